Background: an optimization exercise with open tools, aiming at small area, a short achievable clock period and few clock cycles per item. Do not read the settings as production practice.
In this exercise RTL edits were held to simulation tests only and were not proved equivalent to the original.
Runs are listed by start time; runs that overlapped did not see each other's results, and the first one shown may already differ from the original design.
Not every run is shown, and edits may drop behaviour that the tests do not exercise.

## design.v

```verilog
module wire_model (
    input  wire        clk,
    input  wire        rst,
    input  wire        req_valid,
    output wire        req_ready,
    input  wire [1:0]  req_op,       
    input  wire [2:0]  req_ch,
    input  wire [31:0] req_data,     
    input  wire [7:0]  t_die,        
    output reg         res_valid,
    output reg  [2:0]  res_ch,
    output reg  [39:0] res_temp,     
    output reg         res_warn,
    output reg         res_latch,
    output reg         res_trip
);
    localparam OP_STEP  = 2'd0;
    localparam OP_WIRE  = 2'd1;
    localparam OP_CUST0 = 2'd2;
    localparam OP_CUST1 = 2'd3;
    localparam [36:0] K_RESET = 37'd87741027897;
    localparam [4:0]  E_RESET = 5'd13;
    reg [7:0]  cfg_trip  [0:7];
    reg [7:0]  cfg_rel   [0:7];
    reg [7:0]  cfg_amb   [0:7];
    reg        cfg_src   [0:7];
    reg [3:0]  cfg_code  [0:7];
    reg [15:0] cfg_rw20  [0:7];
    reg [7:0]  cfg_rth   [0:7];
    reg [9:0]  cfg_tau   [0:7];
    reg [36:0] cfg_k     [0:7];    
    reg [4:0]  cfg_e     [0:7];
    reg        cfg_kbusy [0:7];    
    reg [39:0] ch_temp   [0:7];
    reg        ch_latch  [0:7];
    reg        ch_init   [0:7];    
    reg        ch_pend   [0:7];    
    reg        in_valid;
    reg [1:0]  in_op;
    reg [2:0]  in_ch;
    reg [31:0] in_data;
    reg [7:0]  in_tdie;
    reg        s1_valid;
    reg [2:0]  s1_ch;
    reg        s1_on;
    reg [23:0] s1_i2;
    reg [24:0] s1_g;
    reg [7:0]  s1_amb;
    reg [7:0]  s1_trip;
    reg [7:0]  s1_rel;
    reg [36:0] s1_k;
    reg [4:0]  s1_e;
    reg        s1_init;
    reg        s1_pend;
    reg        s2_valid;
    reg [2:0]  s2_ch;
    reg        s2_on;
    reg [39:0] s2_t;
    reg [24:0] s2_f;
    reg [24:0] s2_p;
    reg [7:0]  s2_amb;
    reg [7:0]  s2_trip;
    reg [7:0]  s2_rel;
    reg [36:0] s2_k;
    reg [4:0]  s2_e;
    reg        s3_valid;
    reg [2:0]  s3_ch;
    reg        s3_on;
    reg [39:0] s3_t;
    reg        s3_neg;
    reg [36:0] s3_n;
    reg [7:0]  s3_trip;
    reg [7:0]  s3_rel;
    reg [36:0] s3_k;
    reg [4:0]  s3_e;
    reg        kb_busy;
    reg [2:0]  kb_ch;
    reg [3:0]  kb_cnt;
    reg [16:0] kb_d;
    reg [17:0] kb_rem;
    reg [39:0] kb_q;
    reg [4:0]  kb_e;
    wire [3:0]  c_code = cfg_code[in_ch];
    wire [15:0] c_rw20 = cfg_rw20[in_ch];
    wire [7:0]  c_rth  = cfg_rth[in_ch];
    wire [9:0]  c_tau  = cfg_tau[in_ch];
    wire        c_cust = (c_code == 4'd15);
    wire in_step  = in_valid && (in_op == OP_STEP);
    wire in_write = in_valid && (in_op != OP_STEP);
    wire tau_chg  = (in_data[9:0] != c_tau);
    wire s1_hold = s1_valid && ((s2_valid && s2_ch == s1_ch) || (s3_valid && s3_ch == s1_ch));
    wire s1_free = !s1_valid || !s1_hold;
    wire in_step_go  = in_step && s1_free && !(c_cust && cfg_kbusy[in_ch]);
    wire in_write_go = in_write && !(in_op == OP_CUST1 && tau_chg && kb_busy);
    wire kb_start    = in_write && in_op == OP_CUST1 && tau_chg && !kb_busy;
    assign req_ready = !in_valid || in_step_go || in_write_go;
    wire accept = req_valid && req_ready;
    reg [24:0] t_g;
    reg [36:0] t_k;
    reg [4:0]  t_e;
    always @(*) begin
        case (c_code)
            4'd1: begin t_g = 25'd10083427; t_k = 37'd50211031002; t_e = 5'd13; end
            4'd2: begin t_g = 25'd5884432; t_k = 37'd17857585403; t_e = 5'd13; end
            4'd3: begin t_g = 25'd4159065; t_k = 37'd127478671668; t_e = 5'd14; end
            4'd4: begin t_g = 25'd2429001; t_k = 37'd77018171641; t_e = 5'd14; end
            4'd5: begin t_g = 25'd1211313; t_k = 37'd26328305706; t_e = 5'd14; end
            4'd6: begin t_g = 25'd615051; t_k = 37'd119909596664; t_e = 5'd15; end
            4'd7: begin t_g = 25'd338060; t_k = 37'd68439886637; t_e = 5'd15; end
            4'd8: begin t_g = 25'd155725; t_k = 37'd19207990089; t_e = 5'd15; end
            4'd9: begin t_g = 25'd79792; t_k = 37'd102753026655; t_e = 5'd16; end
            default: begin t_g = 25'd16488623; t_k = 37'd87741027897; t_e = 5'd13; end
        endcase
    end
    wire [15:0] cu_r   = (c_rw20 == 16'd0) ? 16'd1 : c_rw20;
    wire [7:0]  cu_t   = (c_rth == 8'd0) ? 8'd1 : c_rth;
    wire [23:0] cu_raw = cu_r * cu_t;
    wire [41:0] cu_prod = ({18'd0, cu_raw} << 17) - ({18'd0, cu_raw} << 14) - ({18'd0, cu_raw} << 12)
                        - ({18'd0, cu_raw} << 9) - ({18'd0, cu_raw} << 7) - {18'd0, cu_raw};
    wire [24:0] cu_g   = cu_prod[40:16];
    wire [7:0]  c_trip_raw = cfg_trip[in_ch];
    wire [7:0]  c_rel_raw  = cfg_rel[in_ch];
    wire [7:0]  c_trip = (c_trip_raw < 8'd124) ? 8'd124 :
                         (c_trip_raw > 8'd214) ? 8'd214 : c_trip_raw;
    wire [7:0]  c_rel  = (c_rel_raw >= c_trip) ? c_trip - 8'd5 : c_rel_raw;
    wire [7:0]  c_amb  = cfg_src[in_ch] ? in_tdie : cfg_amb[in_ch];
    wire [9:0]  kb_tau  = (in_data[9:0] == 10'd0) ? 10'd1 : in_data[9:0];
    wire [16:0] kb_dn   = {kb_tau, 7'd0} - {6'd0, kb_tau, 1'd0} - {7'd0, kb_tau};   
    reg  [4:0]  kb_elen;
    reg  [16:0] kb_dnorm;
    integer b;
    always @(*) begin
        kb_elen = 5'd0;
        for (b = 0; b < 17; b = b + 1)
            if (kb_dn[b]) kb_elen = b[4:0] + 5'd1;
        kb_dnorm = kb_dn << (5'd17 - kb_elen);
    end
    reg [17:0] kb_r;
    reg [3:0]  kb_bits;
    reg [18:0] kb_try;
    integer j;
    always @(*) begin
        kb_r = kb_rem;
        for (j = 3; j >= 0; j = j - 1) begin
            kb_try = {kb_r, 1'b0} - {2'd0, kb_d};
            if (!kb_try[18]) begin
                kb_bits[j] = 1'b1;
                kb_r = kb_try[17:0];
            end else begin
                kb_bits[j] = 1'b0;
                kb_r = {kb_r[16:0], 1'b0};
            end
        end
    end
    wire [39:0] kb_qn = {kb_q[35:0], kb_bits};
    wire [36:0] kb_k  = kb_qn[39:3] + 37'd1;
    wire [39:0] s1_tmem = ch_temp[s1_ch];
    wire [39:0] s1_t0   = (s1_init || (s1_pend && s1_tmem[39:32] < s1_amb)) ? {s1_amb, 32'd0} : s1_tmem;
    wire signed [24:0] t_off = $signed({1'b0, s1_t0[39:16]}) - $signed(25'd84 << 16);
    wire signed [42:0] t_ext  = t_off;
    wire signed [42:0] f_prod = (t_ext <<< 16) + (t_ext <<< 9) - (t_ext <<< 7) + (t_ext <<< 4) - (t_ext <<< 1);
    wire signed [42:0] f_shift = f_prod >>> 16;
    wire        [24:0] f_val   = 25'd16777216 + f_shift[24:0];
    wire        [48:0] p_prod  = s1_i2 * s1_g;
    wire        [24:0] p_val   = (p_prod[48:41] != 8'd0) ? 25'h1FFFFFF : p_prod[40:16];
    wire        [49:0] r_prod  = s2_p * s2_f;
    wire        [25:0] r_val   = r_prod[49:24];
    wire        [26:0] tgt_sum = {3'd0, s2_amb, 16'd0} + {1'b0, r_val};
    wire        [23:0] tgt     = (tgt_sum[26:24] != 3'd0) ? 24'hFFFFFF : tgt_sum[23:0];
    wire        [40:0] d_pos   = {1'b0, tgt, 16'd0} - {1'b0, s2_t};
    wire        [40:0] d_neg   = {1'b0, s2_t} - {1'b0, tgt, 16'd0};
    wire               d_sign  = d_pos[40];
    wire        [36:0] n_val   = d_sign ? d_neg[39:3] : d_pos[39:3];
    wire        [74:0] q_prod  = s3_n * {1'b1, s3_k};
    wire        [30:0] q_hi    = q_prod[74:44];             
    wire        [30:0] q_val   = q_hi >> (s3_e - 5'd7);
    wire        [39:0] t_new   = s3_neg ? s3_t - {9'd0, q_val} : s3_t + {9'd0, q_val};
    wire               new_hot  = t_new[39:32] >= s3_trip;
    wire               new_warm = t_new[39:32] >= s3_rel;
    wire               new_cool = (t_new[39:32] < s3_rel) || (t_new[39:32] == s3_rel && t_new[31:0] == 32'd0);
    wire               new_latch = new_hot | (ch_latch[s3_ch] & ~new_cool);
    integer i;
    always @(posedge clk) begin
        if (rst) begin
            in_valid  <= 1'b0;
            s1_valid  <= 1'b0;
            s2_valid  <= 1'b0;
            s3_valid  <= 1'b0;
            kb_busy   <= 1'b0;
            res_valid <= 1'b0;
            for (i = 0; i < 8; i = i + 1) begin
                cfg_trip[i]  <= 8'd169;
                cfg_rel[i]   <= 8'd149;
                cfg_amb[i]   <= 8'd129;
                cfg_src[i]   <= 1'b1;
                cfg_code[i]  <= 4'd0;
                cfg_rw20[i]  <= 16'd52000;
                cfg_rth[i]   <= 8'd189;
                cfg_tau[i]   <= 10'd40;
                cfg_k[i]     <= K_RESET;
                cfg_e[i]     <= E_RESET;
                cfg_kbusy[i] <= 1'b0;
                ch_latch[i]  <= 1'b0;
                ch_init[i]   <= 1'b1;
                ch_pend[i]   <= 1'b0;
            end
        end else begin
            if (accept) begin
                in_valid <= 1'b1;
                in_op    <= req_op;
                in_ch    <= req_ch;
                in_data  <= req_data;
                in_tdie  <= t_die;
            end else if (in_step_go || in_write_go) begin
                in_valid <= 1'b0;
            end
            if (in_write_go) begin
                case (in_op)
                    OP_WIRE: begin
                        cfg_trip[in_ch] <= in_data[31:24];
                        cfg_rel[in_ch]  <= in_data[23:16];
                        cfg_amb[in_ch]  <= in_data[15:8];
                        cfg_src[in_ch]  <= in_data[7];
                        cfg_code[in_ch] <= in_data[3:0];
                        if (in_data[3:0] != c_code)
                            ch_pend[in_ch] <= 1'b1;
                    end
                    OP_CUST0: begin
                        cfg_rw20[in_ch] <= in_data[31:16];
                        cfg_rth[in_ch]  <= in_data[7:0];
                        if (in_data[31:16] != c_rw20 || in_data[7:0] != c_rth)
                            ch_pend[in_ch] <= 1'b1;
                    end
                    default: begin
                        cfg_tau[in_ch] <= in_data[9:0];
                        if (tau_chg) begin
                            ch_pend[in_ch]   <= 1'b1;
                            cfg_kbusy[in_ch] <= 1'b1;
                        end
                    end
                endcase
            end
            if (kb_start) begin
                kb_busy <= 1'b1;
                kb_ch   <= in_ch;
                kb_cnt  <= 4'd0;
                kb_d    <= kb_dnorm;
                kb_rem  <= {1'b0, 17'h10000 - {1'b0, kb_dnorm[15:0]}} ;
                kb_e    <= kb_elen;
                kb_q    <= 40'd0;
            end else if (kb_busy) begin
                kb_rem <= kb_r;
                kb_q   <= kb_qn;
                kb_cnt <= kb_cnt + 4'd1;
                if (kb_cnt == 4'd9) begin
                    kb_busy          <= 1'b0;
                    cfg_kbusy[kb_ch] <= 1'b0;
                    cfg_k[kb_ch]     <= kb_k;
                    cfg_e[kb_ch]     <= kb_e;
                end
            end
            if (in_step_go) begin
                ch_init[in_ch] <= 1'b0;
                ch_pend[in_ch] <= 1'b0;
            end
            if (s1_free) begin
                s1_valid <= in_step_go;
                s1_ch    <= in_ch;
                s1_on    <= in_data[31];
                s1_i2    <= in_data[31] ? in_data[23:0] : 24'd0;
                s1_g     <= c_cust ? cu_g : t_g;
                s1_amb   <= c_amb;
                s1_trip  <= c_trip;
                s1_rel   <= c_rel;
                s1_k     <= c_cust ? cfg_k[in_ch] : t_k;
                s1_e     <= c_cust ? cfg_e[in_ch] : t_e;
                s1_init  <= ch_init[in_ch];
                s1_pend  <= ch_pend[in_ch];
            end
            s2_valid <= s1_valid && !s1_hold;
            s2_ch    <= s1_ch;
            s2_on    <= s1_on;
            s2_t     <= s1_t0;
            s2_f     <= f_val;
            s2_p     <= p_val;
            s2_amb   <= s1_amb;
            s2_trip  <= s1_trip;
            s2_rel   <= s1_rel;
            s2_k     <= s1_k;
            s2_e     <= s1_e;
            s3_valid <= s2_valid;
            s3_ch    <= s2_ch;
            s3_on    <= s2_on;
            s3_t     <= s2_t;
            s3_neg   <= d_sign;
            s3_n     <= n_val;
            s3_trip  <= s2_trip;
            s3_rel   <= s2_rel;
            s3_k     <= s2_k;
            s3_e     <= s2_e;
            if (s3_valid) begin
                ch_temp[s3_ch]  <= t_new;
                ch_latch[s3_ch] <= new_latch;
            end
            res_valid <= s3_valid;
            res_ch    <= s3_ch;
            res_temp  <= t_new;
            res_warn  <= new_warm;
            res_latch <= new_latch;
            res_trip  <= new_hot & s3_on;
        end
    end
endmodule
```

## run.sh

```bash
#!/bin/bash
# synth_recipe.tcl (not shown) runs the flow's synth.tcl, then flattens the netlist and writes it again
# the make line also repeats each setting of config.mk as NAME=value (left out here)
make -C /OpenROAD-flow-scripts/flow DESIGN_CONFIG=/design/flow/config.mk WORK_HOME=/design/flow/orfs CLKGATE_MAP_FILE= SYNTH_SCRIPT=/design/flow/synth_recipe.tcl finish
```

## config.mk

```make
export PLATFORM = sky130hd
export DESIGN_NAME = wire_model
export DESIGN_NICKNAME = wire_model
export VERILOG_FILES = /design/flow/design.v
export SDC_FILE = /design/flow/constraint.sdc
export NUM_CORES = 4
export LEC_CHECK = 0
export CAP_MARGIN = 20
export CORE_MARGIN = 2
export CORE_UTILIZATION = 40
export SLEW_MARGIN = 20
```

## constraint.sdc

```tcl
create_clock -name core_clock -period 14.0 [get_ports {clk}]
set_input_delay 2.8000 -clock core_clock [delete_from_list [all_inputs] [get_ports {clk}]]
set_output_delay 2.8000 -clock core_clock [all_outputs]
set_load 0.01 [all_outputs]
```

==> run_results.csv, run 1 <==
group,metric,value,unit
run_status,status,"failed layout checks",
run_status,violations,"negative setup slack",
sta,max_slew.worst_pin.slew,1.25,ns
synth,ys_seq_elements,1802,
detailed_routing,vias_per_cell,5.27,
sta,fin_skew,0.101,ns
placed_design,gp_congestion,0.939,
clock_network,cts_buffers,198,
critical_path,worst_ep_arrival_time,17.57,ns
critical_path,cp_slowest_cell,"fa_1",
clock_network,clockBufferDepth,4,
detailed_routing,detail_route.wl_per_cell,21.4,µm
global_routing,grt_use_total,22.5,%
clock_network,cts_root_buf,"clkbuf_16",
finish,final_cell_area,206000,µm²
detailed_routing,firstDrtPassIters,6,
finish,fill_cells,41600,
global_routing,grt_remaining_overflow,0,
floorplanning,die_height,676,µm
synth,netlist_area,181000,µm²
detailed_routing,vias,126000,
critical_path,worstSetupEndpointType,"flip-flop",
critical_path,cp-start-kind,"flip-flop",
finish,syn2layout_area_growth,13.8,%
critical_path,crit_required,14.67,ns
sta,fin_hold_ws,0.369,ns
floorplanning,core_area,450000,µm²
sta,fin_crit_sh,121,%
sta,finalWorstPathRequiredPeriod,16.90,ns
clock_network,cts.sinks,1802,
detailed_routing,drt-initial-drc-count,10100,
synth,synth_warnings,1,
floorplanning,dieArea,457000,µm²
placed_design,io_buffers,95,
finish,drive_above_1_share,14.1,%
sta,fin_ws,-2.90,ns
critical_path,worst_path_dominant_cell_family,"compound AO/OA/AOI/OAI gates",
finish,final_cells,23900,
synth,ys_seq_area_share,29.8,%
synth,yosysUniqueCellTypes,115,
sta,rsz0062_at_grt,"yes",
critical_path,critPathKind,"reg2reg",
floorplanning,rows,246,
synth,synth.most_common_cell,"inv_1",
synth,syn_inst,17000,
sta,slew_headroom,16.0,%
finish,multi_input_area,114000,µm²
sta,timing.setup.tns,-26.62,ns
synth,synth_edf_count,1771,
sta,finalMaxSlewViolations,0,
synth,yosysTopAreaCellShare,29.4,%
finish,seq_area,53800,µm²
critical_path,cp.buffers_inverters,14,
synth,synth.net_count,20600,
run,cap_viol_max_count,0,
critical_path,path_max_fanout,17,
placed_design,placed_cell_area,198000,µm²
placed_design,hpwl,394,mm
sta,setup_violations,11,
floorplanning,die_x,676,µm
sta,fmax,59.2,MHz
clock_network,cts_tree,"built",
global_routing,grt_pass1_vias,132000,
global_routing,grt_pass1_wl,798,mm
synth,synth_flop_cell,"edfxtp_1",
synth,synth.avg_cell_area,10.6,µm²
clock_network,htree_levels,4,
hold_path,hold_class,"reg2reg",
global_routing,antenna_found_initial,11,
detailed_routing,drc,0,
clock_network,clk_latency,0.95,ns
clock_network,path_clk_slew,0.07,ns
synth,synth.area.top_cells,"edfxtp_1, fa_1, ha_1",
critical_path,max_stage_delay,0.54,ns
detailed_routing,ant_nets,0,
sta,hold_viol,0,
synth,synth_common_cells,"inv_1, fa_1, nand2_1, edfxtp_1, and2_1",
finish,fin_nets,21400,
synth,yosysTopAreaCell,"edfxtp_1",
floorplanning,start_util,40.2,%
synth,synthArstFlopShare,0,%
global_routing,grt_max_degree,90,
floorplanning,ioPinCount,96,
detailed_routing,routed_wl,513,mm
placed_design,place_inst,23500,
## placed cells by master, fill, tap and decap left out, types with 37 or more instances in the layout
cell / count
a211oi_1: 55
a21o_1: 143
a21oi_1: 342
a31oi_1: 42
and2_1: 1375
and3_1: 52
buf_12: 87
buf_4: 1311
clkbuf_16: 202
clkdlybuf4s50_1: 94
clkinv_1: 48
edfxtp_1: 1771
fa_1: 2492
ha_1: 1052
inv_1: 2883
mux2_2: 82
mux2i_1: 166
mux4_2: 299
nand2_1: 2235
nand2b_1: 87
nand3_1: 134
nand4_1: 67
nor2_1: 588
nor2b_1: 102
nor3_1: 241
o211ai_1: 37
o21a_1: 44
o21ai_0: 297
o21bai_1: 53
or2_2: 68
or3_1: 167
xnor2_1: 273
xor2_1: 135
## cells by family (layout without fill, tap and decap cells)
kind of cell	after synthesis	after routing	synth area share [%]
AO/OA/AOI/OAI	1503	1503	5.51
multiplexers	562	562	5.24
buffers and inverters	3818	4775	7.96
flip-flops	1802	1802	29.8
adder cells (fa/ha/maj)	3591	3591	35.3
AND/OR/NAND/NOR	5293	5293	14.2
other	0	7	0
XOR/XNOR	423	423	2.06
## layer usage
metal	part of all wire (%)	wire length [µm]	GRT usage, %
met1	42	216000	30.6
met2	48	245000	37.2
met3	5.9	30300	2.56
met4	4.1	20900	8.06
met5	0.0023	12	0
## flip-flops by register name, indices dropped and copies added, names as in the netlist, 37 cells and up, named ones only
name,flops
cfg_amb,64
cfg_e,40
cfg_k,296
cfg_rel,64
cfg_rth,64
cfg_rw20,128
cfg_tau,80
cfg_trip,64
ch_temp,320
res_temp,40
s1_k,37
s2_k,37
s2_t,40
s3_k,37
s3_n,37
s3_t,40
## cell type report
type	instances	share of cell area, %
diodes	7	0.00851
clock buffers	241	2.54
clock inverters	123	0.587
well taps	5952	3.62
repair buffers	1507	6.19
inverters	2904	5.30
flip-flops and latches	1802	26.2
multi-input cells	11400	55.6
## through the flow
stage | util, % | worst slack [ns]
6_report | 45.8 | -2.90
5_1_grt | 45.8 | -3.54
4_1_cts | 45.6 | -2.74
3_5_place_dp | 44.0 | -3.40
3_3_place_gp | 44.0 | -3.25
2_1_floorplan | - | -1.59
## what timing repair did
| action | in CTS | in global routing |
|---|---|---|
| cloned | 3 | 1 |
| setup endpoints to repair | 48 | 74 |
| gates resized for setup | 118 | 110 |
| setup buffers | 49 | 20 |
| pin swaps | 51 | 63 |
| hold buffers | 0 | 0 |
## path summary, 6_finish.rpt
path / end / startpoint / depth (start not counted) / slack (ns)
max: ch_latch[6] / s3_n[4] / 69 / -2.90
min: s3_trip[7] / s2_trip[7] / 0 / 0.37
max reg2reg: ch_latch[6] / s3_n[4] / 69 / -2.90
min reg2reg: s3_trip[7] / s2_trip[7] / 0 / 0.37
Testbench counts, summed over its fixed seeds: cycles 31,207, items 24,000.
Power of run 1 is not shown: default switching activity piles up to over one toggle a cycle in this logic, so the estimate is an artifact.
## Run 2: large edit since run 1, in outline
design.v: 313 -> 5293 lines; modules unchanged: 0
  wire_model: edited, 313 -> 389 lines, not shown
  wm_mul_rt: new, 248 lines, not shown
  wm_mul_g: new, 201 lines
  wm_f: new, 157 lines
  wm_mul_pw: new, 1022 lines, not shown
  wm_mul_r: new, 1043 lines, not shown
  wm_mul_q: new, 2233 lines, shown in part
==> module wm_mul_g as of run 2 <==
module wm_mul_g (
    input  wire [23:0] x,
    output wire [24:0] g
);
    wire m_t0 = ~x[0] ^ ~x[3];
    wire m_t1 = ~x[0] & ~x[3];
    wire m_t2 = ~x[1] ^ ~x[4];
    wire m_t3 = ~x[1] & ~x[4];
    wire m_t4 = ~x[0] ^ ~x[2] ^ ~x[5];
    wire m_t5 = (~x[0] & ~x[2]) | (~x[0] & ~x[5]) | (~x[2] & ~x[5]);
    wire m_t6 = ~x[7] ^ ~x[14];
    wire m_t7 = ~x[7] & ~x[14];
    wire m_t8 = ~x[1] ^ ~x[3] ^ ~x[6];
    wire m_t9 = (~x[1] & ~x[3]) | (~x[1] & ~x[6]) | (~x[3] & ~x[6]);
    wire m_t10 = ~x[8] ^ ~x[15];
    wire m_t11 = ~x[8] & ~x[15];
    wire m_t12 = ~x[2] ^ ~x[4] ^ ~x[7];
    wire m_t13 = (~x[2] & ~x[4]) | (~x[2] & ~x[7]) | (~x[4] & ~x[7]);
    wire m_t14 = ~x[9] ^ ~x[16];
    wire m_t15 = ~x[9] & ~x[16];
    wire m_t16 = x[0] ^ ~x[3] ^ ~x[5];
    wire m_t17 = (x[0] & ~x[3]) | (x[0] & ~x[5]) | (~x[3] & ~x[5]);
    wire m_t18 = ~x[8] ^ ~x[10] ^ ~x[17];
    wire m_t19 = (~x[8] & ~x[10]) | (~x[8] & ~x[17]) | (~x[10] & ~x[17]);
    wire m_t20 = x[1] ^ ~x[4] ^ ~x[6];
    wire m_t21 = (x[1] & ~x[4]) | (x[1] & ~x[6]) | (~x[4] & ~x[6]);
    wire m_t22 = ~x[9] ^ ~x[11] ^ ~x[18];
    wire m_t23 = (~x[9] & ~x[11]) | (~x[9] & ~x[18]) | (~x[11] & ~x[18]);
    wire m_t24 = x[2] ^ ~x[5] ^ ~x[7];
    wire m_t25 = (x[2] & ~x[5]) | (x[2] & ~x[7]) | (~x[5] & ~x[7]);
    wire m_t26 = ~x[10] ^ ~x[12] ^ ~x[19];
    wire m_t27 = (~x[10] & ~x[12]) | (~x[10] & ~x[19]) | (~x[12] & ~x[19]);
    wire m_t28 = x[3] ^ ~x[6] ^ ~x[8];
    wire m_t29 = (x[3] & ~x[6]) | (x[3] & ~x[8]) | (~x[6] & ~x[8]);
    wire m_t30 = ~x[11] ^ ~x[13] ^ ~x[20];
    wire m_t31 = (~x[11] & ~x[13]) | (~x[11] & ~x[20]) | (~x[13] & ~x[20]);
    wire m_t32 = x[4] ^ ~x[7] ^ ~x[9];
    wire m_t33 = (x[4] & ~x[7]) | (x[4] & ~x[9]) | (~x[7] & ~x[9]);
    wire m_t34 = ~x[12] ^ ~x[14] ^ ~x[21];
    wire m_t35 = (~x[12] & ~x[14]) | (~x[12] & ~x[21]) | (~x[14] & ~x[21]);
    wire m_t36 = x[5] ^ ~x[8] ^ ~x[10];
    wire m_t37 = (x[5] & ~x[8]) | (x[5] & ~x[10]) | (~x[8] & ~x[10]);
    wire m_t38 = ~x[13] ^ ~x[15] ^ ~x[22];
    wire m_t39 = (~x[13] & ~x[15]) | (~x[13] & ~x[22]) | (~x[15] & ~x[22]);
    wire m_t40 = x[6] ^ ~x[9] ^ ~x[11];
    wire m_t41 = (x[6] & ~x[9]) | (x[6] & ~x[11]) | (~x[9] & ~x[11]);
    wire m_t42 = ~x[14] ^ ~x[16] ^ ~x[23];
    wire m_t43 = (~x[14] & ~x[16]) | (~x[14] & ~x[23]) | (~x[16] & ~x[23]);
    wire m_t44 = x[7] ^ ~x[10] ^ ~x[12];
    wire m_t45 = (x[7] & ~x[10]) | (x[7] & ~x[12]) | (~x[10] & ~x[12]);
    wire m_t46 = ~x[15] ^ ~x[17] ^ 1'b1;
    wire m_t47 = (~x[15] & ~x[17]) | (~x[15] & 1'b1) | (~x[17] & 1'b1);
    wire m_t48 = x[8] ^ ~x[11] ^ ~x[13];
    wire m_t49 = (x[8] & ~x[11]) | (x[8] & ~x[13]) | (~x[11] & ~x[13]);
    wire m_t50 = ~x[16] ^ ~x[18] ^ 1'b1;
    wire m_t51 = (~x[16] & ~x[18]) | (~x[16] & 1'b1) | (~x[18] & 1'b1);
    wire m_t52 = x[9] ^ ~x[12] ^ ~x[14];
    wire m_t53 = (x[9] & ~x[12]) | (x[9] & ~x[14]) | (~x[12] & ~x[14]);
    wire m_t54 = ~x[17] ^ ~x[19] ^ 1'b1;
    wire m_t55 = (~x[17] & ~x[19]) | (~x[17] & 1'b1) | (~x[19] & 1'b1);
    wire m_t56 = x[10] ^ ~x[13] ^ ~x[15];
    wire m_t57 = (x[10] & ~x[13]) | (x[10] & ~x[15]) | (~x[13] & ~x[15]);
    wire m_t58 = ~x[18] ^ ~x[20] ^ 1'b1;
    wire m_t59 = (~x[18] & ~x[20]) | (~x[18] & 1'b1) | (~x[20] & 1'b1);
    wire m_t60 = x[11] ^ ~x[14] ^ ~x[16];
    wire m_t61 = (x[11] & ~x[14]) | (x[11] & ~x[16]) | (~x[14] & ~x[16]);
    wire m_t62 = ~x[19] ^ ~x[21] ^ 1'b1;
    wire m_t63 = (~x[19] & ~x[21]) | (~x[19] & 1'b1) | (~x[21] & 1'b1);
    wire m_t64 = x[12] ^ ~x[15] ^ ~x[17];
    wire m_t65 = (x[12] & ~x[15]) | (x[12] & ~x[17]) | (~x[15] & ~x[17]);
    wire m_t66 = ~x[20] ^ ~x[22] ^ 1'b1;
    wire m_t67 = (~x[20] & ~x[22]) | (~x[20] & 1'b1) | (~x[22] & 1'b1);
    wire m_t68 = x[13] ^ ~x[16] ^ ~x[18];
    wire m_t69 = (x[13] & ~x[16]) | (x[13] & ~x[18]) | (~x[16] & ~x[18]);
    wire m_t70 = ~x[21] ^ ~x[23] ^ 1'b1;
    wire m_t71 = (~x[21] & ~x[23]) | (~x[21] & 1'b1) | (~x[23] & 1'b1);
    wire m_t72 = x[14] ^ ~x[17] ^ ~x[19];
    wire m_t73 = (x[14] & ~x[17]) | (x[14] & ~x[19]) | (~x[17] & ~x[19]);
    wire m_t74 = x[15] ^ ~x[18] ^ ~x[20];
    wire m_t75 = (x[15] & ~x[18]) | (x[15] & ~x[20]) | (~x[18] & ~x[20]);
    wire m_t76 = ~x[0] ^ ~x[2];
    wire m_t77 = ~x[0] & ~x[2];
    wire m_t78 = ~x[1] ^ ~x[3];
    wire m_t79 = ~x[1] & ~x[3];
    wire m_t80 = ~x[2] ^ ~x[4];
    wire m_t81 = ~x[2] & ~x[4];
    wire m_t82 = ~x[5] ^ ~x[12] ^ 1'b1;
    wire m_t83 = (~x[5] & ~x[12]) | (~x[5] & 1'b1) | (~x[12] & 1'b1);
    wire m_t84 = ~x[6] ^ ~x[13] ^ m_t1;
    wire m_t85 = (~x[6] & ~x[13]) | (~x[6] & m_t1) | (~x[13] & m_t1);
    wire m_t86 = 1'b1 ^ m_t3 ^ m_t4;
    wire m_t87 = (1'b1 & m_t3) | (1'b1 & m_t4) | (m_t3 & m_t4);
    wire m_t88 = m_t5 ^ m_t7 ^ m_t8;
    wire m_t89 = (m_t5 & m_t7) | (m_t5 & m_t8) | (m_t7 & m_t8);
    wire m_t90 = m_t9 ^ m_t11 ^ m_t12;
    wire m_t91 = (m_t9 & m_t11) | (m_t9 & m_t12) | (m_t11 & m_t12);
    wire m_t92 = m_t13 ^ m_t15 ^ m_t16;
    wire m_t93 = (m_t13 & m_t15) | (m_t13 & m_t16) | (m_t15 & m_t16);
    wire m_t94 = m_t17 ^ m_t19 ^ m_t20;
    wire m_t95 = (m_t17 & m_t19) | (m_t17 & m_t20) | (m_t19 & m_t20);
    wire m_t96 = m_t21 ^ m_t23 ^ m_t24;
    wire m_t97 = (m_t21 & m_t23) | (m_t21 & m_t24) | (m_t23 & m_t24);
    wire m_t98 = m_t25 ^ m_t27 ^ m_t28;
    wire m_t99 = (m_t25 & m_t27) | (m_t25 & m_t28) | (m_t27 & m_t28);
    wire m_t100 = m_t29 ^ m_t31 ^ m_t32;
    wire m_t101 = (m_t29 & m_t31) | (m_t29 & m_t32) | (m_t31 & m_t32);
    wire m_t102 = m_t33 ^ m_t35 ^ m_t36;
    wire m_t103 = (m_t33 & m_t35) | (m_t33 & m_t36) | (m_t35 & m_t36);
    wire m_t104 = m_t37 ^ m_t39 ^ m_t40;
    wire m_t105 = (m_t37 & m_t39) | (m_t37 & m_t40) | (m_t39 & m_t40);
    wire m_t106 = m_t41 ^ m_t43 ^ m_t44;
    wire m_t107 = (m_t41 & m_t43) | (m_t41 & m_t44) | (m_t43 & m_t44);
    wire m_t108 = m_t45 ^ m_t47 ^ m_t48;
    wire m_t109 = (m_t45 & m_t47) | (m_t45 & m_t48) | (m_t47 & m_t48);
    wire m_t110 = m_t49 ^ m_t51 ^ m_t52;
    wire m_t111 = (m_t49 & m_t51) | (m_t49 & m_t52) | (m_t51 & m_t52);
    wire m_t112 = m_t53 ^ m_t55 ^ m_t56;
    wire m_t113 = (m_t53 & m_t55) | (m_t53 & m_t56) | (m_t55 & m_t56);
    wire m_t114 = m_t57 ^ m_t59 ^ m_t60;
    wire m_t115 = (m_t57 & m_t59) | (m_t57 & m_t60) | (m_t59 & m_t60);
    wire m_t116 = m_t61 ^ m_t63 ^ m_t64;
    wire m_t117 = (m_t61 & m_t63) | (m_t61 & m_t64) | (m_t63 & m_t64);
    wire m_t118 = m_t65 ^ m_t67 ^ m_t68;
    wire m_t119 = (m_t65 & m_t67) | (m_t65 & m_t68) | (m_t67 & m_t68);
    wire m_t120 = ~x[22] ^ m_t69 ^ m_t71;
    wire m_t121 = (~x[22] & m_t69) | (~x[22] & m_t71) | (m_t69 & m_t71);
    wire m_t122 = ~x[23] ^ 1'b1 ^ m_t73;
    wire m_t123 = (~x[23] & 1'b1) | (~x[23] & m_t73) | (1'b1 & m_t73);
    wire m_t124 = x[16] ^ ~x[19] ^ ~x[21];
    wire m_t125 = (x[16] & ~x[19]) | (x[16] & ~x[21]) | (~x[19] & ~x[21]);
    wire m_t126 = x[17] ^ ~x[20] ^ ~x[22];
    wire m_t127 = (x[17] & ~x[20]) | (x[17] & ~x[22]) | (~x[20] & ~x[22]);
    wire m_t128 = x[18] ^ ~x[21] ^ ~x[23];
    wire m_t129 = (x[18] & ~x[21]) | (x[18] & ~x[23]) | (~x[21] & ~x[23]);
    wire m_t130 = ~x[0] ^ ~x[7];
    wire m_t131 = ~x[0] & ~x[7];
    wire m_t132 = ~x[1] ^ ~x[8];
    wire m_t133 = ~x[1] & ~x[8];
    wire m_t134 = ~x[9] ^ 1'b1 ^ m_t76;
    wire m_t135 = (~x[9] & 1'b1) | (~x[9] & m_t76) | (1'b1 & m_t76);
    wire m_t136 = ~x[10] ^ m_t77 ^ m_t78;
    wire m_t137 = (~x[10] & m_t77) | (~x[10] & m_t78) | (m_t77 & m_t78);
    wire m_t138 = ~x[11] ^ m_t79 ^ m_t80;
    wire m_t139 = (~x[11] & m_t79) | (~x[11] & m_t80) | (m_t79 & m_t80);
    wire m_t140 = m_t0 ^ m_t81 ^ m_t82;
    wire m_t141 = (m_t0 & m_t81) | (m_t0 & m_t82) | (m_t81 & m_t82);
    wire m_t142 = m_t2 ^ m_t83 ^ m_t84;
    wire m_t143 = (m_t2 & m_t83) | (m_t2 & m_t84) | (m_t83 & m_t84);
    wire m_t144 = m_t6 ^ m_t85 ^ m_t86;
    wire m_t145 = (m_t6 & m_t85) | (m_t6 & m_t86) | (m_t85 & m_t86);
    wire m_t146 = m_t10 ^ m_t87 ^ m_t88;
    wire m_t147 = (m_t10 & m_t87) | (m_t10 & m_t88) | (m_t87 & m_t88);
    wire m_t148 = m_t14 ^ m_t89 ^ m_t90;
    wire m_t149 = (m_t14 & m_t89) | (m_t14 & m_t90) | (m_t89 & m_t90);
    wire m_t150 = m_t18 ^ m_t91 ^ m_t92;
    wire m_t151 = (m_t18 & m_t91) | (m_t18 & m_t92) | (m_t91 & m_t92);
    wire m_t152 = m_t22 ^ m_t93 ^ m_t94;
    wire m_t153 = (m_t22 & m_t93) | (m_t22 & m_t94) | (m_t93 & m_t94);
    wire m_t154 = m_t26 ^ m_t95 ^ m_t96;
    wire m_t155 = (m_t26 & m_t95) | (m_t26 & m_t96) | (m_t95 & m_t96);
    wire m_t156 = m_t30 ^ m_t97 ^ m_t98;
    wire m_t157 = (m_t30 & m_t97) | (m_t30 & m_t98) | (m_t97 & m_t98);
    wire m_t158 = m_t34 ^ m_t99 ^ m_t100;
    wire m_t159 = (m_t34 & m_t99) | (m_t34 & m_t100) | (m_t99 & m_t100);
    wire m_t160 = m_t38 ^ m_t101 ^ m_t102;
    wire m_t161 = (m_t38 & m_t101) | (m_t38 & m_t102) | (m_t101 & m_t102);
    wire m_t162 = m_t42 ^ m_t103 ^ m_t104;
    wire m_t163 = (m_t42 & m_t103) | (m_t42 & m_t104) | (m_t103 & m_t104);
    wire m_t164 = m_t46 ^ m_t105 ^ m_t106;
    wire m_t165 = (m_t46 & m_t105) | (m_t46 & m_t106) | (m_t105 & m_t106);
    wire m_t166 = m_t50 ^ m_t107 ^ m_t108;
    wire m_t167 = (m_t50 & m_t107) | (m_t50 & m_t108) | (m_t107 & m_t108);
    wire m_t168 = m_t54 ^ m_t109 ^ m_t110;
    wire m_t169 = (m_t54 & m_t109) | (m_t54 & m_t110) | (m_t109 & m_t110);
    wire m_t170 = m_t58 ^ m_t111 ^ m_t112;
    wire m_t171 = (m_t58 & m_t111) | (m_t58 & m_t112) | (m_t111 & m_t112);
    wire m_t172 = m_t62 ^ m_t113 ^ m_t114;
    wire m_t173 = (m_t62 & m_t113) | (m_t62 & m_t114) | (m_t113 & m_t114);
    wire m_t174 = m_t66 ^ m_t115 ^ m_t116;
    wire m_t175 = (m_t66 & m_t115) | (m_t66 & m_t116) | (m_t115 & m_t116);
    wire m_t176 = m_t70 ^ m_t117 ^ m_t118;
    wire m_t177 = (m_t70 & m_t117) | (m_t70 & m_t118) | (m_t117 & m_t118);
    wire m_t178 = m_t72 ^ m_t119 ^ m_t120;
    wire m_t179 = (m_t72 & m_t119) | (m_t72 & m_t120) | (m_t119 & m_t120);
    wire m_t180 = m_t74 ^ m_t121 ^ m_t122;
    wire m_t181 = (m_t74 & m_t121) | (m_t74 & m_t122) | (m_t121 & m_t122);
    wire m_t182 = m_t75 ^ m_t123 ^ m_t124;
    wire m_t183 = (m_t75 & m_t123) | (m_t75 & m_t124) | (m_t123 & m_t124);
    wire m_t184 = 1'b1 ^ m_t125 ^ m_t126;
    wire m_t185 = (1'b1 & m_t125) | (1'b1 & m_t126) | (m_t125 & m_t126);
    wire m_t186 = 1'b1 ^ m_t127 ^ m_t128;
    wire m_t187 = (1'b1 & m_t127) | (1'b1 & m_t128) | (m_t127 & m_t128);
    wire m_t188 = x[19] ^ ~x[22] ^ m_t129;
    wire m_t189 = (x[19] & ~x[22]) | (x[19] & m_t129) | (~x[22] & m_t129);
    wire m_t190 = x[20] ^ ~x[23] ^ 1'b1;
    wire m_t191 = (x[20] & ~x[23]) | (x[20] & 1'b1) | (~x[23] & 1'b1);
    wire [40:0] m_v0 = {x[23], x[22], x[21], m_t189, m_t187, m_t185, m_t183, m_t181, m_t179, m_t177, m_t175, m_t173, m_t171, m_t169, m_t167, m_t165, m_t163, m_t161, m_t159, m_t157, m_t155, m_t153, m_t151, m_t149, m_t147, m_t145, m_t143, m_t141, m_t139, m_t137, m_t135, m_t133, m_t131, 1'b1, ~x[6], ~x[5], ~x[4], ~x[3], ~x[2], ~x[1], ~x[0]};
    wire [40:0] m_v1 = {1'b1, 1'b1, m_t191, m_t190, m_t188, m_t186, m_t184, m_t182, m_t180, m_t178, m_t176, m_t174, m_t172, m_t170, m_t168, m_t166, m_t164, m_t162, m_t160, m_t158, m_t156, m_t154, m_t152, m_t150, m_t148, m_t146, m_t144, m_t142, m_t140, m_t138, m_t136, m_t134, m_t132, m_t130, 1'b0, 1'b0, 1'b0, 1'b0, 1'b0, 1'b0, 1'b1};
    wire [40:0] s = m_v0 + m_v1;
    assign g = s[40:16];
endmodule
==> module wm_f as of run 2 <==
module wm_f (
    input  wire [23:0] h,
    output wire [24:0] f
);
    wire m_t0 = h[0] ^ h[7];
    wire m_t1 = h[0] & h[7];
    wire m_t2 = h[1] ^ h[8] ^ ~h[10];
    wire m_t3 = (h[1] & h[8]) | (h[1] & ~h[10]) | (h[8] & ~h[10]);
    wire m_t4 = h[2] ^ h[9] ^ ~h[11];
    wire m_t5 = (h[2] & h[9]) | (h[2] & ~h[11]) | (h[9] & ~h[11]);
    wire m_t6 = h[3] ^ h[10] ^ ~h[12];
    wire m_t7 = (h[3] & h[10]) | (h[3] & ~h[12]) | (h[10] & ~h[12]);
    wire m_t8 = h[15] ^ ~h[18];
    wire m_t9 = h[15] & ~h[18];
    wire m_t10 = h[4] ^ h[11] ^ ~h[13];
    wire m_t11 = (h[4] & h[11]) | (h[4] & ~h[13]) | (h[11] & ~h[13]);
    wire m_t12 = h[16] ^ ~h[19];
    wire m_t13 = h[16] & ~h[19];
    wire m_t14 = h[5] ^ h[12] ^ ~h[14];
    wire m_t15 = (h[5] & h[12]) | (h[5] & ~h[14]) | (h[12] & ~h[14]);
    wire m_t16 = h[17] ^ ~h[20] ^ 1'b1;
    wire m_t17 = (h[17] & ~h[20]) | (h[17] & 1'b1) | (~h[20] & 1'b1);
    wire m_t18 = h[6] ^ h[13] ^ ~h[15];
    wire m_t19 = (h[6] & h[13]) | (h[6] & ~h[15]) | (h[13] & ~h[15]);
    wire m_t20 = h[18] ^ ~h[21] ^ 1'b1;
    wire m_t21 = (h[18] & ~h[21]) | (h[18] & 1'b1) | (~h[21] & 1'b1);
    wire m_t22 = h[7] ^ h[14] ^ ~h[16];
    wire m_t23 = (h[7] & h[14]) | (h[7] & ~h[16]) | (h[14] & ~h[16]);
    wire m_t24 = h[19] ^ ~h[22];
    wire m_t25 = h[19] & ~h[22];
    wire m_t26 = h[8] ^ h[15] ^ ~h[17];
    wire m_t27 = (h[8] & h[15]) | (h[8] & ~h[17]) | (h[15] & ~h[17]);
    wire m_t28 = h[20] ^ ~h[23] ^ 1'b1;
    wire m_t29 = (h[20] & ~h[23]) | (h[20] & 1'b1) | (~h[23] & 1'b1);
    wire m_t30 = h[9] ^ h[16] ^ ~h[18];
    wire m_t31 = (h[9] & h[16]) | (h[9] & ~h[18]) | (h[16] & ~h[18]);
    wire m_t32 = h[21] ^ 1'b1;
    wire m_t33 = h[21] & 1'b1;
    wire m_t34 = h[10] ^ h[17] ^ ~h[19];
    wire m_t35 = (h[10] & h[17]) | (h[10] & ~h[19]) | (h[17] & ~h[19]);
    wire m_t36 = h[11] ^ h[18] ^ ~h[20];
    wire m_t37 = (h[11] & h[18]) | (h[11] & ~h[20]) | (h[18] & ~h[20]);
    wire m_t38 = h[12] ^ h[19];
    wire m_t39 = h[12] & h[19];
    wire m_t40 = h[13] ^ h[20];
    wire m_t41 = h[13] & h[20];
    wire m_t42 = h[14] ^ h[21];
    wire m_t43 = h[14] & h[21];
    wire m_t44 = ~h[0] ^ h[3];
    wire m_t45 = ~h[0] & h[3];
    wire m_t46 = ~h[1] ^ h[4];
    wire m_t47 = ~h[1] & h[4];
    wire m_t48 = h[0] ^ ~h[2] ^ h[5];
    wire m_t49 = (h[0] & ~h[2]) | (h[0] & h[5]) | (~h[2] & h[5]);
    wire m_t50 = h[1] ^ ~h[3] ^ h[6];
    wire m_t51 = (h[1] & ~h[3]) | (h[1] & h[6]) | (~h[3] & h[6]);
    wire m_t52 = h[2] ^ ~h[4] ^ h[7];
    wire m_t53 = (h[2] & ~h[4]) | (h[2] & h[7]) | (~h[4] & h[7]);
    wire m_t54 = h[3] ^ ~h[5] ^ h[8];
    wire m_t55 = (h[3] & ~h[5]) | (h[3] & h[8]) | (~h[5] & h[8]);
    wire m_t56 = h[4] ^ ~h[6] ^ h[9];
    wire m_t57 = (h[4] & ~h[6]) | (h[4] & h[9]) | (~h[6] & h[9]);
    wire m_t58 = h[5] ^ ~h[7] ^ h[10];
    wire m_t59 = (h[5] & ~h[7]) | (h[5] & h[10]) | (~h[7] & h[10]);
    wire m_t60 = h[6] ^ ~h[8] ^ h[11];
    wire m_t61 = (h[6] & ~h[8]) | (h[6] & h[11]) | (~h[8] & h[11]);
    wire m_t62 = ~h[9] ^ h[12] ^ ~h[15];
    wire m_t63 = (~h[9] & h[12]) | (~h[9] & ~h[15]) | (h[12] & ~h[15]);
    wire m_t64 = h[13] ^ ~h[16] ^ m_t1;
    wire m_t65 = (h[13] & ~h[16]) | (h[13] & m_t1) | (~h[16] & m_t1);
    wire m_t66 = h[14] ^ ~h[17] ^ m_t3;
    wire m_t67 = (h[14] & ~h[17]) | (h[14] & m_t3) | (~h[17] & m_t3);
    wire m_t68 = 1'b1 ^ m_t5 ^ m_t6;
    wire m_t69 = (1'b1 & m_t5) | (1'b1 & m_t6) | (m_t5 & m_t6);
    wire m_t70 = m_t7 ^ m_t9 ^ m_t10;
    wire m_t71 = (m_t7 & m_t9) | (m_t7 & m_t10) | (m_t9 & m_t10);
    wire m_t72 = m_t11 ^ m_t13 ^ m_t14;
    wire m_t73 = (m_t11 & m_t13) | (m_t11 & m_t14) | (m_t13 & m_t14);
    wire m_t74 = m_t15 ^ m_t17 ^ m_t18;
    wire m_t75 = (m_t15 & m_t17) | (m_t15 & m_t18) | (m_t17 & m_t18);
    wire m_t76 = m_t19 ^ m_t21 ^ m_t22;
    wire m_t77 = (m_t19 & m_t21) | (m_t19 & m_t22) | (m_t21 & m_t22);
    wire m_t78 = m_t23 ^ m_t25 ^ m_t26;
    wire m_t79 = (m_t23 & m_t25) | (m_t23 & m_t26) | (m_t25 & m_t26);
    wire m_t80 = m_t27 ^ m_t29 ^ m_t30;
    wire m_t81 = (m_t27 & m_t29) | (m_t27 & m_t30) | (m_t29 & m_t30);
    wire m_t82 = h[22] ^ m_t31 ^ m_t33;
    wire m_t83 = (h[22] & m_t31) | (h[22] & m_t33) | (m_t31 & m_t33);
    wire m_t84 = h[23] ^ 1'b1 ^ m_t35;
    wire m_t85 = (h[23] & 1'b1) | (h[23] & m_t35) | (1'b1 & m_t35);
    wire m_t86 = ~h[21] ^ 1'b1 ^ m_t37;
    wire m_t87 = (~h[21] & 1'b1) | (~h[21] & m_t37) | (1'b1 & m_t37);
    wire m_t88 = ~h[22] ^ 1'b1 ^ m_t39;
    wire m_t89 = (~h[22] & 1'b1) | (~h[22] & m_t39) | (1'b1 & m_t39);
    wire m_t90 = ~h[23] ^ 1'b1 ^ m_t41;
    wire m_t91 = (~h[23] & 1'b1) | (~h[23] & m_t41) | (1'b1 & m_t41);
    wire m_t92 = h[15] ^ h[22] ^ 1'b1;
    wire m_t93 = (h[15] & h[22]) | (h[15] & 1'b1) | (h[22] & 1'b1);
    wire m_t94 = ~h[6] ^ 1'b1;
    wire m_t95 = ~h[6] & 1'b1;
    wire m_t96 = ~h[7] ^ m_t45 ^ m_t46;
    wire m_t97 = (~h[7] & m_t45) | (~h[7] & m_t46) | (m_t45 & m_t46);
    wire m_t98 = ~h[8] ^ m_t47 ^ m_t48;
    wire m_t99 = (~h[8] & m_t47) | (~h[8] & m_t48) | (m_t47 & m_t48);
    wire m_t100 = ~h[9] ^ m_t49 ^ m_t50;
    wire m_t101 = (~h[9] & m_t49) | (~h[9] & m_t50) | (m_t49 & m_t50);
    wire m_t102 = ~h[10] ^ m_t51 ^ m_t52;
    wire m_t103 = (~h[10] & m_t51) | (~h[10] & m_t52) | (m_t51 & m_t52);
    wire m_t104 = ~h[11] ^ m_t53 ^ m_t54;
    wire m_t105 = (~h[11] & m_t53) | (~h[11] & m_t54) | (m_t53 & m_t54);
    wire m_t106 = ~h[12] ^ m_t55 ^ m_t56;
    wire m_t107 = (~h[12] & m_t55) | (~h[12] & m_t56) | (m_t55 & m_t56);
    wire m_t108 = ~h[13] ^ m_t57 ^ m_t58;
    wire m_t109 = (~h[13] & m_t57) | (~h[13] & m_t58) | (m_t57 & m_t58);
    wire m_t110 = ~h[14] ^ m_t59 ^ m_t60;
    wire m_t111 = (~h[14] & m_t59) | (~h[14] & m_t60) | (m_t59 & m_t60);
    wire m_t112 = m_t0 ^ m_t61 ^ m_t62;
    wire m_t113 = (m_t0 & m_t61) | (m_t0 & m_t62) | (m_t61 & m_t62);
    wire m_t114 = m_t2 ^ m_t63 ^ m_t64;
    wire m_t115 = (m_t2 & m_t63) | (m_t2 & m_t64) | (m_t63 & m_t64);
    wire m_t116 = m_t4 ^ m_t65 ^ m_t66;
    wire m_t117 = (m_t4 & m_t65) | (m_t4 & m_t66) | (m_t65 & m_t66);
    wire m_t118 = m_t8 ^ m_t67 ^ m_t68;
    wire m_t119 = (m_t8 & m_t67) | (m_t8 & m_t68) | (m_t67 & m_t68);
    wire m_t120 = m_t12 ^ m_t69 ^ m_t70;
    wire m_t121 = (m_t12 & m_t69) | (m_t12 & m_t70) | (m_t69 & m_t70);
    wire m_t122 = m_t16 ^ m_t71 ^ m_t72;
    wire m_t123 = (m_t16 & m_t71) | (m_t16 & m_t72) | (m_t71 & m_t72);
    wire m_t124 = m_t20 ^ m_t73 ^ m_t74;
    wire m_t125 = (m_t20 & m_t73) | (m_t20 & m_t74) | (m_t73 & m_t74);
    wire m_t126 = m_t24 ^ m_t75 ^ m_t76;
    wire m_t127 = (m_t24 & m_t75) | (m_t24 & m_t76) | (m_t75 & m_t76);
    wire m_t128 = m_t28 ^ m_t77 ^ m_t78;
    wire m_t129 = (m_t28 & m_t77) | (m_t28 & m_t78) | (m_t77 & m_t78);
    wire m_t130 = m_t32 ^ m_t79 ^ m_t80;
    wire m_t131 = (m_t32 & m_t79) | (m_t32 & m_t80) | (m_t79 & m_t80);
    wire m_t132 = m_t34 ^ m_t81 ^ m_t82;
    wire m_t133 = (m_t34 & m_t81) | (m_t34 & m_t82) | (m_t81 & m_t82);
    wire m_t134 = m_t36 ^ m_t83 ^ m_t84;
    wire m_t135 = (m_t36 & m_t83) | (m_t36 & m_t84) | (m_t83 & m_t84);
    wire m_t136 = m_t38 ^ m_t85 ^ m_t86;
    wire m_t137 = (m_t38 & m_t85) | (m_t38 & m_t86) | (m_t85 & m_t86);
    wire m_t138 = m_t40 ^ m_t87 ^ m_t88;
    wire m_t139 = (m_t40 & m_t87) | (m_t40 & m_t88) | (m_t87 & m_t88);
    wire m_t140 = m_t42 ^ m_t89 ^ m_t90;
    wire m_t141 = (m_t42 & m_t89) | (m_t42 & m_t90) | (m_t89 & m_t90);
    wire m_t142 = m_t43 ^ m_t91 ^ m_t92;
    wire m_t143 = (m_t43 & m_t91) | (m_t43 & m_t92) | (m_t91 & m_t92);
    wire m_t144 = h[16] ^ h[23] ^ m_t93;
    wire m_t145 = (h[16] & h[23]) | (h[16] & m_t93) | (h[23] & m_t93);
    wire m_t146 = h[17] ^ 1'b1;
    wire m_t147 = h[17] & 1'b1;
    wire [40:0] m_v0 = {1'b0, h[23], h[22], h[21], h[20], h[19], h[18], m_t145, m_t143, m_t141, m_t139, m_t137, m_t135, m_t133, m_t131, m_t129, m_t127, m_t125, m_t123, m_t121, m_t119, m_t117, m_t115, m_t113, m_t111, m_t109, m_t107, m_t105, m_t103, m_t101, m_t99, m_t97, m_t95, m_t44, h[2], h[1], h[0], ~h[2], ~h[1], ~h[0], 1'b0};
    wire [40:0] m_v1 = {1'b0, 1'b1, 1'b0, 1'b1, 1'b0, 1'b1, m_t147, m_t146, m_t144, m_t142, m_t140, m_t138, m_t136, m_t134, m_t132, m_t130, m_t128, m_t126, m_t124, m_t122, m_t120, m_t118, m_t116, m_t114, m_t112, m_t110, m_t108, m_t106, m_t104, m_t102, m_t100, m_t98, m_t96, m_t94, ~h[5], ~h[4], ~h[3], 1'b0, 1'b0, 1'b1, 1'b0};
    wire [40:0] s = m_v0 + m_v1;
    assign f = s[40:16];
endmodule
==> module wm_mul_q as of run 2, first 30 of 2233 lines <==
module wm_mul_q (
    input  wire [36:0] k,
    input  wire [36:0] n,
    output wire [74:0] q0,
    output wire [74:0] q1
);
    wire [37:0] kk = {1'b1, k};
    wire m_d0_one = n[0] ^ 1'b0;
    wire m_d0_two = (n[1] & ~n[0] & ~1'b0) | (~n[1] & n[0] & 1'b0);
    wire m_d0_s = n[1];
    wire [38:0] m_d0_x;
    assign m_d0_x[0] = ((m_d0_one & kk[0]) | (m_d0_two & 1'b0)) ^ m_d0_s;
    assign m_d0_x[1] = ((m_d0_one & kk[1]) | (m_d0_two & kk[0])) ^ m_d0_s;
    assign m_d0_x[2] = ((m_d0_one & kk[2]) | (m_d0_two & kk[1])) ^ m_d0_s;
    assign m_d0_x[3] = ((m_d0_one & kk[3]) | (m_d0_two & kk[2])) ^ m_d0_s;
    assign m_d0_x[4] = ((m_d0_one & kk[4]) | (m_d0_two & kk[3])) ^ m_d0_s;
    assign m_d0_x[5] = ((m_d0_one & kk[5]) | (m_d0_two & kk[4])) ^ m_d0_s;
    assign m_d0_x[6] = ((m_d0_one & kk[6]) | (m_d0_two & kk[5])) ^ m_d0_s;
    assign m_d0_x[7] = ((m_d0_one & kk[7]) | (m_d0_two & kk[6])) ^ m_d0_s;
    assign m_d0_x[8] = ((m_d0_one & kk[8]) | (m_d0_two & kk[7])) ^ m_d0_s;
    assign m_d0_x[9] = ((m_d0_one & kk[9]) | (m_d0_two & kk[8])) ^ m_d0_s;
    assign m_d0_x[10] = ((m_d0_one & kk[10]) | (m_d0_two & kk[9])) ^ m_d0_s;
    assign m_d0_x[11] = ((m_d0_one & kk[11]) | (m_d0_two & kk[10])) ^ m_d0_s;
    assign m_d0_x[12] = ((m_d0_one & kk[12]) | (m_d0_two & kk[11])) ^ m_d0_s;
    assign m_d0_x[13] = ((m_d0_one & kk[13]) | (m_d0_two & kk[12])) ^ m_d0_s;
    assign m_d0_x[14] = ((m_d0_one & kk[14]) | (m_d0_two & kk[13])) ^ m_d0_s;
    assign m_d0_x[15] = ((m_d0_one & kk[15]) | (m_d0_two & kk[14])) ^ m_d0_s;
    assign m_d0_x[16] = ((m_d0_one & kk[16]) | (m_d0_two & kk[15])) ^ m_d0_s;
    assign m_d0_x[17] = ((m_d0_one & kk[17]) | (m_d0_two & kk[16])) ^ m_d0_s;
    assign m_d0_x[18] = ((m_d0_one & kk[18]) | (m_d0_two & kk[17])) ^ m_d0_s;
==> run 2 against run 1 <==
Effect of this change: now clean on timing, DRC and antenna; via count increased by 24%; global-route usage is 5.0 points higher; non-clock buffer count decreased by 974; clock skew grew 0.033 ns; synthesized cell count increased by 23%; critical path type unchanged; critical endpoint is now kb_d3[17]; largest cell class unchanged; highest routed layer unchanged.
==> run_results.csv, run 2 <==
group,metric,value,unit
run_status,status,"finished clean",
floorplanning,die_height,678,µm
finish,max_flop_register,"ch_temp",
finish,drive_above_1_share,7.71,%
floorplanning,rows,247,
global_routing,grt_pass1_wl,970,mm
finish,layout_commonest_cell,"nand2_1",
global_routing,grt_pass1_vias,148000,
sta,timing.setup.tns,0,ns
synth,synth.area.top_cells,"edfxtp_1, fa_1, dfxtp_1",
critical_path,cp.buffers_inverters,4,
synth,synthSimpleGateAreaFrac,15.6,%
detailed_routing,drt-initial-drc-count,18700,
floorplanning,start_util,40.2,%
detailed_routing,drc,0,
clock_network,clockBufferDepth,4,
finish,largest_register_ffs,320,
clock_network,postCtsHoldBufs,0,
critical_path,crit_required,14.69,ns
sta,fin_skew,0.134,ns
global_routing,antenna_found_initial,34,
clock_network,cts_resized,0,
clock_network,cts_buffers,218,
synth,synth_flop_cell,"edfxtp_1",
synth,synth_compound_area_share,18.0,%
critical_path,crit_top_cell,"a21oi_1",
critical_path,cp_slowest_cell,"edfxtp_1",
synth,synth_xor_area_share,2.61,%
synth,syn_inst,20900,
floorplanning,dieArea,460000,µm²
clock_network,htree_levels,4,
clock_network,cts.sinks,2038,
placed_design,io_buffers,95,
sta,fmax,92.7,MHz
synth,synth_edf_count,1281,
critical_path,worstSetupEndpointType,"flip-flop",
critical_path,path_max_fanout,17,
finish,top_regs,"ch_temp (320), cfg_k (296), cfg_rw20 (128)",
sta,hold_viol,0,
synth,netlist_area,182000,µm²
detailed_routing,routed_wl,652,mm
finish,post-route-util,43.0,%
synth,synth.net_count,23000,
finish,multi_input_area,115000,µm²
finish,seq_area,53800,µm²
synth,synth.avg_cell_area,8.70,µm²
sta,finalMaxSlewViolations,0,
critical_path,max_stage_delay,0.55,ns
floorplanning,ioPinCount,96,
clock_network,path_clk_slew,0.06,ns
detailed_routing,vias_per_cell,6.04,
synth,ys_seq_elements,2038,
finish,syn2layout_area_growth,6.90,%
placed_design,gp_congestion,0.972,
finish,fill_cells,44200,
global_routing,grt_max_degree,114,
synth,synth_fa_ha_area_share,21.2,%
clock_network,cts_setup_buffers,0,
sta,setup_violations,0,
synth,synth_common_cells,"nand2_1, inv_1, nor2_1, clkbuf_1, o21ai_0",
critical_path,cp-start-kind,"flip-flop",
synth,yosysTopAreaCell,"edfxtp_1",
global_routing,grt_remaining_overflow,0,
sta,finalWorstPathRequiredPeriod,10.78,ns
sta,slew_headroom,19.4,%
synth,synthArstFlopShare,0,%
floorplanning,core_area,452000,µm²
run,cap_viol_max_count,0,
global_routing,grt_use_total,27.5,%
finish,fin_nets,21800,
detailed_routing,firstDrtPassIters,9,
sta,fin_crit_sh,77.0,%
synth,synth_comb_area_leader,"adder cells",
detailed_routing,detail_route.wl_per_cell,25.2,µm
placed_design,hpwl,445,mm
synth,yosysTopAreaCellShare,21.2,%
critical_path,worst_ep_arrival_time,11.47,ns
clock_network,clk_latency,0.99,ns
detailed_routing,ant_nets,0,
synth,synth.most_common_cell,"nand2_1",
clock_network,cts_root_buf,"clkbuf_16",
sta,rsz0062_at_grt,"no",
floorplanning,die_x,678,µm
critical_path,critPathKind,"reg2reg",
synth,muxShareOfSynthArea,5.19,%
clock_network,cts_tree,"built",
synth,synth_warnings,1,
synth,yosysUniqueCellTypes,108,
finish,final_cell_mix,"nand2_1, inv_1, nor2_1, o21ai_0, a21oi_1",
sta,max_slew.worst_pin.slew,1.17,ns
synth,ys_seq_area_share,29.5,%
hold_path,hold_class,"reg2reg",
critical_path,worst_path_dominant_cell_family,"compound AO/OA/AOI/OAI gates",
detailed_routing,vias,156000,
## run 2: cell types whose count changed in the layout (fill, tap and decap cells not counted), sizes merged, moves of 726 or more
cell / previous run / this run
a21oi: 380 / 1361
and2: 1381 / 334
buf: 1410 / 438
dfxtp: 31 / 757
fa: 2513 / 1314
inv: 2914 / 1812
nor2: 610 / 1706
o21ai: 347 / 1475
## run 2: final cells by class
class                      instances  share of cell area (%)
tap                             5976                    3.85
multi-input combinational      15100                    59.0
antenna                           23                  0.0296
clock buffer                     293                    3.18
clock inverter                   115                   0.525
timing repair buffer             533                    2.19
sequential                      2038                    27.7
inverter                        1815                    3.51
## run 2: cell families (layout without fill, tap and decap cells)
kind of cell / count (synthesis) / after routing
other cells: 0 / 23
mux: 564 / 564
simple gates: 6462 / 6462
compound gates: 5178 / 5178
buf+inv: 3754 / 2756
xor+xnor: 540 / 540
fa+ha+maj: 2352 / 2352
flops: 2038 / 2038
## run 2: path summary, 6_finish.rpt
| path | from | endpoint | slack [ns] | depth (start not counted) |
|---|---|---|---|---|
| max | in_data[8] | kb_d3[17] | 3.22 | 41 |
| max reg2reg | in_data[8] | kb_d3[17] | 3.22 | 41 |
| min reg2reg | s1_code[1] | s2_code[1] | 0.28 | 0 |
| min | s1_code[1] | s2_code[1] | 0.28 | 0 |
## run 2: worst reg2reg max path, delay by kind of cell, from the launching register on
| kind | cells | cell delay, ns |
|---|---|---|
| adder cells (fa/ha/maj) | 6 | 2.03 |
| flip-flops | 1 | 0.55 |
| AO/OA/AOI/OAI | 18 | 3.96 |
| AND/OR/NAND/NOR | 10 | 2.04 |
| XOR/XNOR | 3 | 0.88 |
| buffers and inverters | 4 | 1.09 |
## run 2: stage by stage
step	hold WS (ns)	setup WS (ns)	area [µm²]	instances
floorplan	0.310	5.03	182000	20900
global placement	0.310	3.41	187000	25500
detailed placement	0.312	3.37	187000	25500
CTS	0.273	3.33	194000	25900
global route	0.266	2.19	194000	25900
finish	0.280	3.22	194000	25900
## run 2: routing by layer
metal / share of wire [%] / vias to the layer above / track usage, %
li1: - / 70100 / -
met1: 40 / 76100 / 36.4
met2: 45 / 8444 / 43.4
met3: 9.5 / 1735 / 4.88
met4: 5.9 / 18 / 13.5
met5: 0.019 / - / 0
Testbench counts for the RTL of run 2, summed over its fixed seeds: cycles 37,262, items 24,000.
Power of run 2 is left out for the same reason.
==> run 3, diff against run 2 <==
--- a/design.v
+++ b/design.v
@@ -33,2 +33,6 @@
     reg        cfg_kbusy [0:7];    
+    reg        cfg_wdef  [0:7];    
+    reg        cfg_c0def [0:7];    
+    reg        cfg_c1def [0:7];    
+    reg        cfg_kdef  [0:7];    
     reg [39:0] ch_temp   [0:7];
@@ -54,2 +58,3 @@
     reg        p_pend;
+    reg [39:0] s1_tmem;     
     reg        s1_valid;
@@ -108,6 +113,8 @@
     reg [4:0]  kb_e;
-    wire [3:0]  c_code = cfg_code[in_ch];
-    wire [15:0] c_rw20 = cfg_rw20[in_ch];
-    wire [7:0]  c_rth  = cfg_rth[in_ch];
-    wire [9:0]  c_tau  = cfg_tau[in_ch];
+    wire        c_wdef  = cfg_wdef[in_ch];
+    wire        c_c0def = cfg_c0def[in_ch];
+    wire [3:0]  c_code = c_wdef  ? 4'd0      : cfg_code[in_ch];
+    wire [15:0] c_rw20 = c_c0def ? 16'd52000 : cfg_rw20[in_ch];
+    wire [7:0]  c_rth  = c_c0def ? 8'd189    : cfg_rth[in_ch];
+    wire [9:0]  c_tau  = cfg_c1def[in_ch] ? 10'd40 : cfg_tau[in_ch];
     wire        c_cust = (c_code == 4'd15);
@@ -142,4 +149,4 @@
     wm_mul_rt u_rt (.a(cu_r), .b(cu_t), .p(cu_raw));
-    wire [7:0]  c_trip_raw = cfg_trip[in_ch];
-    wire [7:0]  c_rel_raw  = cfg_rel[in_ch];
+    wire [7:0]  c_trip_raw = c_wdef ? 8'd169 : cfg_trip[in_ch];
+    wire [7:0]  c_rel_raw  = c_wdef ? 8'd149 : cfg_rel[in_ch];
     wire [7:0]  c_trip = (c_trip_raw < 8'd124) ? 8'd124 :
@@ -147,3 +154,3 @@
     wire [7:0]  c_rel  = (c_rel_raw >= c_trip) ? c_trip - 8'd5 : c_rel_raw;
-    wire [7:0]  c_amb  = cfg_src[in_ch] ? in_tdie : cfg_amb[in_ch];
+    wire [7:0]  c_amb  = (c_wdef || cfg_src[in_ch]) ? in_tdie : cfg_amb[in_ch];
     wire [9:0]  kb_tau  = (in_data[9:0] == 10'd0) ? 10'd1 : in_data[9:0];
@@ -187,3 +194,2 @@
     wire [24:0] pre_g = p_cust ? cu_g : p_g;
-    wire [39:0] s1_tmem = ch_temp[s1_ch];
     wire [39:0] s1_t0   = (s1_init || (s1_pend && s1_tmem[39:32] < s1_amb)) ? {s1_amb, 32'd0} : s1_tmem;
@@ -209,3 +215,6 @@
             4'd9:    begin t_k = 37'd102753026655; t_e = 5'd16; end
-            4'd15:   begin t_k = cfg_k[s2_ch];     t_e = cfg_e[s2_ch]; end
+            4'd15:   begin
+                t_k = cfg_kdef[s2_ch] ? K_RESET : cfg_k[s2_ch];
+                t_e = cfg_kdef[s2_ch] ? E_RESET : cfg_e[s2_ch];
+            end
             default: begin t_k = 37'd87741027897;  t_e = 5'd13; end
@@ -245,12 +254,6 @@
             for (i = 0; i < 8; i = i + 1) begin
-                cfg_trip[i]  <= 8'd169;
-                cfg_rel[i]   <= 8'd149;
-                cfg_amb[i]   <= 8'd129;
-                cfg_src[i]   <= 1'b1;
-                cfg_code[i]  <= 4'd0;
-                cfg_rw20[i]  <= 16'd52000;
-                cfg_rth[i]   <= 8'd189;
-                cfg_tau[i]   <= 10'd40;
-                cfg_k[i]     <= K_RESET;
-                cfg_e[i]     <= E_RESET;
+                cfg_wdef[i]  <= 1'b1;
+                cfg_c0def[i] <= 1'b1;
+                cfg_c1def[i] <= 1'b1;
+                cfg_kdef[i]  <= 1'b1;
                 cfg_kbusy[i] <= 1'b0;
@@ -274,7 +277,3 @@
                     OP_WIRE: begin
-                        cfg_trip[in_ch] <= in_data[31:24];
-                        cfg_rel[in_ch]  <= in_data[23:16];
-                        cfg_amb[in_ch]  <= in_data[15:8];
-                        cfg_src[in_ch]  <= in_data[7];
-                        cfg_code[in_ch] <= in_data[3:0];
+                        cfg_wdef[in_ch] <= 1'b0;
                         if (in_data[3:0] != c_code)
@@ -283,4 +282,3 @@
                     OP_CUST0: begin
-                        cfg_rw20[in_ch] <= in_data[31:16];
-                        cfg_rth[in_ch]  <= in_data[7:0];
+                        cfg_c0def[in_ch] <= 1'b0;
                         if (in_data[31:16] != c_rw20 || in_data[7:0] != c_rth)
@@ -289,3 +287,3 @@
                     default: begin
-                        cfg_tau[in_ch] <= in_data[9:0];
+                        cfg_c1def[in_ch] <= 1'b0;
                         if (tau_chg) begin
@@ -306,4 +304,3 @@
                 cfg_kbusy[kb_ch] <= 1'b0;
-                cfg_k[kb_ch]     <= kb_k;
-                cfg_e[kb_ch]     <= kb_e;
+                cfg_kdef[kb_ch]  <= 1'b0;
             end
@@ -314,2 +311,23 @@
     always @(posedge clk) begin
+        if (in_write_go) begin
+            case (in_op)
+                OP_WIRE: begin
+                    cfg_trip[in_ch] <= in_data[31:24];
+                    cfg_rel[in_ch]  <= in_data[23:16];
+                    cfg_amb[in_ch]  <= in_data[15:8];
+                    cfg_src[in_ch]  <= in_data[7];
+                    cfg_code[in_ch] <= in_data[3:0];
+                end
+                OP_CUST0: begin
+                    cfg_rw20[in_ch] <= in_data[31:16];
+                    cfg_rth[in_ch]  <= in_data[7:0];
+                end
+                default:
+                    cfg_tau[in_ch] <= in_data[9:0];
+            endcase
+        end
+        if (kb_busy && kb_cnt == 4'd9) begin
+            cfg_k[kb_ch] <= kb_k;
+            cfg_e[kb_ch] <= kb_e;
+        end
         if (accept) begin
@@ -322,5 +340,3 @@
             kb_ch  <= in_ch;
-            kb_cnt <= 4'd0;
             kb_d   <= kb_dnorm;
-            kb_d3  <= {2'b0, kb_dnorm} + {1'b0, kb_dnorm, 1'b0};
             kb_rem <= {1'b0, 17'h10000 - {1'b0, kb_dnorm[15:0]}};
@@ -328,2 +344,6 @@
             kb_q   <= 40'd0;
+            kb_cnt <= 4'd15;
+        end else if (kb_busy && kb_cnt == 4'd15) begin
+            kb_d3  <= {2'b0, kb_d} + {1'b0, kb_d, 1'b0};
+            kb_cnt <= 4'd0;
         end else if (kb_busy) begin
@@ -344,2 +364,3 @@
         p_pend  <= ch_pend[in_ch];
+        s1_tmem  <= (s4_valid && s4_ch == p_ch) ? t_new : ch_temp[p_ch];
         s1_ch    <= p_ch;
--- a/config.mk
+++ b/config.mk
@@ -7,5 +7,7 @@
 export LEC_CHECK = 0
+export ABC_AREA = 1
 export CAP_MARGIN = 20
 export CORE_MARGIN = 2
-export CORE_UTILIZATION = 40
+export CORE_UTILIZATION = 35
+export SETUP_SLACK_MARGIN = 5
 export SLEW_MARGIN = 20
==> run 3 against run 2 <==
Effect of this change: still clean on timing, DRC and antenna; wire length decreased by 15%; synthesized cell count decreased by 12%; hold slack got worse by 0.048 ns; sequential share of layout area increased by 3.2 points; flip-flop and latch count increased by 73; via count decreased by 15%.
==> run_results.csv, run 3 <==
group,metric,value,unit
run,cap_viol_max_count,0,
floorplanning,dieArea,472000,µm²
synth,synth.area.top_cells,"edfxtp_1, fa_1, dfxtp_1",
synth,synth_warnings,1,
critical_path,crit_top_cell,"inv_1",
finish,max_flop_register,"ch_temp",
critical_path,worstSetupEndpointType,"flip-flop",
placed_design,gp_congestion,0.964,
global_routing,grt_pass1_vias,131000,
floorplanning,start_util,35.2,%
critical_path,timing.rr.start,"s3_t[25]",
finish,top_regs,"ch_temp (320), cfg_k (296), cfg_rw20 (128)",
detailed_routing,drc,0,
sta,slew_headroom,21.9,%
clock_network,cts_buffers,232,
clock_network,cts_root_buf,"clkbuf_16",
sta,finalMaxSlewViolations,0,
synth,synth_edf_count,1290,
finish,largest_register_ffs,320,
global_routing,grt_remaining_overflow,0,
critical_path,critPathKind,"reg2reg",
run_status,status,"finished clean",
critical_path,r2r-end,"s4_q1[41]",
finish,drive_above_1_share,5.79,%
synth,ys_seq_area_share,33.8,%
finish,multi_input_area,94300,µm²
critical_path,worst_ep_arrival_time,9.62,ns
sta,finalWorstPathRequiredPeriod,8.79,ns
synth,syn_inst,18400,
critical_path,max_stage_delay,0.66,ns
synth,synth.most_common_cell,"inv_1",
sta,timing.setup.tns,0,ns
synth,synth_common_cells,"inv_1, nand2_1, xor2_1, o22ai_1, nor2_1",
finish,seq_area,55200,µm²
sta,fin_crit_sh,62.8,%
global_routing,antenna_found_initial,19,
global_routing,grt_max_degree,165,
critical_path,setup.worst_path.end,"s4_q1[41]",
critical_path,crit_required,14.83,ns
synth,synth.net_count,20500,
clock_network,clockBufferDepth,4,
synth,netlist_area,163000,µm²
detailed_routing,drt-initial-drc-count,14700,
clock_network,cts_tree,"built",
finish,fin_nets,20200,
sta,hold_viol,0,
clock_network,clk_latency,0.99,ns
detailed_routing,vias_per_cell,5.44,
critical_path,cp_slowest_cell,"buf_4",
clock_network,cts.sinks,2111,
critical_path,critPathLaunch,"s3_t[25]",
synth,synth_flop_cell,"edfxtp_1",
global_routing,grt_use_total,22.9,%
finish,syn2layout_area_growth,9.47,%
critical_path,r2r_cells,29,
detailed_routing,ant_nets,0,
synth,synthArstFlopShare,0,%
synth,synth.avg_cell_area,8.90,µm²
floorplanning,ioPinCount,96,
clock_network,path_clk_slew,0.08,ns
synth,yosysUniqueCellTypes,88,
sta,fmax,114,MHz
finish,layout_commonest_cell,"inv_1",
synth,yosysTopAreaCellShare,23.7,%
placed_design,hpwl,385,mm
detailed_routing,firstDrtPassIters,7,
detailed_routing,detail_route.wl_per_cell,22.7,µm
floorplanning,rows,250,
global_routing,grt_pass1_wl,831,mm
critical_path,regToRegSetupSlack,5.21,ns
sta,fin_skew,0.106,ns
hold_path,hold_class,"reg2reg",
detailed_routing,vias,133000,
detailed_routing,routed_wl,555,mm
critical_path,path_max_fanout,37,
floorplanning,core_area,464000,µm²
floorplanning,die_x,687,µm
synth,yosysTopAreaCell,"edfxtp_1",
floorplanning,die_height,687,µm
synth,ys_seq_elements,2111,
sta,setup_violations,0,
clock_network,htree_levels,4,
hold_path,hold_depth,0,
critical_path,cp-start-kind,"flip-flop",
finish,fill_cells,46600,
sta,max_slew.worst_pin.slew,1.17,ns
finish,final_cell_mix,"inv_1, nand2_1, xor2_1, o22ai_1, nor2_1",
placed_design,io_buffers,95,
sta,rsz0062_at_grt,"yes",
==> run 3: cell count changes after synthesis, moves of 322 or more <==
cell,change
a221oi_1,-342
o22ai_1,+1218
inv_1,+879
nand3_1,+374
nand2_1,-609
xor2_1,+1415
and2_1,-322
clkbuf_1,-1000
a21oi_1,-624
a22oi_1,-394
==> run 3: cell families after synthesis <==
group                      synth area share, %
buffers and inverters                     8.92
and+or+nand+nor                           12.1
DFF                                       33.8
adders and majority gates                 21.9
xor gates and xnor gates                  9.40
AOI/OAI and AO/OA                         13.8
muxes                                    0.160
==> run 3: layer usage <==
metal | global-route usage, % | routed length [µm] | vias to the layer above
met5 | 0 | 111 | -
li1 | - | - | 60200
met1 | 30.8 | 232000 | 64700
met3 | 4.95 | 53700 | 1375
met2 | 35.6 | 243000 | 6563
met4 | 9.45 | 26100 | 14
==> run 3: layout make-up <==
| class | instances | area share [%] |
|---|---|---|
| diodes | 9 | 0.0126 |
| flip-flops and latches | 2111 | 30.9 |
| clock inverters | 105 | 0.564 |
| repair buffers | 420 | 1.93 |
| clock buffers | 329 | 3.73 |
| inverters | 2802 | 5.89 |
| multi-input cells | 12500 | 52.7 |
| well taps | 6174 | 4.32 |
==> run 3: what timing repair did <==
action                                  4_1_cts  5_1_grt
pin swaps                                     1        0
gates cloned                                  1        0
setup buffers                                 0        9
endpoints found under the setup margin       22       39
hold buffers                                  0        0
gates resized for setup                       2        4
==> run 3: critical path: cells and delay by family (launching register included) <==
kind	cells	cell delay [ns]
adders and majority gates	7	3.09
buffers and inverters	10	2.23
AOI/OAI and AO/OA	8	1.73
xor gates and xnor gates	2	0.58
and+or+nand+nor	2	0.56
DFF	1	0.36
==> run 3: through the flow <==
step | hold WS [ns] | cells | setup slack [ns] | utilization [%] | cell area [µm²]
2_1_floorplan | 0.310 | 18400 | 7.07 | - | 163000
3_3_place_gp | 0.310 | 24000 | 4.81 | 36.8 | 171000
3_5_place_dp | 0.312 | 24000 | 4.79 | 36.8 | 171000
4_1_cts | 0.242 | 24400 | 5.07 | 38.5 | 179000
5_1_grt | 0.247 | 24400 | 4.99 | 38.5 | 179000
6_report | 0.232 | 24400 | 5.21 | 38.5 | 179000
==> run 3: worst min-delay path by stage <==
stage	startpoint	endpoint	slack, ns
global route	s3_ch[1]	s4_ch[1]	0.25
finish	s3_ch[1]	s4_ch[1]	0.23
floorplan	p_amb[0]	s1_amb[0]	0.31
global placement	s1_trip[1]	s2_trip[1]	0.31
CTS	s3_ch[1]	s4_ch[1]	0.24
detailed placement	s2_t[15]	s3_t[15]	0.31
Testbench counts for the RTL of run 3, summed over its fixed seeds: cycles 37,323, items 24,000.
Power of run 3 is left out for the same reason.
==> run 4, diff against run 3 <==
--- a/config.mk
+++ b/config.mk
@@ -10,3 +10,3 @@
 export CORE_MARGIN = 2
-export CORE_UTILIZATION = 35
+export CORE_UTILIZATION = 40
 export SETUP_SLACK_MARGIN = 5
==> run 4 against run 3 <==
Effect of this change: non-clock buffer count fell by 28; critical path depth fell by 12; flip-flop and latch count did not move; via count fell by 0.42%; first-iteration DRC count fell by 3.6%; final area fell by 0.52%; clock skew fell by 0.030 ns; wire length rose by 0.48%; largest cell class unchanged; register-to-register slack improved by 0.14 ns; still clean on timing, DRC and antenna; synthesized area did not move; global-route usage rose by 3.3 points; synthesized cell count did not move.
==> run_results.csv, run 4 <==
group,metric,value,unit
run_status,status,"finished clean",
global_routing,grt_remaining_overflow,0,
critical_path,regToRegSetupSlack,5.35,ns
finish,fill_cells,39700,
finish,top_regs,"ch_temp (320), cfg_k (296), cfg_rw20 (128)",
hold_path,hold_class,"reg2reg",
clock_network,clockBufferDepth,4,
critical_path,path_cells,"inv_12 > buf_8 > nand2_1 > a221oi_1 > or2_2 > nand2_1 > inv_1 > ha_1 > inv_1 > nor3_2 > buf_4 > o211ai_1 > nand2_2 > inv_1 > nor3_1 > inv_1 > clkdlybuf4s50_1",
critical_path,path_max_fanout,119,
clock_network,cts_root_buf,"clkbuf_16",
floorplanning,rows,234,
detailed_routing,routed_wl,557,mm
synth,netlist_area,163000,µm²
detailed_routing,detail_route.wl_per_cell,23.6,µm
synth,synthArstFlopShare,0,%
placed_design,hpwl,388,mm
clock_network,htree_levels,4,
placed_design,gp_congestion,0.967,
critical_path,worstSetupEndpointType,"output port",
detailed_routing,firstDrtPassIters,8,
synth,synth.most_common_cell,"inv_1",
critical_path,cp-start-kind,"flip-flop",
run,cap_viol_max_count,0,
sta,fin_skew,0.0766,ns
sta,fmax,114,MHz
global_routing,grt_pass1_vias,130000,
sta,hold_viol,0,
critical_path,crit_top_cell,"inv_1",
detailed_routing,drc,0,
placed_design,io_buffers,95,
synth,yosysTopAreaCell,"edfxtp_1",
synth,synth.net_count,20500,
sta,slew_headroom,9.06,%
clock_network,clk_latency,0.96,ns
sta,finalWorstPathRequiredPeriod,8.74,ns
detailed_routing,ant_nets,0,
synth,synth_warnings,1,
synth,yosysTopAreaCellShare,23.7,%
sta,fin_ws,5.26,ns
sta,setup_violations,0,
sta,rsz0062_at_grt,"yes",
clock_network,cts_tree,"built",
sta,finalMaxSlewViolations,0,
critical_path,timing.rr.start,"s3_t[27]",
critical_path,critPathKind,"reg2out",
finish,fin_nets,20100,
critical_path,cp_slowest_cell,"clkdlybuf4s50_1",
detailed_routing,drt-initial-drc-count,14200,
critical_path,crit_required,11.20,ns
synth,synth.area.top_cells,"edfxtp_1, fa_1, dfxtp_1",
clock_network,path_clk_slew,0.06,ns
synth,synth_edf_count,1290,
critical_path,max_stage_delay,0.54,ns
critical_path,setup.worst_path.end,"req_ready",
sta,timing.setup.tns,0,ns
finish,max_flop_register,"ch_temp",
floorplanning,start_util,40.2,%
sta,fin_crit_sh,62.4,%
placed_design,pre_cts_slack,5.03,ns
synth,ys_seq_elements,2111,
synth,syn_inst,18400,
floorplanning,die_height,643,µm
global_routing,grt_max_degree,120,
critical_path,r2r_cells,27,
floorplanning,die_x,643,µm
finish,drive_above_1_share,5.74,%
finish,largest_register_ffs,320,
detailed_routing,vias,132000,
floorplanning,ioPinCount,96,
synth,synth_flop_cell,"edfxtp_1",
floorplanning,dieArea,414000,µm²
synth,synth_common_cells,"inv_1, nand2_1, xor2_1, o22ai_1, nor2_1",
finish,syn2layout_area_growth,8.90,%
finish,layout_commonest_cell,"inv_1",
clock_network,cts.sinks,2111,
synth,ys_seq_area_share,33.8,%
floorplanning,core_area,406000,µm²
synth,yosysUniqueCellTypes,88,
finish,final_cell_mix,"inv_1, nand2_1, xor2_1, o22ai_1, nor2_1",
synth,synth.avg_cell_area,8.90,µm²
global_routing,grt_pass1_wl,831,mm
clock_network,cts_buffers,231,
critical_path,r2r-end,"s4_q1[40]",
global_routing,grt_use_total,26.2,%
detailed_routing,vias_per_cell,5.59,
global_routing,antenna_found_initial,18,
critical_path,worst_ep_arrival_time,5.94,ns
sta,max_slew.worst_pin.slew,1.34,ns
## run 4: cell counts after synthesis
Identical to the previous run, type by type.
## run 4: kinds of logic (layout without fill, tap and decap cells)
logic type	Yosys count	after routing	synth area share, %
buf+inv	3781	3628	8.92
mux	25	25	0.160
compound gates	3884	3884	13.8
simple gates	4738	4739	12.1
fa+ha+maj	2073	2073	21.9
xor+xnor	1743	1743	9.40
other cells	0	8	0
flops	2111	2111	33.8
## run 4: worst min-delay path by stage
stage,end,start,cells after the start
after global placement,s4_ch[0],s3_ch[0],0
after floorplan,s1_amb[0],p_amb[0],0
after detailed placement,s1_amb[2],p_amb[2],0
after global routing,s3_trip[6],s2_trip[6],0
final,s3_t[17],s2_t[17],0
after CTS,s4_on,s3_on,0
## run 4: timing repair
item                                   in CTS  in global routing
hold buffers                                0                  0
gates resized for setup                     7                 13
setup buffers                               2                  0
endpoints found under the hold margin       0                  0
cloned                                      2                  0
pin swaps                                   1                  0
setup endpoints to repair                   2                 45
## run 4: worst max-delay path, delay by kind of cell (launching register included)
family	cells	cell delay, ns
AOI/OAI and AO/OA	2	0.44
adders and majority gates	1	0.22
buffers and inverters	8	2.41
DFF	1	0.47
and+or+nand+nor	6	1.33
## run 4: per-layer routing
metal | global-route usage [%] | part of all wire, % | vias to the layer above
met5 | 0 | 0.012 | -
met4 | 11.9 | 5.4 | 10
met3 | 5.59 | 9.2 | 1342
met2 | 40.6 | 44 | 6280
met1 | 35.2 | 42 | 64500
li1 | - | - | 60100
## run 4: cell type report
type	count	area [µm²]	area share, %
antenna	8	20.0	0.0112
clock buffer	302	6430	3.61
clock inverter	132	1380	0.776
inverter	2802	10500	5.92
multi-input combinational	12500	94300	53.0
sequential	2111	55200	31.0
tap	5428	6790	3.82
timing repair buffer	392	3310	1.86
## run 4: metrics by stage
step           cells  util, %  instance area (µm²)  hold WS (ns)
2_1_floorplan  18400        -               163000         0.310
5_1_grt        23600     43.8               178000         0.298
4_1_cts        23600     43.8               178000         0.287
6_report       23600     43.8               178000         0.291
3_5_place_dp   23200     41.8               170000         0.312
3_3_place_gp   23200     41.8               170000         0.311
Power of run 4 is left out for the same reason.
==> run 5, diff against run 4 <==
--- a/config.mk
+++ b/config.mk
@@ -10,3 +10,3 @@
 export CORE_MARGIN = 2
-export CORE_UTILIZATION = 40
+export CORE_UTILIZATION = 50
 export SETUP_SLACK_MARGIN = 5
==> run 5 against run 4 <==
Effect of this change: still clean; final cell count is 4.6% lower; synthesized area did not move; non-clock buffer count increased by 22; largest cell class unchanged; clock skew is 0.0077 ns higher; synthesized cell count is the same; critical endpoint is now s4_q1[40]; clock-buffer cell count grew 9; core utilization is 11 points higher; die area shrank 20%; global-route usage is 6.8 points higher; maximum frequency grew 1.2%; final area decreased by 0.71%.
==> run_results.csv, run 5 <==
group,metric,value,unit
sta,max_slew.worst_pin.slew,1.25,ns
finish,fin_nets,20100,
synth,ys_seq_area_share,33.8,%
critical_path,cp-start-kind,"flip-flop",
floorplanning,core_area,325000,µm²
critical_path,cp_slowest_cell,"xor2_4",
finish,final_cell_mix,"inv_1, nand2_1, xor2_1, o22ai_1, nor2_1",
synth,synth_warnings,1,
finish,final_cells,22600,
placed_design,pre_cts_slack,5.06,ns
global_routing,grt_remaining_overflow,0,
detailed_routing,ant_nets,0,
run_status,status,"finished clean",
critical_path,r2r-end,"s4_q1[40]",
critical_path,worstSetupEndpointType,"flip-flop",
synth,synth_common_cells,"inv_1, nand2_1, xor2_1, o22ai_1, nor2_1",
synth,synth.area.top_cells,"edfxtp_1, fa_1, dfxtp_1",
finish,syn2layout_area_growth,8.13,%
finish,drive_above_1_share,5.79,%
finish,max_flop_register,"ch_temp",
floorplanning,dieArea,331000,µm²
clock_network,cts_setup_buffers,0,
detailed_routing,drc,0,
critical_path,regToRegSetupSlack,5.36,ns
synth,synth.net_count,20500,
synth,synth.most_common_cell,"inv_1",
global_routing,grt_max_degree,98,
finish,fill_cells,30000,
floorplanning,die_height,576,µm
detailed_routing,routed_wl,557,mm
critical_path,timing.rr.start,"s3_t[18]",
sta,fin_crit_sh,61.7,%
floorplanning,die_x,576,µm
critical_path,path_max_fanout,38,
synth,ys_seq_elements,2111,
sta,finalMaxSlewViolations,0,
critical_path,critPathLaunch,"s3_t[18]",
sta,timing.setup.tns,0,ns
placed_design,hpwl,387,mm
detailed_routing,detail_route.wl_per_cell,24.7,µm
clock_network,cts_tree,"built",
synth,yosysUniqueCellTypes,88,
placed_design,place_inst,22100,
finish,largest_register_ffs,320,
floorplanning,ioPinCount,96,
clock_network,clockBufferDepth,4,
synth,yosysTopAreaCell,"edfxtp_1",
sta,finalWorstPathRequiredPeriod,8.64,ns
placed_design,io_buffers,95,
synth,netlist_area,163000,µm²
detailed_routing,vias_per_cell,5.88,
hold_path,hold_depth,0,
sta,fin_ws,5.36,ns
clock_network,htree_levels,4,
clock_network,clk_latency,0.93,ns
floorplanning,rows,209,
detailed_routing,firstDrtPassIters,9,
sta,fmax,116,MHz
synth,synth_flop_cell,"edfxtp_1",
clock_network,cts.sinks,2111,
placed_design,gp_congestion,0.977,
global_routing,grt_pass1_vias,129000,
clock_network,cts_root_buf,"clkbuf_16",
synth,synth_edf_count,1290,
placed_design,placed_cell_area,169000,µm²
global_routing,antenna_found_initial,11,
sta,slew_headroom,16.2,%
global_routing,grt_use_total,33.0,%
sta,fin_skew,0.0843,ns
floorplanning,start_util,50.3,%
sta,rsz0062_at_grt,"no",
clock_network,path_clk_slew,0.07,ns
global_routing,grt_pass1_wl,830,mm
critical_path,crit_required,14.76,ns
sta,setup_violations,0,
critical_path,max_stage_delay,0.65,ns
clock_network,postCtsHoldBufs,0,
finish,top_regs,"ch_temp (320), cfg_k (296), cfg_rw20 (128)",
critical_path,crit_top_cell,"fa_1",
clock_network,cts_buffers,230,
detailed_routing,drt-initial-drc-count,15000,
sta,hold_viol,0,
run,cap_viol_max_count,0,
critical_path,r2r_cells,28,
finish,layout_commonest_cell,"inv_1",
synth,synthArstFlopShare,0,%
synth,synth.avg_cell_area,8.90,µm²
detailed_routing,vias,133000,
finish,final_cell_area,177000,µm²
critical_path,critPathKind,"reg2reg",
critical_path,setup.worst_path.end,"s4_q1[40]",
critical_path,worst_ep_arrival_time,9.40,ns
synth,syn_inst,18400,
hold_path,hold_class,"reg2reg",
synth,yosysTopAreaCellShare,23.7,%
==> run 5: cell counts after synthesis <==
Identical to the previous run, type by type.
==> run 5: cell families after synthesis <==
group	Yosys count	synth area share [%]
AND/OR/NAND/NOR	4738	12.1
AO/OA/AOI/OAI	3884	13.8
buffers and inverters	3781	8.92
flip-flops	2111	33.8
adder cells (fa/ha/maj)	2073	21.9
XOR/XNOR	1743	9.40
multiplexers	25	0.160
==> run 5: worst min path at each step <==
stage                     startpoint         to  slack, ns
after floorplan             p_amb[0]  s1_amb[0]       0.31
after global placement       s2_t[1]    s3_t[1]       0.31
after detailed placement    p_amb[6]  s1_amb[6]       0.31
after CTS                    s2_t[4]    s3_t[4]       0.31
after global routing         s2_t[4]    s3_t[4]       0.32
final                        s2_t[4]    s3_t[4]       0.30
==> run 5: area by class of cell <==
class | count | area, µm² | share of cell area [%]
clock inverter | 122 | 1300 | 0.735
tap | 4325 | 5410 | 3.06
antenna | 4 | 10.0 | 0.00566
sequential | 2111 | 55200 | 31.2
multi-input combinational | 12500 | 94300 | 53.4
inverter | 2802 | 10600 | 5.97
timing repair buffer | 414 | 3380 | 1.92
clock buffer | 311 | 6540 | 3.70
==> run 5: through the flow <==
step	utilization, %	hold WS [ns]
6_report	54.4	0.303
5_1_grt	54.4	0.324
4_1_cts	54.4	0.311
3_5_place_dp	51.9	0.312
3_3_place_gp	51.9	0.310
2_1_floorplan	-	0.310
==> run 5: what timing repair did <==
action,CTS,global route
gates resized for setup,9,17
pin swaps,0,1
endpoints found under the hold margin,0,0
gates cloned,0,1
endpoints found under the setup margin,1,101
==> run 5: critical path: cells and delay by family (launching register included) <==
kind            cells  cell delay (ns)
compound gates      1             0.18
buf+inv             9             1.99
flops               1             0.35
fa+ha+maj           7             3.26
simple gates        9             1.83
xor+xnor            2             0.85
==> run 5: per-layer routing <==
layer	share of wire (%)	routed length, µm	track usage (%)	up-vias
li1	-	-	-	60200
met4	4.8	26900	13.4	10
met1	42	232000	45.3	64400
met3	11	58700	8.31	1316
met5	0.011	63	0	-
met2	43	239000	49.9	6744
Power of run 5 is left out for the same reason.

[what the ideal ports hide]
In the flow no input, the clock included, has a driving cell. The finished layouts below were timed again as built, in two steps. Step 1 assumes that a clkbuf_16 drives the clock port and a buf_2 every other input. Step 2 moves the port delays by t, midway between the first and last clock arrival at a register: inputs arrive t later, outputs are due t later. That takes back most of the time a late clock gives input paths. Three values: ideal ports, drivers, drivers and shift; two values: the first two.
| run | shift t [ns] | slack for setup (ns) | latest minus earliest clock arrival (ns) |
|---|---|---|---|
| run 1 | 1.011 | -2.896 / -2.896 / -2.896 | 0.119 / 0.120 |
| run 2 | 1.048 | 3.217 / 3.217 / 3.217 | 0.141 / 0.141 |
| run 3 | 1.068 | 5.215 / 5.215 / 5.215 | 0.113 / 0.112 |
| run 4 | 1.043 | 5.262 / 5.146 / 5.355 | 0.086 / 0.086 |
| run 5 | 0.996 | 5.364 / 5.364 / 5.364 | 0.108 / 0.109 |
